Background: an optimization exercise with open tools, aiming at small area, a short achievable clock period and few clock cycles per item. Do not read the settings as production practice.
In this exercise RTL edits were held to simulation tests only and were not proved equivalent to the original.
The runs stand in the order in which they began. Some may have run side by side, so a run need not build on the results above it, and the first need not be the original design.
The series may have gaps, and a smaller design here may also do less where the tests do not look.
Power is estimated from default activity; no workload was simulated.

$ cat design/flow/run.sh
#!/bin/bash
# synth_recipe.tcl (not shown) runs the flow's synth.tcl, then flattens the netlist and writes it again
# the make line also repeats each setting of config.mk as NAME=value (left out here)
make -C /OpenROAD-flow-scripts/flow DESIGN_CONFIG=/design/flow/config.mk WORK_HOME=/design/flow/orfs CLKGATE_MAP_FILE= SYNTH_SCRIPT=/design/flow/synth_recipe.tcl finish
$ cat design/flow/config.mk
export PLATFORM = sky130hd
export DESIGN_NAME = wte_sha384
export DESIGN_NICKNAME = wte_sha384
export VERILOG_FILES = /design/flow/design.v
export SDC_FILE = /design/flow/constraint.sdc
export NUM_CORES = 4
export LEC_CHECK = 0
export CAP_MARGIN = 20
export CORE_MARGIN = 2
export CORE_UTILIZATION = 40
export SLEW_MARGIN = 20
export SYNTH_MEMORY_MAX_BITS = 16384
$ cat design/flow/constraint.sdc
create_clock -name core_clock -period 11.0 [get_ports {clk}]
set_input_delay 2.2000 -clock core_clock [delete_from_list [all_inputs] [get_ports {clk}]]
set_output_delay 2.2000 -clock core_clock [all_outputs]
set_load 0.01 [all_outputs]
$ cat design/flow/design.v
module wte_sha384 (
    input  wire         clk,
    input  wire         rst,           
    input  wire         in_valid,
    output wire         in_ready,
    input  wire [63:0]  in_word,
    input  wire         in_first,      
    input  wire         in_last,       
    output wire         out_valid,
    input  wire         out_ready,
    output wire [383:0] out_digest
);
    localparam [63:0] IV0 = 64'hcbbb9d5dc1059ed8;
    localparam [63:0] IV1 = 64'h629a292a367cd507;
    localparam [63:0] IV2 = 64'h9159015a3070dd17;
    localparam [63:0] IV3 = 64'h152fecd8f70e5939;
    localparam [63:0] IV4 = 64'h67332667ffc00b31;
    localparam [63:0] IV5 = 64'h8eb44a8768581511;
    localparam [63:0] IV6 = 64'hdb0c2e0d64f98fa7;
    localparam [63:0] IV7 = 64'h47b5481dbefa4fa4;
    localparam [1:0] S_INIT = 2'd0,    
                     S_IDLE = 2'd1,    
                     S_RUN  = 2'd2,    
                     S_FIN  = 2'd3;    
    function [63:0] kconst(input [6:0] t);
        case (t)
            7'd0 : kconst = 64'h428a2f98d728ae22;
            7'd1 : kconst = 64'h7137449123ef65cd;
            7'd2 : kconst = 64'hb5c0fbcfec4d3b2f;
            7'd3 : kconst = 64'he9b5dba58189dbbc;
            7'd4 : kconst = 64'h3956c25bf348b538;
            7'd5 : kconst = 64'h59f111f1b605d019;
            7'd6 : kconst = 64'h923f82a4af194f9b;
            7'd7 : kconst = 64'hab1c5ed5da6d8118;
            7'd8 : kconst = 64'hd807aa98a3030242;
            7'd9 : kconst = 64'h12835b0145706fbe;
            7'd10: kconst = 64'h243185be4ee4b28c;
            7'd11: kconst = 64'h550c7dc3d5ffb4e2;
            7'd12: kconst = 64'h72be5d74f27b896f;
            7'd13: kconst = 64'h80deb1fe3b1696b1;
            7'd14: kconst = 64'h9bdc06a725c71235;
            7'd15: kconst = 64'hc19bf174cf692694;
            7'd16: kconst = 64'he49b69c19ef14ad2;
            7'd17: kconst = 64'hefbe4786384f25e3;
            7'd18: kconst = 64'h0fc19dc68b8cd5b5;
            7'd19: kconst = 64'h240ca1cc77ac9c65;
            7'd20: kconst = 64'h2de92c6f592b0275;
            7'd21: kconst = 64'h4a7484aa6ea6e483;
            7'd22: kconst = 64'h5cb0a9dcbd41fbd4;
            7'd23: kconst = 64'h76f988da831153b5;
            7'd24: kconst = 64'h983e5152ee66dfab;
            7'd25: kconst = 64'ha831c66d2db43210;
            7'd26: kconst = 64'hb00327c898fb213f;
            7'd27: kconst = 64'hbf597fc7beef0ee4;
            7'd28: kconst = 64'hc6e00bf33da88fc2;
            7'd29: kconst = 64'hd5a79147930aa725;
            7'd30: kconst = 64'h06ca6351e003826f;
            7'd31: kconst = 64'h142929670a0e6e70;
            7'd32: kconst = 64'h27b70a8546d22ffc;
            7'd33: kconst = 64'h2e1b21385c26c926;
            7'd34: kconst = 64'h4d2c6dfc5ac42aed;
            7'd35: kconst = 64'h53380d139d95b3df;
            7'd36: kconst = 64'h650a73548baf63de;
            7'd37: kconst = 64'h766a0abb3c77b2a8;
            7'd38: kconst = 64'h81c2c92e47edaee6;
            7'd39: kconst = 64'h92722c851482353b;
            7'd40: kconst = 64'ha2bfe8a14cf10364;
            7'd41: kconst = 64'ha81a664bbc423001;
            7'd42: kconst = 64'hc24b8b70d0f89791;
            7'd43: kconst = 64'hc76c51a30654be30;
            7'd44: kconst = 64'hd192e819d6ef5218;
            7'd45: kconst = 64'hd69906245565a910;
            7'd46: kconst = 64'hf40e35855771202a;
            7'd47: kconst = 64'h106aa07032bbd1b8;
            7'd48: kconst = 64'h19a4c116b8d2d0c8;
            7'd49: kconst = 64'h1e376c085141ab53;
            7'd50: kconst = 64'h2748774cdf8eeb99;
            7'd51: kconst = 64'h34b0bcb5e19b48a8;
            7'd52: kconst = 64'h391c0cb3c5c95a63;
            7'd53: kconst = 64'h4ed8aa4ae3418acb;
            7'd54: kconst = 64'h5b9cca4f7763e373;
            7'd55: kconst = 64'h682e6ff3d6b2b8a3;
            7'd56: kconst = 64'h748f82ee5defb2fc;
            7'd57: kconst = 64'h78a5636f43172f60;
            7'd58: kconst = 64'h84c87814a1f0ab72;
            7'd59: kconst = 64'h8cc702081a6439ec;
            7'd60: kconst = 64'h90befffa23631e28;
            7'd61: kconst = 64'ha4506cebde82bde9;
            7'd62: kconst = 64'hbef9a3f7b2c67915;
            7'd63: kconst = 64'hc67178f2e372532b;
            7'd64: kconst = 64'hca273eceea26619c;
            7'd65: kconst = 64'hd186b8c721c0c207;
            7'd66: kconst = 64'heada7dd6cde0eb1e;
            7'd67: kconst = 64'hf57d4f7fee6ed178;
            7'd68: kconst = 64'h06f067aa72176fba;
            7'd69: kconst = 64'h0a637dc5a2c898a6;
            7'd70: kconst = 64'h113f9804bef90dae;
            7'd71: kconst = 64'h1b710b35131c471b;
            7'd72: kconst = 64'h28db77f523047d84;
            7'd73: kconst = 64'h32caab7b40c72493;
            7'd74: kconst = 64'h3c9ebe0a15c9bebc;
            7'd75: kconst = 64'h431d67c49c100d4c;
            7'd76: kconst = 64'h4cc5d4becb3e42b6;
            7'd77: kconst = 64'h597f299cfc657e2a;
            7'd78: kconst = 64'h5fcb6fab3ad6faec;
            7'd79: kconst = 64'h6c44198c4a475817;
            default: kconst = 64'h0;
        endcase
    endfunction
    function [63:0] maj3(input [63:0] x, input [63:0] y, input [63:0] z);
        maj3 = (x & y) | (x & z) | (y & z);
    endfunction
    reg  [1:0]  st;
    reg  [6:0]  cnt;           
    reg  [3:0]  ph;            
    reg  [4:0]  m;             
    reg  [1:0]  nstart;        
    reg         nfirst, nlast, cfirst, clast;
    reg         fact;
    reg         dig_valid;
    reg  [63:0] a, b, c, d, e, f, g, h;
    reg  [63:0] w [0:15];
    reg  [63:0] kr;            
    reg  [63:0] x0, x1, x2, x3;    
    reg  [63:0] y0, y1, y2, y3;    
    wire        run = (st == S_RUN);
    wire [1:0]  j   = ph[1:0];
    wire fin_act = (st == S_FIN) && ((j == 2'd0) ? !dig_valid : fact);
    wire ivload  = (st == S_INIT) || (fin_act && clast);
    wire ready_n = (st == S_IDLE) ||
                   (j == 2'd3 && (st == S_INIT || fin_act));
    assign in_ready = (m != 5'd16) && !(run && cnt < 7'd68) &&
                      ((m == 5'd0) ? (j == 2'd0)
                                   : (ph == {nstart, 2'b00} + m[3:0]));
    wire acc = in_valid && in_ready;
    wire full_n = (m == 5'd16) || (m == 5'd15 && acc);
    wire go     = ready_n && full_n && ((ph + 4'd1) == {nstart, 2'b00});
    assign out_valid  = dig_valid;
    assign out_digest = {x3, x2, x1, x0, y3, y2};
    always @(posedge clk) begin
        if (rst) begin
            st        <= S_INIT;
            ph        <= 4'd0;
            m         <= 5'd0;
            fact      <= 1'b0;
            dig_valid <= 1'b0;
        end else begin
            ph   <= ph + 4'd1;
            fact <= fin_act;
            if (go)
                m <= 5'd0;
            else if (acc)
                m <= m + 5'd1;
            if (dig_valid && out_ready)
                dig_valid <= 1'b0;
            if (fin_act && j == 2'd3 && clast)
                dig_valid <= 1'b1;
            if (go)
                st <= S_RUN;
            else if (run && cnt == 7'd79)
                st <= S_FIN;
            else if (ready_n)
                st <= S_IDLE;
        end
    end
    always @(posedge clk) begin
        if (acc && m == 5'd0) begin
            nstart <= ph[3:2];
            nfirst <= in_first;
            nlast  <= in_last;
        end
        if (go) begin
            cfirst <= nfirst;
            clast  <= nlast;
            cnt    <= 7'd0;
        end else begin
            cnt    <= cnt + 7'd1;
        end
        kr <= kconst(run ? cnt + 7'd1 : 7'd0);
    end
    wire [63:0] w0 = w[0], w1 = w[1], w9 = w[9], w14 = w[14];
    wire [63:0] ss0 = {w1[0], w1[63:1]} ^ {w1[7:0], w1[63:8]} ^ {7'd0, w1[63:7]};
    wire [63:0] ss1 = {w14[18:0], w14[63:19]} ^ {w14[60:0], w14[63:61]} ^ {6'd0, w14[63:6]};
    wire [63:0] m1s = w0 ^ w9 ^ ss0;
    wire [63:0] m1c = {maj3(w0, w9, ss0), 1'b0};
    wire [63:0] m2s = m1s ^ m1c ^ ss1;
    wire [63:0] m2c = {maj3(m1s, m1c, ss1), 1'b0};
    wire [63:0] w_new = m2s + m2c;
    wire [63:0] w_tail = (run && cnt < 7'd64) ? w_new : (acc ? in_word : w0);
    integer i;
    always @(posedge clk) begin
        for (i = 0; i < 15; i = i + 1)
            w[i] <= w[i + 1];
        w[15] <= w_tail;
    end
    wire [63:0] bs1 = {e[13:0], e[63:14]} ^ {e[17:0], e[63:18]} ^ {e[40:0], e[63:41]};
    wire [63:0] bs0 = {a[27:0], a[63:28]} ^ {a[33:0], a[63:34]} ^ {a[38:0], a[63:39]};
    wire [63:0] ch  = (e & f) ^ (~e & g);
    wire [63:0] mj  = maj3(a, b, c);
    wire [63:0] r1s = h ^ kr ^ w0;
    wire [63:0] r1c = {maj3(h, kr, w0), 1'b0};
    wire [63:0] r2s = r1s ^ r1c ^ bs1;
    wire [63:0] r2c = {maj3(r1s, r1c, bs1), 1'b0};
    wire [63:0] r3s = bs0 ^ ch ^ mj;
    wire [63:0] r3c = {maj3(bs0, ch, mj), 1'b0};
    wire [63:0] r4s = r2s ^ r2c ^ r3s;
    wire [63:0] r4c = {maj3(r2s, r2c, r3s), 1'b0};
    wire [63:0] r5s = r4s ^ r4c ^ r3c;
    wire [63:0] r5c = {maj3(r4s, r4c, r3c), 1'b0};
    wire [63:0] a_rnd = r5s + r5c;
    wire [63:0] r6s = r2s ^ r2c ^ ch;
    wire [63:0] r6c = {maj3(r2s, r2c, ch), 1'b0};
    wire [63:0] r7s = r6s ^ r6c ^ d;
    wire [63:0] r7c = {maj3(r6s, r6c, d), 1'b0};
    wire [63:0] e_rnd = r7s + r7c;
    reg [63:0] iva, ive;
    always @(*) begin
        case (j)
            2'd0: begin iva = IV3; ive = IV7; end
            2'd1: begin iva = IV2; ive = IV6; end
            2'd2: begin iva = IV1; ive = IV5; end
            default: begin iva = IV0; ive = IV4; end
        endcase
    end
    wire [63:0] hop_a = fin_act ? (cfirst ? iva : x0) : 64'd0;
    wire [63:0] hop_e = fin_act ? (cfirst ? ive : y0) : 64'd0;
    wire [63:0] sum_a = hop_a + d;
    wire [63:0] sum_e = hop_e + h;
    always @(posedge clk) begin
        b <= a;
        c <= b;
        d <= c;
        f <= e;
        g <= f;
        h <= g;
        if (run) begin
            a <= a_rnd;
            e <= e_rnd;
        end else begin
            a <= ivload ? iva : sum_a;
            e <= ivload ? ive : sum_e;
        end
    end
    always @(posedge clk) begin
        if (fin_act) begin
            x0 <= x1; x1 <= x2; x2 <= x3; x3 <= sum_a;
            y0 <= y1; y1 <= y2; y2 <= y3; y3 <= sum_e;
        end
    end
endmodule
==> results of run 1 <==
-- synthesized netlist by cell type (30+ instances only) --
cell,count,area share [%]
dfxtp_1,1620,33
inv_1,780,3.0
a21oi_1,611,3.2
nand2_1,574,2.2
xnor2_1,574,5.2
fa_1,570,12
edfxtp_1,518,16
o21ai_0,462,2.4
nor2_1,417,1.6
ha_1,347,4.5
clkbuf_1,316,1.2
a21o_1,250,1.9
xor2_1,250,2.3
nand2b_1,130,0.84
a31oi_1,125,0.81
nand3_1,110,0.57
nor3_1,84,0.43
nand4_1,80,0.52
o22ai_1,80,0.52
a211oi_1,70,0.54
o21bai_1,64,0.50
o211ai_1,56,0.43
and3_1,45,0.29
mux2i_1,44,0.45
nor2b_1,41,0.26
a221oi_1,40,0.36
and2_1,40,0.26
mux2_2,40,0.46
o21a_1,40,0.31
o21ai_1,37,0.19
a311oi_1,30,0.27
buf_1,30,0.12
-- per-stage QoR --
step	instance area, µm²	utilization, %
after floorplan	97000	-
after global placement	105000	43.7
after detailed placement	105000	43.7
after CTS	113000	47.0
after global routing	113000	47.0
final	113000	47.0
-- flip-flops by register name, summed over array words and instances, names as in the netlist, 4 cells and up --
signal / cells
w: 1024
a: 64
b: 64
c: 64
d: 64
e: 64
f: 64
g: 64
h: 64
kr: 64
x0: 64
x1: 64
x2: 64
x3: 64
y0: 64
y1: 64
y2: 64
y3: 64
cnt: 7
m: 5
ph: 4
-- worst max-delay path, stage by stage (launching register included) --
cell	delay, ps
dfxtp_1	400
inv_1	150
ha_1	450
mux2i_1	340
nand3_4	380
inv_16	630
nand2_1	500
nor2_1	220
ha_1	250
nand2_1	120
or4_1	680
a211oi_1	790
nor4b_1	250
buf_4	220
o41ai_2	590
a31oi_1	210
xnor2_1	370
o21ai_1	120
o21ai_1	100
-- cell families after synthesis --
| group | after synthesis | synth area share [%] |
|---|---|---|
| adder cells (fa/ha/maj) | 935 | 16.4 |
| XOR/XNOR | 824 | 7.44 |
| flip-flops | 2138 | 49.5 |
| buffers and inverters | 1146 | 4.46 |
| AND/OR/NAND/NOR | 1618 | 7.73 |
| AO/OA/AOI/OAI | 2093 | 13.5 |
| multiplexers | 85 | 0.930 |
-- cell type report --
| cell class | count | area, µm² |
|---|---|---|
| diodes | 5 | 12.5 |
| repair buffers | 566 | 5400 |
| clock buffers | 291 | 6100 |
| multi-input cells | 5555 | 45000 |
| well taps | 3185 | 3990 |
| inverters | 782 | 2950 |
| fillers | 22300 | 128000 |
| clock inverters | 125 | 1660 |
| flip-flops and latches | 2138 | 48000 |
-- metal layers --
| metal | vias up | share of wire [%] |
|---|---|---|
| li1 | 31100 | - |
| met1 | 35900 | 44 |
| met2 | 3546 | 42 |
| met3 | 760 | 9.5 |
| met4 | 26 | 4.7 |
| met5 | - | 0.042 |
-- worst max path at each step --
stage                                 from                to  depth (start not counted)
after detailed placement  ph[0]$_SDFF_PP0_  x3[57]$_DFFE_PP_                         19
after global routing      ph[0]$_SDFF_PP0_     e[60]$_DFF_P_                         19
after floorplan           ph[0]$_SDFF_PP0_     e[50]$_DFF_P_                         20
final                     ph[0]$_SDFF_PP0_     a[56]$_DFF_P_                         18
after global placement    ph[0]$_SDFF_PP0_     e[60]$_DFF_P_                         19
after CTS                 ph[0]$_SDFF_PP0_  x3[57]$_DFFE_PP_                         19
==> summary.md, run 1 <==
| Metric | Value |
|---|---|
| Top Usage Layer GRT | met2 |
| Worst path arrival time | 7990 ps |
| Max_slew headroom | 10.4% |
| IO Port Bufs | 455 |
| Cell count after synthesis | 8839 |
| Post-synthesis sequential area ratio | 49.5% |
| Finished Layout Cells | 12600 |
| Drc violations | 0 |
| Drt total wl | 397000 µm |
| Met1 usage | 44.7% |
| Number of synthesized flops with an enable pin | 518 |
| Final Skew | 157 ps |
| Vias/cell | 5.64 |
| RSZ-0062 raised after global routing | no |
| Avg Cell Area, Syn | 11.0 µm² |
| Clk slew on worst S/H paths | 60 ps |
| Initial Utilization | 40.3% |
| Die area | 246000 µm² |
| Kind of end point of the critical path | flop |
| FFs w/ async S/R, synth | 0% |
| Root Driver | clkbuf_16 |
| H-tree lvl count | 4 |
| Crit Path Max Fanout | 157 |
| Dpl hpwl | 313000 µm |
| TNS Setup | 0 ps |
| Synthesized Nets | 9826 |
| Mapped Area | 97000 µm² |
| Critical Path Source Type | flop |
| Reg2Reg Setup Slack | 3770 ps |
| Outcome | timing/DRC/antenna clean |
| Final setup viols | 0 |
| Vias | 71300 |
| WL per Instance | 31.4 µm |
| Total global routing overflow | 0 |
| CTS buffer count | 219 |
| HP Class | reg2reg |
| Initial drt markers | 8338 |
| End of the worst hold path | w[3][60]$_DFF_P_ |
| TritonCTS Sinks | 2138 |
| CTS Buffer Depth | 3 |
| Placed cell count | 12200 |
| Grt met2 use | 45.9% |
| Least-Margin Pin Slew | 1330 ps |
| CTS tree | built |
| Core Area | 241000 µm² |
| Post-CTS setup buffers | 0 |
| Worst Reg-to-Reg Cells | 18 |
| WS Path Type | reg2reg |
| Met3 usage | 8.02% |
| Main synth FF type | dfxtp_1 |
| First-pass GRT wire length | 542000 µm |
| Worst R2R End | a[56]$_DFF_P_ |
| Fin. Hold Viols | 0 |
| Antenna violations before repair | 40 |
| Total GRT Usage | 31.6% |
| Total of warnings raised by yosys | 2 |
| Gpl congestion | 1.01 |
| PnR worst setup slack | 3770 ps |
| Hold Buf Count CTS | 0 |
| Pre-CTS setup slack | 3990 ps |
| Reg2reg start | ph[0]$_SDFF_PP0_ |
| Most frequent cells in the layout | dfxtp_1, inv_1, a21oi_1 |
| Hold Startpoint | w[4][60]$_DFF_P_ |
| Cell variety after synth | 98 |
| Area Growth Syn to Fin | 16.6% |
| Share of layout cells above drive strength 1 | 6.46% |
| Final nets | 10200 |
| Post-CTS resize count | 0 |
| Max Cap Violations | 0 |
| Max-slew violations | 0 |
| Die Span Y | 496 µm |
| Pre-Repair DR Iteration Count | 6 |
| Vias in the first global route | 70100 |
| Die width | 496 µm |
| WHS Path Cells | 0 |
| Crit share post-route | 65.7% |
| CP required | 11760 ps |
| Largest net degree at the start of global routing | 158 |
| Rows | 180 |
| Commonest non-fill, non-tap cell in the layout | dfxtp_1 |
| Final ANT Viol Nets | 0 |
| Max Freq | 0.138 GHz |
| Yosys reg bits | 2138 |
| I/O pin count | 456 |
| Worst skew pair latency | 920 ps |
| WHS | 206 ps |
| Tmin final | 7230 ps |
Testbench counts, summed over its fixed seeds: cycles 202,348, blocks 2,407.
Power of run 1 is left out: the tool's default activity adds up to more than one toggle a clock period on the data nets, which glitch-free logic cannot reach.
==> inputs of run 2 (changes only) <==
--- a/design/flow/design.v
+++ b/design/flow/design.v
@@ -18,6 +18,8 @@
     localparam [63:0] IV5 = 64'h8eb44a8768581511;
     localparam [63:0] IV6 = 64'hdb0c2e0d64f98fa7;
     localparam [63:0] IV7 = 64'h47b5481dbefa4fa4;
+    localparam [63:0] K0  = 64'h428a2f98d728ae22;
+    localparam [63:0] K1  = 64'h7137449123ef65cd;
     localparam [1:0] S_INIT = 2'd0,    
                      S_IDLE = 2'd1,    
                      S_RUN  = 2'd2,    
@@ -110,57 +112,114 @@
     function [63:0] maj3(input [63:0] x, input [63:0] y, input [63:0] z);
         maj3 = (x & y) | (x & z) | (y & z);
     endfunction
+    function [63:0] add_sk(input [63:0] x, input [63:0] y);
+        reg [63:0] g, p, gn, pn;
+        integer l, i;
+        begin
+            g = x & y;
+            p = x ^ y;
+            for (l = 0; l < 6; l = l + 1) begin
+                gn = g;
+                pn = p;
+                for (i = 0; i < 64; i = i + 1)
+                    if (i & (1 << l)) begin
+                        gn[i] = g[i] | (p[i] & g[((i >> l) << l) - 1]);
+                        pn[i] = p[i] & p[((i >> l) << l) - 1];
+                    end
+                g = gn;
+                p = pn;
+            end
+            add_sk = (x ^ y) ^ {g[62:0], 1'b0};
+        end
+    endfunction
+    function [63:0] add_bk(input [63:0] x, input [63:0] y);
+        reg [63:0] g, p;
+        integer l, i;
+        begin
+            g = x & y;
+            p = x ^ y;
+            for (l = 0; l < 6; l = l + 1)
+                for (i = (2 << l) - 1; i < 64; i = i + (2 << l)) begin
+                    g[i] = g[i] | (p[i] & g[i - (1 << l)]);
+                    p[i] = p[i] & p[i - (1 << l)];
+                end
+            for (l = 4; l >= 0; l = l - 1)
+                for (i = (3 << l) - 1; i < 64; i = i + (2 << l)) begin
+                    g[i] = g[i] | (p[i] & g[i - (1 << l)]);
+                    p[i] = p[i] & p[i - (1 << l)];
+                end
+            add_bk = (x ^ y) ^ {g[62:0], 1'b0};
+        end
+    endfunction
     reg  [1:0]  st;
     reg  [6:0]  cnt;           
     reg  [3:0]  ph;            
     reg  [4:0]  m;             
     reg  [1:0]  nstart;        
     reg         nfirst, nlast, cfirst, clast;
-    reg         fact;
     reg         dig_valid;
+    reg         run;           
+    reg         rl64;          
+    reg         fin;           
+    reg         fxa;           
+    reg  [3:0]  fcj;           
+    reg  [3:0]  ivj;           
+    reg         nivl;          
+    reg         rdy;           
     reg  [63:0] a, b, c, d, e, f, g, h;
     reg  [63:0] w [0:15];
     reg  [63:0] kr;            
+    reg  [63:0] p;             
+    reg  [63:0] ws;            
     reg  [63:0] x0, x1, x2, x3;    
     reg  [63:0] y0, y1, y2, y3;    
-    wire        run = (st == S_RUN);
-    wire [1:0]  j   = ph[1:0];
-    wire fin_act = (st == S_FIN) && ((j == 2'd0) ? !dig_valid : fact);
-    wire ivload  = (st == S_INIT) || (fin_act && clast);
-    wire ready_n = (st == S_IDLE) ||
-                   (j == 2'd3 && (st == S_INIT || fin_act));
-    assign in_ready = (m != 5'd16) && !(run && cnt < 7'd68) &&
-                      ((m == 5'd0) ? (j == 2'd0)
-                                   : (ph == {nstart, 2'b00} + m[3:0]));
-    wire acc = in_valid && in_ready;
+    wire [1:0]  j = ph[1:0];
+    assign in_ready = rdy;
+    wire acc = in_valid && rdy;
+    wire ready  = (st == S_IDLE) || (j == 2'd3 && (st == S_INIT || fin));
     wire full_n = (m == 5'd16) || (m == 5'd15 && acc);
-    wire go     = ready_n && full_n && ((ph + 4'd1) == {nstart, 2'b00});
-    assign out_valid  = dig_valid;
-    assign out_digest = {x3, x2, x1, x0, y3, y2};
+    wire go     = ready && full_n && ((ph + 4'd1) == {nstart, 2'b00});
+    wire [3:0] ph_n = ph + 4'd1;
+    wire blk_n = run && cnt < 7'd67;
+    wire rdy0 = (m != 5'd16) && !blk_n &&
+                ((m == 5'd0) ? (ph_n[1:0] == 2'd0)
+                             : (ph_n == {nstart, 2'b00} + m[3:0]));
+    wire rdy1 = (m != 5'd15) && !blk_n;
+    wire dig_n = (dig_valid && !out_ready) || (fin && j == 2'd3 && clast);
+    wire fin_end = fin && j == 2'd3;
+    wire [1:0] st_n = go ? S_RUN :
+                      (run && cnt == 7'd79) ? S_FIN :
+                      ready ? S_IDLE : st;
+    wire fin_n = (st_n == S_FIN) && ((ph_n[1:0] == 2'd0) ? !dig_n : fin && !fin_end);
+    wire ivl_n = (st == S_INIT && j != 2'd3) || (fin_n && clast);
+    wire [3:0] jn_oh = 4'b0001 << ph_n[1:0];
     always @(posedge clk) begin
         if (rst) begin
             st        <= S_INIT;
             ph        <= 4'd0;
             m         <= 5'd0;
-            fact      <= 1'b0;
             dig_valid <= 1'b0;
+            run       <= 1'b0;
+            rl64      <= 1'b0;
+            fin       <= 1'b0;
+            fxa       <= 1'b0;
+            fcj       <= 4'd0;
+            ivj       <= 4'b0001;
+            nivl      <= 1'b0;
+            rdy       <= 1'b1;
         end else begin
-            ph   <= ph + 4'd1;
-            fact <= fin_act;
-            if (go)
-                m <= 5'd0;
-            else if (acc)
-                m <= m + 5'd1;
-            if (dig_valid && out_ready)
-                dig_valid <= 1'b0;
-            if (fin_act && j == 2'd3 && clast)
-                dig_valid <= 1'b1;
-            if (go)
-                st <= S_RUN;
-            else if (run && cnt == 7'd79)
-                st <= S_FIN;
-            else if (ready_n)
-                st <= S_IDLE;
+            st        <= st_n;
+            ph        <= ph_n;
+            m         <= go ? 5'd0 : m + {4'd0, acc};
+            dig_valid <= dig_n;
+            run       <= go || (run && cnt != 7'd79);
+            rl64      <= go || (run && cnt < 7'd63);
+            fin       <= fin_n;
+            fxa       <= fin_n && !cfirst;
+            fcj       <= (fin_n && cfirst) ? jn_oh : 4'd0;
+            ivj       <= ivl_n ? jn_oh : 4'd0;
+            nivl      <= !ivl_n;
+            rdy       <= acc ? rdy1 : rdy0;
         end
     end
     always @(posedge clk) begin
@@ -176,56 +235,53 @@
         end else begin
             cnt    <= cnt + 7'd1;
         end
-        kr <= kconst(run ? cnt + 7'd1 : 7'd0);
-    end
-    wire [63:0] w0 = w[0], w1 = w[1], w9 = w[9], w14 = w[14];
-    wire [63:0] ss0 = {w1[0], w1[63:1]} ^ {w1[7:0], w1[63:8]} ^ {7'd0, w1[63:7]};
+        kr <= run ? kconst(cnt + 7'd2) : (j == 2'd3 ? K1 : K0);
+    end
+    assign out_valid  = dig_valid;
+    assign out_digest = {x3, x2, x1, x0, y3, y2};
+    wire [63:0] w1 = w[1], w2 = w[2], w10 = w[10], w14 = w[14];
+    wire [63:0] ss0 = {w2[0], w2[63:1]} ^ {w2[7:0], w2[63:8]} ^ {7'd0, w2[63:7]};
     wire [63:0] ss1 = {w14[18:0], w14[63:19]} ^ {w14[60:0], w14[63:61]} ^ {6'd0, w14[63:6]};
-    wire [63:0] m1s = w0 ^ w9 ^ ss0;
-    wire [63:0] m1c = {maj3(w0, w9, ss0), 1'b0};
-    wire [63:0] m2s = m1s ^ m1c ^ ss1;
-    wire [63:0] m2c = {maj3(m1s, m1c, ss1), 1'b0};
-    wire [63:0] w_new = m2s + m2c;
-    wire [63:0] w_tail = (run && cnt < 7'd64) ? w_new : (acc ? in_word : w0);
-    integer i;
-    always @(posedge clk) begin
-        for (i = 0; i < 15; i = i + 1)
-            w[i] <= w[i + 1];
-        w[15] <= w_tail;
-    end
+    wire [63:0] q1s = w10 ^ ss0 ^ w1;
+    wire [63:0] q1c = {maj3(w10, ss0, w1), 1'b0};
     wire [63:0] bs1 = {e[13:0], e[63:14]} ^ {e[17:0], e[63:18]} ^ {e[40:0], e[63:41]};
     wire [63:0] bs0 = {a[27:0], a[63:28]} ^ {a[33:0], a[63:34]} ^ {a[38:0], a[63:39]};
     wire [63:0] ch  = (e & f) ^ (~e & g);
     wire [63:0] mj  = maj3(a, b, c);
-    wire [63:0] r1s = h ^ kr ^ w0;
-    wire [63:0] r1c = {maj3(h, kr, w0), 1'b0};
+    wire [63:0] r1s = p ^ ch ^ mj;
+    wire [63:0] r1c = {maj3(p, ch, mj), 1'b0};
     wire [63:0] r2s = r1s ^ r1c ^ bs1;
     wire [63:0] r2c = {maj3(r1s, r1c, bs1), 1'b0};
-    wire [63:0] r3s = bs0 ^ ch ^ mj;
-    wire [63:0] r3c = {maj3(bs0, ch, mj), 1'b0};
-    wire [63:0] r4s = r2s ^ r2c ^ r3s;
-    wire [63:0] r4c = {maj3(r2s, r2c, r3s), 1'b0};
-    wire [63:0] r5s = r4s ^ r4c ^ r3c;
-    wire [63:0] r5c = {maj3(r4s, r4c, r3c), 1'b0};
-    wire [63:0] a_rnd = r5s + r5c;
-    wire [63:0] r6s = r2s ^ r2c ^ ch;
-    wire [63:0] r6c = {maj3(r2s, r2c, ch), 1'b0};
-    wire [63:0] r7s = r6s ^ r6c ^ d;
-    wire [63:0] r7c = {maj3(r6s, r6c, d), 1'b0};
-    wire [63:0] e_rnd = r7s + r7c;
-    reg [63:0] iva, ive;
-    always @(*) begin
-        case (j)
-            2'd0: begin iva = IV3; ive = IV7; end
-            2'd1: begin iva = IV2; ive = IV6; end
-            2'd2: begin iva = IV1; ive = IV5; end
-            default: begin iva = IV0; ive = IV4; end
-        endcase
-    end
-    wire [63:0] hop_a = fin_act ? (cfirst ? iva : x0) : 64'd0;
-    wire [63:0] hop_e = fin_act ? (cfirst ? ive : y0) : 64'd0;
-    wire [63:0] sum_a = hop_a + d;
-    wire [63:0] sum_e = hop_e + h;
+    wire [63:0] r3s = r2s ^ r2c ^ bs0;
+    wire [63:0] r3c = {maj3(r2s, r2c, bs0), 1'b0};
+    wire [63:0] a_rnd = r3s + r3c;
+    wire [63:0] r4s = p ^ d ^ ch;
+    wire [63:0] r4c = {maj3(p, d, ch), 1'b0};
+    wire [63:0] r5s = r4s ^ r4c ^ bs1;
+    wire [63:0] r5c = {maj3(r4s, r4c, bs1), 1'b0};
+    wire [63:0] e_rnd = add_sk(r5s, r5c);
+    wire [63:0] p1s = g ^ kr ^ w1;
+    wire [63:0] p1c = {maj3(g, kr, w1), 1'b0};
+    function [63:0] iv_a(input [3:0] oh);
+        iv_a = ({64{oh[0]}} & IV3) | ({64{oh[1]}} & IV2) |
+               ({64{oh[2]}} & IV1) | ({64{oh[3]}} & IV0);
+    endfunction
+    function [63:0] iv_e(input [3:0] oh);
+        iv_e = ({64{oh[0]}} & IV7) | ({64{oh[1]}} & IV6) |
+               ({64{oh[2]}} & IV5) | ({64{oh[3]}} & IV4);
+    endfunction
+    wire [63:0] hop_a = iv_a(fcj) | ({64{fxa}} & x0);
+    wire [63:0] hop_e = iv_e(fcj) | ({64{fxa}} & y0);
+    wire [63:0] sum_a = add_sk(rl64 ? ss1 : hop_a, rl64 ? ws : d);
+    wire [63:0] sum_e = add_bk(hop_e, h);
+    integer i;
+    always @(posedge clk) begin
+        for (i = 0; i < 15; i = i + 1)
+            w[i] <= w[i + 1];
+        w[15] <= rl64 ? sum_a : (rdy ? in_word : w[0]);
+        ws <= add_bk(q1s, q1c);
+        p  <= add_bk(p1s, p1c);
+    end
     always @(posedge clk) begin
         b <= a;
         c <= b;
@@ -237,12 +293,12 @@
             a <= a_rnd;
             e <= e_rnd;
         end else begin
-            a <= ivload ? iva : sum_a;
-            e <= ivload ? ive : sum_e;
-        end
-    end
-    always @(posedge clk) begin
-        if (fin_act) begin
+            a <= iv_a(ivj) | ({64{nivl}} & sum_a);
+            e <= iv_e(ivj) | ({64{nivl}} & sum_e);
+        end
+    end
+    always @(posedge clk) begin
+        if (fin) begin
             x0 <= x1; x1 <= x2; x2 <= x3; x3 <= sum_a;
             y0 <= y1; y1 <= y2; y2 <= y3; y3 <= sum_e;
         end
==> design/flow/flow/run.sh (new file) <==
#!/bin/bash
set -euo pipefail
bash standard.sh SETUP_SLACK_MARGIN=6.5 finish > standard_flow.log 2>&1
==> design/flow/standard.sh (new file) <==
#!/bin/bash
# synth_recipe.tcl (not shown) runs the flow's synth.tcl, then flattens the netlist and writes it again
# the make line also repeats each setting of config.mk as NAME=value (left out here)
make -C /OpenROAD-flow-scripts/flow DESIGN_CONFIG=/design/flow/config.mk WORK_HOME=/design/flow/orfs CLKGATE_MAP_FILE= SYNTH_SCRIPT=/design/flow/synth_recipe.tcl "${@:-finish}"
--- a/design/flow/config.mk
+++ b/design/flow/config.mk
@@ -5,8 +5,9 @@
 export SDC_FILE = /design/flow/constraint.sdc
 export NUM_CORES = 4
 export LEC_CHECK = 0
-export CAP_MARGIN = 20
+export ABC_AREA = 1
+export CAP_MARGIN = 40
 export CORE_MARGIN = 2
 export CORE_UTILIZATION = 40
-export SLEW_MARGIN = 20
+export SLEW_MARGIN = 40
 export SYNTH_MEMORY_MAX_BITS = 16384
removed: design/flow/run.sh
==> run 2 against run 1 <==
Still clean on timing, DRC and antenna. Clock-buffer cell count increased by 24. First-iteration DRC count grew 1.6%. Final cell count is 14% higher. Via count grew 7.3%.
==> summary.md, run 2 <==
| Metric | Value |
|---|---|
| Kind of end point of the critical path | flop |
| Area share of the largest cell type after synthesis | 35.1% (+1.7 points) |
| Final setup viols | 0 (unchanged) |
| First-pass GRT wire length | 636000 µm (+17%) |
| Die width | 505 µm (+1.7%) |
| Antenna violations before repair | 63 (+57%) |
| Number of synthesized flops with an enable pin | 518 (unchanged) |
| Vias in the first global route | 75200 (+7.3%) |
| Vias | 76500 (+7.3%) |
| Worst R2R End | kr[2]$_DFF_P_ |
| Crit Path Max Fanout | 37 (-76%) |
| Rows | 183 (+1.7%) |
| Worst Reg-to-Reg Cells | 14 (-4) |
| Largest area contributor in the netlist | dfxtp_1 |
| Commonest non-fill, non-tap cell in the layout | nand2_1 |
| TNS Setup | 0 ps (unchanged) |
| Critical-path cell list | buf_4 > inv_1 > buf_4 > ha_2 > buf_6 > nor2_2 > buf_4 > inv_1 > nand2_1 > inv_1 > nand2_1 > o21ai_1 > o211ai_1 > a21oi_2 |
| WL per Instance | 33.2 µm (+5.8%) |
| Most frequent cells in the layout | nand2_1, dfxtp_1, inv_1 |
| Crit share post-route | 41.5% (-24 points) |
| Worst path max stage delay | 490 ps (-300 ps) |
| Critical Path Source Type | flop |
| Outcome | timing/DRC/antenna clean |
| Clk slew on worst S/H paths | 60 ps (about the same) |
| HP Class | reg2reg |
| Count leader, synth | nand2_1 |
| Hold Startpoint | f[39]$_DFF_P_ |
| Worst skew pair latency | 940 ps (+20 ps) |
| CTS buffer count | 232 (+5.9%) |
| Seq. cell area | 51200 µm² (+6.6%) |
| Avg Cell Area, Syn | 9.96 µm² (-9.2%) |
| End of the worst hold path | g[39]$_DFF_P_ |
| Core Area | 249000 µm² (+3.5%) |
| Initial Utilization | 40.3% (about the same) |
| Tmin final | 4560 ps (-2670 ps) |
| Fin. Hold Viols | 0 (unchanged) |
| Top cells by count, synth | nand2_1, dfxtp_1, inv_1 |
| Drc violations | 0 (unchanged) |
| Max Cap Violations | 0 (unchanged) |
| Drt total wl | 477000 µm (+20%) |
| Fill count | 23200 (+4.1%) |
| Multi-input gate area | 45900 µm² (+2.1%) |
| CP max-delay cell | inv_1 |
| Largest net degree at the start of global routing | 126 (-20%) |
| FFs w/ async S/R, synth | 0% (unchanged) |
| CTS Buffer Depth | 3 (unchanged) |
| Flip-flop count of the largest register after layout | 1024 (unchanged) |
| Main synth FF type | dfxtp_1 |
| CP required | 11720 ps (-40 ps) |
| Yosys reg bits | 2279 (+6.6%) |
| Most flops, register | w |
| Final ANT Viol Nets | 0 (unchanged) |
| Final nets | 11800 (+15%) |
| Vias/cell | 5.33 (-5.5%) |
| WS Path Type | reg2reg |
| Max_slew headroom | 32.9% (+22 points) |
| Share of layout cells above drive strength 1 | 13.2% (+6.8 points) |
| Reg2reg start | cnt[1]$_SDFF_PP0_ |
| CTS tree | built |
| Area Growth Syn to Fin | 21.5% |
| Initial drt markers | 8474 (+1.6%) |
| Die area | 255000 µm² (+3.5%) |
| Total global routing overflow | 0 (unchanged) |
| Max-slew violations | 0 (unchanged) |
| RSZ-0062 raised after global routing | yes |
| Gpl congestion | 1.03 (+2.0%) |
| Reg2Reg Setup Slack | 6440 ps (+2670 ps) |
| Synth top area cells | dfxtp_1, edfxtp_1, fa_1, nand2_1, inv_1 |
| Max Freq | 0.219 GHz (+58%) |
| Final Skew | 129 ps (-27.8 ps) |
| Die Span Y | 505 µm (+1.7%) |
| Pre-Repair DR Iteration Count | 6 (unchanged) |
| IO Port Bufs | 455 (unchanged) |
| I/O pin count | 456 (unchanged) |
| Least-Margin Pin Slew | 996 ps (-336 ps) |
| Total of warnings raised by yosys | 2 (unchanged) |
| Mapped Area | 100000 µm² (+3.5%) |
| WHS Path Cells | 0 (unchanged) |
| Dpl hpwl | 391000 µm (+25%) |
| Post-synthesis sequential area ratio | 50.6% (+1.1 points) |
| Worst path arrival time | 5280 ps (-2710 ps) |
| TritonCTS Sinks | 2279 (+6.6%) |
| Synthesized Nets | 11100 (+13%) |
| Cell count after synthesis | 10100 (+14%) |
| Total GRT Usage | 36.6% (+5.0 points) |
| H-tree lvl count | 4 (unchanged) |
| Root Driver | clkbuf_16 |
| Cell variety after synth | 62 (-37%) |
-- run 2: cell count changes in the layout (fill, tap and decap cells not counted), sizes merged, moves of 141 or more --
cell	previous run	this run
nand3	110	573
nand2	575	1855
inv	802	1548
a21o	250	24
xnor2	574	252
dfxtp	1620	1761
-- run 2: final cells by class --
| cell class | count | area share, % |
|---|---|---|
| Sequential cell | 2279 | 42.0 |
| Multi-Input combinational cell | 6066 | 37.7 |
| Clock buffer | 315 | 5.49 |
| Timing Repair Buffer | 686 | 5.48 |
| Inverter | 1529 | 4.73 |
| Tap cell | 3330 | 3.42 |
| Clock inverter | 126 | 1.19 |
| Antenna cell | 31 | 0.0636 |
-- run 2: worst max-delay path by stage --
stage | from | endpoint
2_1_floorplan | fin$_SDFF_PP0_ | ivj[1]$_SDFF_PP0_
3_3_place_gp | rl64$_SDFF_PP0_ | a[32]$_DFF_P_
3_5_place_dp | e[8]$_DFF_P_ | a[50]$_DFF_P_
4_1_cts | e[49]$_DFF_P_ | a[50]$_DFF_P_
5_1_grt | e[51]$_DFF_P_ | a[61]$_DFF_P_
6_report | cnt[1]$_SDFF_PP0_ | kr[2]$_DFF_P_
-- run 2: timing repair --
action | 4_1_cts | 5_1_grt
setup endpoints to repair | 303 | 81
pin swaps | 31 | 74
gates cloned | 0 | 1
gates resized for setup | 554 | 343
hold buffers | 0 | 0
setup buffers | 42 | 45
-- run 2: layer usage --
metal,track usage [%],vias to the layer above,part of all wire [%],routed length [µm]
met5,0,-,0.019,90
met4,22.6,12,7.5,35900
met3,6.21,925,7.4,35400
met2,57.3,3609,45,214000
met1,47.2,38300,40,192000
li1,-,33700,-,-
-- run 2: cell families after synthesis --
| family | Yosys count | synth area share [%] |
|---|---|---|
| adders and majority gates | 1004 | 16.4 |
| and+or+nand+nor | 3152 | 13.1 |
| AOI/OAI and AO/OA | 1177 | 6.58 |
| buffers and inverters | 1729 | 6.61 |
| xor gates and xnor gates | 631 | 5.56 |
| muxes | 102 | 1.09 |
| DFF | 2279 | 50.6 |
-- run 2: critical path, delay by kind of cell (launching register included) --
family / cells / cell delay (ps)
fa+ha+maj: 1 / 330
simple gates: 3 / 720
flops: 1 / 300
compound gates: 3 / 1050
buf+inv: 7 / 1980
-- run 2: metrics by stage --
step | instances | utilization (%) | setup WS, ps | hold slack (ps) | cell area [µm²]
after global routing | 14300 | 48.9 | 6380 | 267 | 122000
final | 14400 | 48.9 | 6440 | 260 | 122000
after CTS | 14300 | 48.2 | 6360 | 251 | 120000
after global placement | 13800 | 43.9 | 5200 | 309 | 109000
after detailed placement | 13800 | 44.0 | 5300 | 312 | 110000
after floorplan | 10100 | - | 5850 | 310 | 100000
Testbench counts for the RTL of run 2, summed over its fixed seeds: cycles 202,348, blocks 2,407.
Power of run 2 is not shown: the default activity estimate is doubtful for this run.
==> inputs of run 3 (changes only) <==
--- a/design/flow/design.v
+++ b/design/flow/design.v
@@ -159,17 +159,24 @@
     reg         nfirst, nlast, cfirst, clast;
     reg         dig_valid;
     reg         run;           
+    reg         arnd;          
     reg         rl64;          
     reg         fin;           
     reg         fxa;           
     reg  [3:0]  fcj;           
     reg  [3:0]  ivj;           
     reg         nivl;          
+    reg         fin_a;         
+    reg         fxa_a;
+    reg  [3:0]  fcj_a;
+    reg  [3:0]  ivj_a;         
+    reg         nivl_a;
+    reg         dlast;         
     reg         rdy;           
     reg  [63:0] a, b, c, d, e, f, g, h;
     reg  [63:0] w [0:15];
     reg  [63:0] kr;            
-    reg  [63:0] p;             
+    reg  [63:0] q;             
     reg  [63:0] ws;            
     reg  [63:0] x0, x1, x2, x3;    
     reg  [63:0] y0, y1, y2, y3;    
@@ -185,7 +192,7 @@
                 ((m == 5'd0) ? (ph_n[1:0] == 2'd0)
                              : (ph_n == {nstart, 2'b00} + m[3:0]));
     wire rdy1 = (m != 5'd15) && !blk_n;
-    wire dig_n = (dig_valid && !out_ready) || (fin && j == 2'd3 && clast);
+    wire dig_n = (dig_valid && !out_ready) || dlast;
     wire fin_end = fin && j == 2'd3;
     wire [1:0] st_n = go ? S_RUN :
                       (run && cnt == 7'd79) ? S_FIN :
@@ -200,12 +207,19 @@
             m         <= 5'd0;
             dig_valid <= 1'b0;
             run       <= 1'b0;
+            arnd      <= 1'b0;
             rl64      <= 1'b0;
             fin       <= 1'b0;
             fxa       <= 1'b0;
             fcj       <= 4'd0;
             ivj       <= 4'b0001;
             nivl      <= 1'b0;
+            fin_a     <= 1'b0;
+            fxa_a     <= 1'b0;
+            fcj_a     <= 4'd0;
+            ivj_a     <= 4'd0;
+            nivl_a    <= 1'b1;
+            dlast     <= 1'b0;
             rdy       <= 1'b1;
         end else begin
             st        <= st_n;
@@ -213,12 +227,19 @@
             m         <= go ? 5'd0 : m + {4'd0, acc};
             dig_valid <= dig_n;
             run       <= go || (run && cnt != 7'd79);
+            arnd      <= run;
             rl64      <= go || (run && cnt < 7'd63);
             fin       <= fin_n;
             fxa       <= fin_n && !cfirst;
             fcj       <= (fin_n && cfirst) ? jn_oh : 4'd0;
             ivj       <= ivl_n ? jn_oh : 4'd0;
             nivl      <= !ivl_n;
+            fin_a     <= fin;
+            fxa_a     <= fxa;
+            fcj_a     <= fcj;
+            ivj_a     <= ivj;
+            nivl_a    <= nivl;
+            dlast     <= fin_end && clast;
             rdy       <= acc ? rdy1 : rdy0;
         end
     end
@@ -248,20 +269,19 @@
     wire [63:0] bs0 = {a[27:0], a[63:28]} ^ {a[33:0], a[63:34]} ^ {a[38:0], a[63:39]};
     wire [63:0] ch  = (e & f) ^ (~e & g);
     wire [63:0] mj  = maj3(a, b, c);
-    wire [63:0] r1s = p ^ ch ^ mj;
-    wire [63:0] r1c = {maj3(p, ch, mj), 1'b0};
-    wire [63:0] r2s = r1s ^ r1c ^ bs1;
-    wire [63:0] r2c = {maj3(r1s, r1c, bs1), 1'b0};
+    wire [63:0] r1s = q ^ bs1 ^ ch;
+    wire [63:0] r1c = {maj3(q, bs1, ch), 1'b0};
+    wire [63:0] e_rnd = r1s + r1c;
+    wire [63:0] nd  = ~d;
+    wire [63:0] r2s = e ^ nd ^ mj;
+    wire [63:0] r2c = {maj3(e, nd, mj), 1'b1};
     wire [63:0] r3s = r2s ^ r2c ^ bs0;
     wire [63:0] r3c = {maj3(r2s, r2c, bs0), 1'b0};
     wire [63:0] a_rnd = r3s + r3c;
-    wire [63:0] r4s = p ^ d ^ ch;
-    wire [63:0] r4c = {maj3(p, d, ch), 1'b0};
-    wire [63:0] r5s = r4s ^ r4c ^ bs1;
-    wire [63:0] r5c = {maj3(r4s, r4c, bs1), 1'b0};
-    wire [63:0] e_rnd = add_sk(r5s, r5c);
     wire [63:0] p1s = g ^ kr ^ w1;
     wire [63:0] p1c = {maj3(g, kr, w1), 1'b0};
+    wire [63:0] p2s = p1s ^ p1c ^ b;
+    wire [63:0] p2c = {maj3(p1s, p1c, b), 1'b0};
     function [63:0] iv_a(input [3:0] oh);
         iv_a = ({64{oh[0]}} & IV3) | ({64{oh[1]}} & IV2) |
                ({64{oh[2]}} & IV1) | ({64{oh[3]}} & IV0);
@@ -270,17 +290,17 @@
         iv_e = ({64{oh[0]}} & IV7) | ({64{oh[1]}} & IV6) |
                ({64{oh[2]}} & IV5) | ({64{oh[3]}} & IV4);
     endfunction
-    wire [63:0] hop_a = iv_a(fcj) | ({64{fxa}} & x0);
+    wire [63:0] hop_a = iv_a(fcj_a) | ({64{fxa_a}} & x0);
     wire [63:0] hop_e = iv_e(fcj) | ({64{fxa}} & y0);
-    wire [63:0] sum_a = add_sk(rl64 ? ss1 : hop_a, rl64 ? ws : d);
-    wire [63:0] sum_e = add_bk(hop_e, h);
+    wire [63:0] sum_e = add_sk(rl64 ? ss1 : hop_e, rl64 ? ws : h);
+    wire [63:0] sum_a = add_bk(hop_a, d);
     integer i;
     always @(posedge clk) begin
         for (i = 0; i < 15; i = i + 1)
             w[i] <= w[i + 1];
-        w[15] <= rl64 ? sum_a : (rdy ? in_word : w[0]);
+        w[15] <= rl64 ? sum_e : (rdy ? in_word : w[0]);
         ws <= add_bk(q1s, q1c);
-        p  <= add_bk(p1s, p1c);
+        q  <= add_sk(p2s, p2c);
     end
     always @(posedge clk) begin
         b <= a;
@@ -289,17 +309,20 @@
         f <= e;
         g <= f;
         h <= g;
-        if (run) begin
+        if (arnd)
             a <= a_rnd;
+        else
+            a <= iv_a(ivj_a) | ({64{nivl_a}} & sum_a);
+        if (run)
             e <= e_rnd;
-        end else begin
-            a <= iv_a(ivj) | ({64{nivl}} & sum_a);
+        else
             e <= iv_e(ivj) | ({64{nivl}} & sum_e);
-        end
     end
     always @(posedge clk) begin
-        if (fin) begin
+        if (fin_a) begin
             x0 <= x1; x1 <= x2; x2 <= x3; x3 <= sum_a;
+        end
+        if (fin) begin
             y0 <= y1; y1 <= y2; y2 <= y3; y3 <= sum_e;
         end
     end
==> design/flow/flow/run.sh (replaced) <==
#!/bin/bash
set -euo pipefail
bash standard.sh SETUP_SLACK_MARGIN=7.2 finish > standard_flow.log 2>&1
==> run 3 against run 2 <==
Setup slack gained 590 ps. Fmax grew 15%. Final cell count grew 4.5%. Synthesized cell count grew 5.4%. Critical endpoint is now x3[63]$_DFFE_PP_. Highest routed layer unchanged.
==> summary.md, run 3 <==
| Metric | Value |
|---|---|
| Comb pwr share | 45.8% |
| Worst skew pair latency | 940 ps (about the same) |
| FFs w/ async S/R, synth | 0% (unchanged) |
| H-tree lvl count | 4 (unchanged) |
| I/O pin count | 456 (unchanged) |
| Cell leakage power | 55.8 nW |
| Outcome | timing/DRC/antenna clean |
| Clk slew on worst S/H paths | 70 ps (about the same) |
| Vias | 80800 (+5.5%) |
| Tmin final | 3980 ps (-589 ps) |
| Cell variety after synth | 61 (-1.6%) |
| RSZ-0062 raised after global routing | yes |
| Stages on worst setup path | 28 (+14) |
| TNS Setup | 0 ps (unchanged) |
| Top cells by count, synth | nand2_1, dfxtp_1, inv_1 |
| HP Class | reg2reg |
| CTS tree | built |
| Final ANT Viol Nets | 0 (unchanged) |
| Most flops, register | w |
| Vias in the first global route | 77900 (+3.6%) |
| Initial drt markers | 9379 (+11%) |
| Sw Share | 43.6% |
| Avg Cell Area, Syn | 9.53 µm² (-4.3%) |
| Main synth FF type | dfxtp_1 |
| Synth top area cells | dfxtp_1, edfxtp_1, fa_1, nand2_1, inv_1 |
| Pre-Repair DR Iteration Count | 6 (unchanged) |
| Rows | 184 (+0.55%) |
| Root Driver | clkbuf_16 |
| WL per Instance | 31.8 µm (-4.2%) |
| Worst path max stage delay | 430 ps (-60 ps) |
| PnR worst setup slack | 7020 ps (+589 ps) |
| Final Skew | 99.2 ps (-30.3 ps) |
| Area share of the largest cell type after synthesis | 35.1% (about the same) |
| WHS Path Cells | 0 (unchanged) |
| Max Freq | 0.252 GHz (+15%) |
| Worst path arrival time | 4630 ps (-650 ps) |
| Total GRT Usage | 36.1% (-0.49 points) |
| Total of warnings raised by yosys | 2 (unchanged) |
| CTS buffer count | 229 (-1.3%) |
| Max_slew headroom | 27.3% (-5.6 points) |
| Flip-flop count of the largest register after layout | 1024 (unchanged) |
| Worst Reg-to-Reg Cells | 28 (+14) |
| Maximum VDD drop | 0.217 mV |
| Most frequent cells in the layout | nand2_1, dfxtp_1, inv_1 |
| Final nets | 12400 (+4.8%) |
| Net switching power | 15.3 mW |
| Antenna violations before repair | 40 (-37%) |
| Max Cap Violations | 0 (unchanged) |
| CP max-delay cell | fa_2 |
| Crit Path Max Fanout | 4 (-89%) |
| Number of synthesized flops with an enable pin | 518 (unchanged) |
| Pwr per Cell Area | 283 nW/µm² |
| Cell family with most CP delay | simple AND/OR/NAND/NOR gates |
| Max-slew violations | 0 (unchanged) |
| Yosys reg bits | 2292 (+0.57%) |
| Core Area | 251000 µm² (+0.92%) |
| Critical Path Source Type | flop |
| Pre-CTS setup slack | 5170 ps (-127 ps) |
| Clk pwr share | 23.8% |
| Total global routing overflow | 0 (unchanged) |
| Worst Path Buf+Inv | 4 (-3) |
| IO Port Bufs | 455 (unchanged) |
| Dpl hpwl | 381000 µm (-2.4%) |
| Fin. Hold Viols | 0 (unchanged) |
| Die area | 257000 µm² (+0.80%) |
| Vias/cell | 5.38 (+0.98%) |
| First-pass GRT wire length | 637000 µm (+0.28%) |
| Area Growth Syn to Fin | 22.7% |
| Synthesized Nets | 11500 (+4.1%) |
| Int Power | 19.8 mW |
| CP required | 11650 ps (-70 ps) |
| Initial Utilization | 40.2% (-0.042 points) |
| WS Path Type | reg2reg |
| Largest net degree at the start of global routing | 161 (+28%) |
| Kind of end point of the critical path | flop |
| Least-Margin Pin Slew | 1080 ps (+82.8 ps) |
| Most numerous cell on the critical path | nand2_4 |
| Largest area contributor in the netlist | dfxtp_1 |
| Hold Buf Count CTS | 0 (unchanged) |
| Sequential Power Share | 30.4% |
| Count leader, synth | nand2_1 |
| Drc violations | 0 (unchanged) |
| Crit share post-route | 36.1% (-5.4 points) |
| Cell count after synthesis | 10600 (+5.4%) |
| TritonCTS Sinks | 2292 (+0.57%) |
| Final setup viols | 0 (unchanged) |
| CTS Buffer Depth | 3 (unchanged) |
| Mapped Area | 101000 µm² (+0.81%) |
| Die Span Y | 507 µm (+0.40%) |
| Gpl congestion | 1.02 (-1.1%) |
| Fin area | 124000 µm² (+1.9%) |
| Die width | 507 µm (+0.40%) |
| Post-synthesis sequential area ratio | 50.5% (-0.15 points) |
| Commonest non-fill, non-tap cell in the layout | nand2_1 |
| Share of layout cells above drive strength 1 | 18.1% (+4.9 points) |
| Drt total wl | 477000 µm (+0.10%) |
| Fill count | 23600 (+1.7%) |
| Placed inst area | 110000 µm² (+0.30%) |
[run 3: cell types whose count changed in the layout (fill, tap and decap cells not counted), sizes merged, moves of 59 or more]
cell	previous run	this run
a21oi	517	624
o21a	8	72
mux2i	42	104
o21ai	385	470
buf	229	644
clkdlybuf4s50	455	69
nor2	498	680
maj3	61	2
clkdlybuf4s15	0	94
fa	544	452
nand2	1855	2042
[run 3: area by class of cell]
class                      instances  area, µm²  share of cell area [%]
sequential                      2292      51700                    41.6
multi-input combinational       6576      47400                    38.2
timing repair buffer             864       7060                    5.68
clock buffer                     306       6530                    5.26
inverter                        1491       5620                    4.53
tap                             3348       4190                    3.37
clock inverter                   124       1620                    1.30
antenna                            6       15.0                  0.0121
[run 3: per-stage QoR]
| step | power [mW] | hold slack (ps) | util (%) | std cells |
|---|---|---|---|---|
| finish | 35.2 | 254 | 49.4 | 15000 |
| global route | 36.8 | 250 | 49.4 | 15000 |
| CTS | 33.4 | 247 | 48.1 | 14900 |
| detailed placement | 24.0 | 312 | 43.7 | 14300 |
| global placement | 24.0 | 310 | 43.7 | 14300 |
| floorplan | 18.6 | 310 | - | 10600 |
[run 3: path summary, 6_finish.rpt]
kind | end | from | slack, ps
hold / removal | w[4][21]$_DFF_P_ | w[5][21]$_DFF_P_ | 250
setup / recovery | x3[63]$_DFFE_PP_ | fcj_a[1]$_SDFF_PP0_ | 7020
setup reg to reg | x3[63]$_DFFE_PP_ | fcj_a[1]$_SDFF_PP0_ | 7020
hold reg to reg | w[4][21]$_DFF_P_ | w[5][21]$_DFF_P_ | 250
[run 3: kinds of logic (layout without fill, tap and decap cells)]
| logic type | Yosys count | in the layout | synth area share (%) |
|---|---|---|---|
| DFF | 2292 | 2292 | 50.5 |
| other | 0 | 6 | 0 |
| buffers and inverters | 1751 | 2785 | 6.61 |
| and+or+nand+nor | 3535 | 3537 | 14.4 |
| muxes | 106 | 106 | 1.05 |
| adders and majority gates | 853 | 853 | 13.9 |
| xor gates and xnor gates | 623 | 623 | 5.44 |
| AOI/OAI and AO/OA | 1457 | 1457 | 8.13 |
[run 3: routing by layer]
layer	wire [µm]	track usage, %
met1	208000	51.2
met2	205000	54.2
met3	41500	6.93
met4	23000	14.4
met5	102	0
[run 3: what timing repair did]
| item | in CTS | in global routing |
|---|---|---|
| endpoints found under the setup margin | 831 | 357 |
| cloned | 7 | 1 |
| setup buffers | 196 | 86 |
| pin swaps | 66 | 115 |
| resized for setup | 1991 | 667 |
[run 3: power by group through the flow]
stage	Clock [mW]	Combinational, mW	Sequential (mW)
after floorplan	0	8.49	10.1
after global placement	0	13.2	10.8
after detailed placement	0	13.2	10.8
after CTS	8.43	14.3	10.7
after global routing	8.75	17.3	10.7
final	8.35	16.1	10.7
Testbench counts for the RTL of run 3, summed over its fixed seeds: cycles 202,356, blocks 2,407.
==> inputs of run 4 (changes only) <==
--- a/design/flow/design.v
+++ b/design/flow/design.v
@@ -293,13 +293,13 @@
     wire [63:0] hop_a = iv_a(fcj_a) | ({64{fxa_a}} & x0);
     wire [63:0] hop_e = iv_e(fcj) | ({64{fxa}} & y0);
     wire [63:0] sum_e = add_sk(rl64 ? ss1 : hop_e, rl64 ? ws : h);
-    wire [63:0] sum_a = add_bk(hop_a, d);
+    wire [63:0] sum_a = add_sk(hop_a, d);
     integer i;
     always @(posedge clk) begin
         for (i = 0; i < 15; i = i + 1)
             w[i] <= w[i + 1];
         w[15] <= rl64 ? sum_e : (rdy ? in_word : w[0]);
-        ws <= add_bk(q1s, q1c);
+        ws <= add_sk(q1s, q1c);
         q  <= add_sk(p2s, p2c);
     end
     always @(posedge clk) begin
==> run 4 against run 3 <==
Still clean. Clock skew about the same. Utilization decreased by 1.7 points. Final cell count increased by 9.1%. Highest routed layer unchanged.
==> summary.md, run 4 <==
| Metric | Value |
|---|---|
| Die Span Y | 517 µm (+1.9%) |
| Finished Layout Cells | 16400 (+9.1%) |
| Critical-path cell list | buf_2 |
| TNS Setup | 0 ps (unchanged) |
| Root Driver | clkbuf_16 |
| Cell family with most CP delay | flip-flops |
| Mapped Area | 105000 µm² (+3.9%) |
| Most frequent cells in the layout | nand2_1, inv_1, dfxtp_1 |
| Fin. Hold Viols | 0 (unchanged) |
| Pwr per Cell Area | 271 nW/µm² (-4.3%) |
| Flip-flop count of the largest register after layout | 1024 (unchanged) |
| Max Cap Violations | 0 (unchanged) |
| Drt total wl | 444000 µm (-7.1%) |
| Post-synthesis sequential area ratio | 48.6% (-1.9 points) |
| I/O pin count | 456 (unchanged) |
| Total global routing overflow | 0 (unchanged) |
| Clk slew on worst S/H paths | 70 ps (about the same) |
| Kind of end point of the critical path | output port |
| First-pass GRT wire length | 602000 µm (-5.5%) |
| Cell count after synthesis | 11900 (+12%) |
| HP Class | reg2reg |
| CTS buffer count | 233 (+1.7%) |
| Least-Margin Pin Slew | 1120 ps (+41.7 ps) |
| Die area | 267000 µm² (+3.8%) |
| Tmin final | 3860 ps (-119 ps) |
| Cell leakage power | 59.4 nW (+6.4%) |
| Cell variety after synth | 58 (-4.9%) |
| Vias/cell | 5.14 (-4.6%) |
| Largest net degree at the start of global routing | 104 (-35%) |
| Final nets | 13500 (+9.0%) |
| Vias | 84100 (+4.1%) |
| Top cells by count, synth | nand2_1, inv_1, dfxtp_1 |
| Final ANT Viol Nets | 0 (unchanged) |
| Commonest non-fill, non-tap cell in the layout | nand2_1 |
| Rows | 188 (+2.2%) |
| Fill count | 25300 (+7.3%) |
| CP max-delay cell | edfxtp_1 |
| Maximum VDD drop | 0.200 mV (-7.8%) |
| Synth top area cells | dfxtp_1, edfxtp_1, nand2_1, fa_1, inv_1 |
| FFs w/ async S/R, synth | 0% (unchanged) |
| Worst Path Buf+Inv | 1 (-3) |
| Yosys reg bits | 2292 (unchanged) |
| Main synth FF type | dfxtp_1 |
| Gpl congestion | 1.04 (+2.1%) |
| Area Growth Syn to Fin | 18.9% |
| Initial drt markers | 9674 (+3.1%) |
| H-tree lvl count | 4 (unchanged) |
| Core Area | 262000 µm² (+4.1%) |
| Worst path arrival time | 1660 ps (-2970 ps) |
| WL per Instance | 27.1 µm (-15%) |
| Drc violations | 0 (unchanged) |
| RSZ-0062 raised after global routing | yes |
| Final setup viols | 0 (unchanged) |
| Final Skew | 99.1 ps (-0.0848 ps) |
| WS Path Type | reg2out |
| Largest area contributor in the netlist | dfxtp_1 |
| Number of synthesized flops with an enable pin | 518 (unchanged) |
| Pre-Repair DR Iteration Count | 8 (+2) |
| Worst path max stage delay | 530 ps (+100 ps) |
| Crit share post-route | 35.1% (-1.1 points) |
| Worst skew pair latency | 930 ps (about the same) |
| Crit Path Max Fanout | 2 (-2) |
| Vias in the first global route | 78400 (+0.69%) |
| Dpl hpwl | 355000 µm (-6.9%) |
| Total of warnings raised by yosys | 2 (unchanged) |
| Die width | 517 µm (+1.9%) |
| CTS Buffer Depth | 3 (unchanged) |
| TritonCTS Sinks | 2292 (unchanged) |
| Max Freq | 0.259 GHz (+3.1%) |
| CP required | 8800 ps (-2850 ps) |
| Synthesized Nets | 12800 (+11%) |
| Total GRT Usage | 32.4% (-3.7 points) |
| Reg2reg start | cnt[2]$_SDFF_PP0_ |
| Max-slew violations | 0 (unchanged) |
| IO Port Bufs | 455 (unchanged) |
| Critical Path Source Type | flop |
| Outcome | timing/DRC/antenna clean |
| Share of layout cells above drive strength 1 | 11.6% (-6.5 points) |
| Design Power | 33.9 mW (-3.7%) |
| Hold Startpoint | w[4][2]$_DFF_P_ |
| Most flops, register | w |
| Antenna violations before repair | 33 (-18%) |
| Placed cell count | 15700 (+10%) |
| Initial Utilization | 40.1% (-0.11 points) |
| Avg Cell Area, Syn | 8.82 µm² (-7.5%) |
| CTS tree | built |
| Count leader, synth | nand2_1 |
| Max_slew headroom | 25.0% (-2.3 points) |
| Area share of the largest cell type after synthesis | 33.8% (-1.3 points) |
| Crit path from | y3[52]$_DFFE_PP_ |
run 4: final timing paths:
| kind | cells after the start | slack, ps | endpoint |
|---|---|---|---|
| worst max-delay path | 1 | 7140 | out_digest[116] |
| worst max register to register | 12 | 7180 | kr[26]$_DFF_P_ |
| worst min register to register | 0 | 250 | w[3][2]$_DFF_P_ |
| worst min-delay path | 0 | 250 | w[3][2]$_DFF_P_ |
run 4: repair_timing:
action                     4_1_cts  5_1_grt
pin swaps                        8       25
gates resized for setup       1386      357
hold buffers                     0        0
setup buffers                  135       39
cloned                           7        3
setup endpoints to repair      783      335
run 4: layout make-up:
class	count	area [µm²]	share of cell area (%)
inverters	1905	7210	5.77
clock inverters	149	1740	1.39
clock buffers	292	6520	5.22
repair inverters	2	17.5	0.0140
diodes	28	70.1	0.0561
well taps	3515	4400	3.52
multi-input cells	7448	47200	37.8
flip-flops and latches	2292	51500	41.2
repair buffers	737	6260	5.01
run 4: per-layer routing:
metal / vias up / global-route usage, % / part of all wire (%)
met4: 8 / 15.5 / 5.7
li1: 39000 / - / -
met5: - / 0 / 0.014
met1: 40600 / 45.5 / 43
met3: 804 / 5.97 / 8.4
met2: 3619 / 48.1 / 42
run 4: stage by stage:
step           setup WS [ps]  cell area, µm²  utilization [%]  hold slack, ps
2_1_floorplan           7230          105000                -             310
3_3_place_gp            5370          114000             43.5             309
3_5_place_dp            5560          114000             43.5             312
4_1_cts                 7080          123000             47.2             238
5_1_grt                 7100          125000             47.7             252
6_report                7140          125000             47.7             247
run 4: cell families (layout without fill, tap and decap cells):
kind of cell / after synthesis / in the layout / share of synthesized area (%)
buffers and inverters: 2181 / 3085 / 7.91
DFF: 2292 / 2292 / 48.6
other: 0 / 28 / 0
adders and majority gates: 803 / 803 / 12.4
AOI/OAI and AO/OA: 1268 / 1268 / 6.77
xor gates and xnor gates: 596 / 596 / 4.98
and+or+nand+nor: 4675 / 4678 / 18.3
muxes: 103 / 103 / 0.984
run 4: power breakdown:
part           total, mW  switching [mW]  internal [mW]
clock network       8.35            3.65           4.70
logic               14.8            10.0           4.82
registers           10.7            1.05           9.61
total               33.9            14.7           19.1
Testbench counts for the RTL of run 4, summed over its fixed seeds: cycles 202,356, blocks 2,407.
==> inputs of run 5 (changes only) <==
--- a/design/flow/config.mk
+++ b/design/flow/config.mk
@@ -9,5 +9,7 @@
 export CAP_MARGIN = 40
 export CORE_MARGIN = 2
 export CORE_UTILIZATION = 40
+export CTS_CLUSTER_DIAMETER = 80
+export CTS_CLUSTER_SIZE = 30
 export SLEW_MARGIN = 40
 export SYNTH_MEMORY_MAX_BITS = 16384
==> run 5 against run 4 <==
Non-clock buffer count increased by 43. Clock power decreased by about 30%. Setup slack got worse by 26 ps. First-iteration DRC count increased by 1.8%. Global-route usage decreased by 0.27 points. Die area unchanged. Utilization decreased by 1.0 points. Wire length decreased by 0.48%. Final cell count decreased by 1.0%. Critical endpoint is now kr[39]$_SDFF_PN1_. Highest routed layer unchanged.
==> summary.md, run 5 <==
| Metric | Value |
|---|---|
| Most frequent cells in the layout | nand2_1, inv_1, dfxtp_1 |
| H-tree lvl count | 4 (unchanged) |
| Share of layout cells above drive strength 1 | 9.91% (-1.6 points) |
| Final setup viols | 0 (unchanged) |
| Final nets | 13400 (-0.42%) |
| CTS buffer count | 133 (-43%) |
| HP Class | reg2reg |
| Vias/cell | 5.17 (+0.56%) |
| Largest net degree at the start of global routing | 104 (unchanged) |
| IO Port Bufs | 455 (unchanged) |
| Worst path arrival time | 4560 ps (+2900 ps) |
| Commonest non-fill, non-tap cell in the layout | nand2_1 |
| Vias in the first global route | 76800 (-2.0%) |
| Pre-Repair DR Iteration Count | 6 (-2) |
| Initial drt markers | 9848 (+1.8%) |
| Total global routing overflow | 0 (unchanged) |
| Fill count | 25600 (+1.1%) |
| Pre-CTS setup slack | 5560 ps (unchanged) |
| CP required | 11680 ps (+2880 ps) |
| Area share of the largest cell type after synthesis | 33.8% (unchanged) |
| TritonCTS Sinks | 2292 (unchanged) |
| Yosys reg bits | 2292 (unchanged) |
| Gpl congestion | 1.04 (unchanged) |
| Number of synthesized flops with an enable pin | 518 (unchanged) |
| Area Growth Syn to Fin | 16.4% |
| Most flops, register | w |
| Reg2reg start | cnt[1]$_SDFF_PP0_ |
| Max-slew violations | 0 (unchanged) |
| Synth top area cells | dfxtp_1, edfxtp_1, nand2_1, fa_1, inv_1 |
| Antenna violations before repair | 35 (+6.1%) |
| Kind of end point of the critical path | flop |
| WL per Instance | 27.2 µm (+0.52%) |
| Die width | 517 µm (unchanged) |
| Pwr per Cell Area | 257 nW/µm² (-5.3%) |
| Flip-flop count of the largest register after layout | 1024 (unchanged) |
| I/O pin count | 456 (unchanged) |
| Final ANT Viol Nets | 0 (unchanged) |
| Drt total wl | 441000 µm (-0.48%) |
| Avg Cell Area, Syn | 8.82 µm² (unchanged) |
| Most numerous cell on the critical path | nand3_1 |
| Maximum VDD drop | 0.178 mV (-11%) |
| Final Skew | 55.5 ps (-43.6 ps) |
| Die area | 267000 µm² (unchanged) |
| CP max-delay cell | nor2_1 |
| Crit share post-route | 35.3% (+0.23 points) |
| Cell leakage power | 58.1 nW (-2.3%) |
| Hold Buf Count CTS | 0 (unchanged) |
| Main synth FF type | dfxtp_1 |
| WHS Path Cells | 0 (unchanged) |
| Max Freq | 0.258 GHz (-0.66%) |
| Worst skew pair latency | 830 ps (-100 ps) |
| Core Area | 262000 µm² (unchanged) |
| Fin. Hold Viols | 0 (unchanged) |
| Die Span Y | 517 µm (unchanged) |
| TNS Setup | 0 ps (unchanged) |
| Total of warnings raised by yosys | 2 (unchanged) |
| Cell family with most CP delay | simple AND/OR/NAND/NOR gates |
| WS Path Type | reg2reg |
| First-pass GRT wire length | 596000 µm (-1.0%) |
| Worst Path Buf+Inv | 3 (+2) |
| Drc violations | 0 (unchanged) |
| Vias | 83700 (-0.44%) |
| CTS Buffer Depth | 3 (unchanged) |
| Total GRT Usage | 32.2% (-0.27 points) |
| Count leader, synth | nand2_1 |
| Worst path max stage delay | 740 ps (+210 ps) |
| Max Cap Violations | 0 (unchanged) |
| Hold Startpoint | w[4][50]$_DFF_P_ |
| Worst R2R End | kr[39]$_SDFF_PN1_ |
| Largest area contributor in the netlist | dfxtp_1 |
| Crit Path Max Fanout | 17 (+15) |
| Clk slew on worst S/H paths | 100 ps (+30 ps) |
| Finished Layout Cells | 16200 (-1.0%) |
| Outcome | timing/DRC/antenna clean |
| RSZ-0062 raised after global routing | yes |
| FFs w/ async S/R, synth | 0% (unchanged) |
| Placed cell count | 15700 (unchanged) |
| Cell count after synthesis | 11900 (unchanged) |
| Reg2Reg Setup Slack | 7120 ps (-60 ps) |
| Tmin final | 3880 ps (+25.7 ps) |
| End of the worst hold path | w[3][50]$_DFF_P_ |
| Final Util | 46.7% (-1.0 points) |
| Dpl hpwl | 355000 µm (unchanged) |
| Cell variety after synth | 58 (unchanged) |
| Synthesized Nets | 12800 (unchanged) |
| Critical Path Source Type | flop |
| Root Driver | clkbuf_16 |
| Post-synthesis sequential area ratio | 48.6% (unchanged) |
| Least-Margin Pin Slew | 1090 ps (-26.7 ps) |
| Critical-path cell list | buf_4 > ha_1 > nand2_2 > inv_2 > nor2_4 > buf_4 > nor2_1 > nand2_1 > nand3_1 > nand3_1 > o211ai_1 > nand2_1 > nand3_1 |
| Max_slew headroom | 26.8% (+1.8 points) |
| PnR worst setup slack | 7120 ps (-25.7 ps) |
| CTS tree | built |
| Top cells by count, synth | nand2_1, inv_1, dfxtp_1 |
| Rows | 188 (unchanged) |
| Worst Reg-to-Reg Cells | 13 (+1) |
| Mapped Area | 105000 µm² (unchanged) |
| Initial Utilization | 40.1% (unchanged) |
[run 5: cell counts after synthesis]
Identical to the previous run, type by type.
[run 5: cell families after synthesis]
kind of cell               share of synthesized area (%)
adders and majority gates                           12.4
buffers and inverters                               7.91
AOI/OAI and AO/OA                                   6.77
xor gates and xnor gates                            4.98
muxes                                              0.984
DFF                                                 48.6
and+or+nand+nor                                     18.3
[run 5: stage by stage]
step	hold WS, ps	total power, mW	area [µm²]
2_1_floorplan	310	19.7	105000
3_3_place_gp	309	24.4	114000
3_5_place_dp	312	24.4	114000
4_1_cts	289	30.5	120000
5_1_grt	301	33.4	122000
6_report	306	31.4	122000
[run 5: power breakdown]
group | switching [mW] | internal (mW)
clock network | 3.36 | 2.51
registers | 1.05 | 9.59
logic | 10.0 | 4.84
total | 14.4 | 16.9
[run 5: area by class of cell]
type	instances	area (µm²)	share of cell area, %
well taps	3515	4400	3.60
flip-flops and latches	2292	51500	42.1
inverters	1905	7220	5.90
repair inverters	3	31.3	0.0256
multi-input cells	7448	47300	38.7
diodes	24	60.1	0.0491
clock inverters	92	1450	1.19
clock buffers	146	3420	2.80
repair buffers	780	6910	5.65
[run 5: timing repair]
action / CTS / global route
endpoints found under the setup margin: 776 / 361
cloned: 8 / 5
pin swaps: 8 / 26
setup buffers: 136 / 79
resized for setup: 1087 / 397
[run 5: worst max-delay path by stage]
| stage | startpoint | end | slack (ps) | cells after the start |
|---|---|---|---|---|
| after global placement | rl64$_SDFF_PP0_ | w[15][33]$_DFF_P_ | 5370 | 21 |
| after floorplan | rl64$_SDFF_PP0_ | e[33]$_DFF_P_ | 7230 | 23 |
| after CTS | e[7]$_DFF_P_ | a[62]$_DFF_P_ | 7130 | 18 |
| final | cnt[1]$_SDFF_PP0_ | kr[39]$_SDFF_PN1_ | 7120 | 13 |
| after detailed placement | rl64$_SDFF_PP0_ | w[15][33]$_DFF_P_ | 5560 | 21 |
| after global routing | cnt[1]$_SDFF_PP0_ | kr[19]$_SDFF_PN1_ | 7100 | 15 |
[run 5: metal layers]
layer | GRT usage (%) | up-vias | share of wire [%]
met2 | 48.2 | 3603 | 43
met3 | 5.62 | 659 | 8.5
met4 | 14.0 | 16 | 5.2
met5 | 0 | - | 0.023
li1 | - | 38800 | -
met1 | 45.4 | 40600 | 43
==> inputs of run 6 (changes only) <==
--- a/design/flow/design.v
+++ b/design/flow/design.v
@@ -271,13 +271,13 @@
     wire [63:0] mj  = maj3(a, b, c);
     wire [63:0] r1s = q ^ bs1 ^ ch;
     wire [63:0] r1c = {maj3(q, bs1, ch), 1'b0};
-    wire [63:0] e_rnd = r1s + r1c;
+    wire [63:0] e_rnd = add_sk(r1s, r1c);
     wire [63:0] nd  = ~d;
     wire [63:0] r2s = e ^ nd ^ mj;
     wire [63:0] r2c = {maj3(e, nd, mj), 1'b1};
     wire [63:0] r3s = r2s ^ r2c ^ bs0;
     wire [63:0] r3c = {maj3(r2s, r2c, bs0), 1'b0};
-    wire [63:0] a_rnd = r3s + r3c;
+    wire [63:0] a_rnd = add_sk(r3s, r3c);
     wire [63:0] p1s = g ^ kr ^ w1;
     wire [63:0] p1c = {maj3(g, kr, w1), 1'b0};
     wire [63:0] p2s = p1s ^ p1c ^ b;
--- a/design/flow/config.mk
+++ b/design/flow/config.mk
@@ -11,5 +11,6 @@
 export CORE_UTILIZATION = 40
 export CTS_CLUSTER_DIAMETER = 80
 export CTS_CLUSTER_SIZE = 30
+export PLACE_DENSITY = 0.72
 export SLEW_MARGIN = 40
 export SYNTH_MEMORY_MAX_BITS = 16384
==> run 6 against run 5 <==
Global-route usage fell by 3.3 points. Non-clock buffer count decreased by 32. Wire length down 13%. Critical path type is now reg2out. Clock-buffer cell count fell by 5. Critical path depth fell by 12. Register-to-register slack better by 60 ps. Sequential power about the same. Sequential share of layout area is 1.9 points higher. Sequential cell count unchanged. Via count decreased by 7.3%. Utilization decreased by 0.18 points. Fmax decreased by 0.21%.
==> summary.md, run 6 <==
| Metric | Value |
|---|---|
| Outcome | timing/DRC/antenna clean |
| FFs w/ async S/R, synth | 0% (unchanged) |
| TritonCTS Sinks | 2292 (unchanged) |
| Initial drt markers | 8689 (-12%) |
| Kind of end point of the critical path | output port |
| Largest area contributor in the netlist | dfxtp_1 |
| Top cells by count, synth | nand2_1, dfxtp_1, inv_1 |
| Crit share post-route | 35.4% (+0.076 points) |
| Max Freq | 0.257 GHz (-0.21%) |
| Vias/cell | 5.23 (+1.4%) |
| Cell leakage power | 54.3 nW (-6.5%) |
| Cell count after synthesis | 10700 (-9.8%) |
| Post-synthesis sequential area ratio | 50.6% (+2.0 points) |
| Pwr per Cell Area | 235 nW/µm² (-8.5%) |
| Vias in the first global route | 72400 (-5.7%) |
| Final nets | 12200 (-9.0%) |
| WHS | 259 ps (-46.7 ps) |
| Drc violations | 0 (unchanged) |
| Pre-Repair DR Iteration Count | 7 (+1) |
| CP max-delay cell | edfxtp_1 |
| Crit Path Max Fanout | 2 (-15) |
| TNS Setup | 0 ps (unchanged) |
| CTS tree | built |
| Least-Margin Pin Slew | 952 ps (-142 ps) |
| CTS Buffer Depth | 3 (unchanged) |
| Gpl congestion | 1.06 (+1.3%) |
| Max-slew violations | 0 (unchanged) |
| Flip-flop count of the largest register after layout | 1024 (unchanged) |
| Fin. Hold Viols | 0 (unchanged) |
| CP required | 8800 ps (-2880 ps) |
| Area share of the largest cell type after synthesis | 35.2% (+1.4 points) |
| Initial Utilization | 40.2% (+0.042 points) |
| Most frequent cells in the layout | nand2_1, dfxtp_1, inv_1 |
| Total of warnings raised by yosys | 2 (unchanged) |
| Cell variety after synth | 58 (unchanged) |
| IO Port Bufs | 455 (unchanged) |
| Area Growth Syn to Fin | 15.8% |
| Largest net degree at the start of global routing | 117 (+13%) |
| WS Path Type | reg2out |
| Commonest non-fill, non-tap cell in the layout | nand2_1 |
| Clk slew on worst S/H paths | 110 ps (about the same) |
| Fill count | 23500 (-8.2%) |
| Maximum VDD drop | 0.191 mV (+7.3%) |
| Critical Path Source Type | flop |
| Dpl hpwl | 297000 µm (-16%) |
| Worst path arrival time | 1690 ps (-2870 ps) |
| Count leader, synth | nand2_1 |
| Core Area | 251000 µm² (-4.1%) |
| Die Span Y | 506 µm (-2.0%) |
| Mapped Area | 101000 µm² (-4.0%) |
| Tmin final | 3890 ps (+8.34 ps) |
| Most flops, register | w |
| Final Skew | 102 ps (+46.6 ps) |
| Share of layout cells above drive strength 1 | 9.50% (-0.41 points) |
| Yosys reg bits | 2292 (unchanged) |
| Rows | 184 (-2.1%) |
| HP Class | reg2reg |
| Final setup viols | 0 (unchanged) |
| Avg Cell Area, Syn | 9.39 µm² (+6.5%) |
| Cell family with most CP delay | flip-flops |
| Synthesized Nets | 11600 (-9.1%) |
| Die width | 506 µm (-2.0%) |
| Critical-path cell list | buf_2 |
| Number of synthesized flops with an enable pin | 518 (unchanged) |
| Total global routing overflow | 0 (unchanged) |
| Synth top area cells | dfxtp_1, edfxtp_1, nand2_1, fa_1, inv_1 |
| Hold Buf Count CTS | 0 (unchanged) |
| RSZ-0062 raised after global routing | yes |
| Main synth FF type | dfxtp_1 |
| Antenna violations before repair | 20 (-43%) |
| Max_slew headroom | 35.9% (+9.1 points) |
| Final ANT Viol Nets | 0 (unchanged) |
| CTS buffer count | 116 (-13%) |
| Drt total wl | 382000 µm (-13%) |
| Root Driver | clkbuf_16 |
| Die area | 256000 µm² (-3.9%) |
| Worst skew pair latency | 900 ps (+70 ps) |
| Worst path max stage delay | 580 ps (-160 ps) |
| Max Cap Violations | 0 (unchanged) |
| H-tree lvl count | 3 (-1) |
| I/O pin count | 456 (unchanged) |
| First-pass GRT wire length | 525000 µm (-12%) |
| Total GRT Usage | 28.8% (-3.3 points) |
| Worst Path Buf+Inv | 1 (-2) |
| Vias | 77600 (-7.3%) |
| WL per Instance | 25.8 µm (-5.3%) |
[run 6: metal layers]
| metal | share of wire, % | global-route usage, % | vias up | wire length [µm] |
|---|---|---|---|---|
| met3 | 9.4 | 5.89 | 876 | 35900 |
| li1 | - | - | 35400 | - |
| met4 | 7.4 | 17.4 | 10 | 28200 |
| met2 | 44 | 44.2 | 3708 | 166000 |
| met1 | 40 | 37.5 | 37600 | 152000 |
| met5 | 0.020 | 0 | - | 77 |
[run 6: logic make-up after synthesis]
kind of cell	after synthesis	share of synthesized area [%]
buffers and inverters	1830	6.97
XOR/XNOR	595	5.21
flip-flops	2292	50.6
adder cells (fa/ha/maj)	864	13.6
multiplexers	106	1.05
AO/OA/AOI/OAI	1123	6.27
AND/OR/NAND/NOR	3935	16.3
[run 6: through the flow]
| step | instances | utilization, % | total power [mW] | instance area (µm²) | setup slack (ps) |
|---|---|---|---|---|---|
| CTS | 14700 | 45.8 | 26.6 | 115000 | 7100 |
| detailed placement | 14400 | 43.6 | 20.9 | 109000 | 5400 |
| finish | 14800 | 46.5 | 27.4 | 117000 | 7110 |
| global placement | 14400 | 43.5 | 20.7 | 109000 | 5370 |
| global route | 14800 | 46.5 | 29.3 | 117000 | 7090 |
| floorplan | 10700 | - | 18.0 | 101000 | 7200 |
[run 6: final cells by class]
cell class | count | area, µm² | area share [%]
Sequential cell | 2292 | 51500 | 44.1
Multi-Input combinational cell | 6627 | 44200 | 37.8
Timing Repair Buffer | 748 | 6720 | 5.75
Inverter | 1563 | 5900 | 5.05
Tap cell | 3348 | 4190 | 3.58
Clock buffer | 141 | 3050 | 2.61
Clock inverter | 70 | 1240 | 1.07
Antenna cell | 25 | 62.6 | 0.0535
[run 6: path summary, 6_finish.rpt]
check                                          to  slack [ps]  cells past startpoint         startpoint
worst min-delay path             w[8][56]$_DFF_P_         260                      0   w[9][56]$_DFF_P_
worst max register to register  kr[42]$_SDFF_PN1_        7180                     11  cnt[0]$_SDFF_PP0_
worst min register to register   w[8][56]$_DFF_P_         260                      0   w[9][56]$_DFF_P_
worst max-delay path               out_digest[38]        7110                      1   y2[38]$_DFFE_PP_
[run 6: what timing repair did]
action | CTS | global route
endpoints found under the setup margin | 744 | 338
pin swaps | 14 | 38
setup buffers | 126 | 70
gates cloned | 6 | 3
gates resized for setup | 982 | 380
[run 6: where the power goes]
part / switching, mW / total, mW / internal, mW
sequential: 0.944 / 10.5 / 9.59
combinational: 7.17 / 11.5 / 4.31
clock: 3.20 / 5.42 / 2.23
Testbench counts for the RTL of run 6, summed over its fixed seeds: cycles 202,356, blocks 2,407.
==> inputs of run 7 (changes only) <==
==> design/flow/run.sh (new file) <==
#!/bin/bash
# synth_recipe.tcl (not shown) runs the flow's synth.tcl, then flattens the netlist and writes it again
# the make line also repeats each setting of config.mk as NAME=value (left out here)
make -C /OpenROAD-flow-scripts/flow DESIGN_CONFIG=/design/flow/config.mk WORK_HOME=/design/flow/orfs CLKGATE_MAP_FILE= SYNTH_SCRIPT=/design/flow/synth_recipe.tcl finish
--- a/design/flow/config.mk
+++ b/design/flow/config.mk
@@ -12,5 +12,6 @@
 export CTS_CLUSTER_DIAMETER = 80
 export CTS_CLUSTER_SIZE = 30
 export PLACE_DENSITY = 0.72
+export SETUP_SLACK_MARGIN = 5
 export SLEW_MARGIN = 40
 export SYNTH_MEMORY_MAX_BITS = 16384
removed: design/flow/flow/run.sh
removed: design/flow/standard.sh
==> run 7 against run 6 <==
Clock skew rose by 9.3 ps. Total power fell by 4.5%. Register-to-register slack got worse by 1600 ps. Final area fell by 2.8%. Final cell count fell by 1.5%. Clock power fell by 2%. Wire length fell by 5.7%. Highest routed layer unchanged.
==> summary.md, run 7 <==
| Metric | Value |
|---|---|
| Fill count | 23700 (+1.1%) |
| HP Class | reg2reg |
| Antenna violations before repair | 31 (+55%) |
| Post-synthesis sequential area ratio | 50.6% (unchanged) |
| RSZ-0062 raised after global routing | no |
| Main synth FF type | dfxtp_1 |
| Avg Cell Area, Syn | 9.39 µm² (unchanged) |
| Synth top area cells | dfxtp_1, edfxtp_1, nand2_1, fa_1, inv_1 |
| Initial drt markers | 8891 (+2.3%) |
| CTS Buffer Depth | 3 (unchanged) |
| Post-CTS setup buffers | 0 (-100%) |
| IO Port Bufs | 455 (unchanged) |
| Outcome | timing/DRC/antenna clean |
| Largest net degree at the start of global routing | 142 (+21%) |
| WHS | 293 ps (+33.6 ps) |
| Die area | 256000 µm² (unchanged) |
| Kind of end point of the critical path | flop |
| CTS buffer count | 115 (-0.86%) |
| Root Driver | clkbuf_16 |
| Total GRT Usage | 27.3% (-1.5 points) |
| Top cells by count, synth | nand2_1, dfxtp_1, inv_1 |
| CTS tree | built |
| TritonCTS Sinks | 2292 (unchanged) |
| Max-slew violations | 0 (unchanged) |
| Most flops, register | w |
| Total of warnings raised by yosys | 2 (unchanged) |
| I/O pin count | 456 (unchanged) |
| Die Span Y | 506 µm (unchanged) |
| Largest area contributor in the netlist | dfxtp_1 |
| Final ANT Viol Nets | 0 (unchanged) |
| Tmin final | 5390 ps (+1500 ps) |
| Vias | 75900 (-2.1%) |
| Most frequent cells in the layout | nand2_1, dfxtp_1, inv_1 |
| CP required | 11810 ps (+3010 ps) |
| Crit Path Max Fanout | 65 (+63) |
| Maximum VDD drop | 0.207 mV (+8.7%) |
| Mapped Area | 101000 µm² (unchanged) |
| Final nets | 12000 (-1.7%) |
| Clk slew on worst S/H paths | 100 ps (about the same) |
| Design Power | 26.2 mW (-4.5%) |
| Worst skew pair latency | 890 ps (about the same) |
| Placed cell count | 14400 (-0.056%) |
| Total global routing overflow | 0 (unchanged) |
| Cell count after synthesis | 10700 (unchanged) |
| TNS Setup | 0 ps (unchanged) |
| Synthesized Nets | 11600 (unchanged) |
| Least-Margin Pin Slew | 1020 ps (+64.8 ps) |
| Worst path arrival time | 6210 ps (+4520 ps) |
| Fin. Hold Viols | 0 (unchanged) |
| Drt total wl | 361000 µm (-5.7%) |
| Max Freq | 0.185 GHz (-28%) |
| Commonest non-fill, non-tap cell in the layout | nand2_1 |
| Number of synthesized flops with an enable pin | 518 (unchanged) |
| First-pass GRT wire length | 502000 µm (-4.4%) |
| WL per Instance | 24.7 µm (-4.2%) |
| WS Path Type | reg2reg |
| Max Cap Violations | 0 (unchanged) |
| Core Area | 251000 µm² (unchanged) |
| Finished Layout Cells | 14600 (-1.5%) |
| Final Skew | 111 ps (+9.33 ps) |
| Cell leakage power | 52.4 nW (-3.5%) |
| Initial Utilization | 40.2% (unchanged) |
| Area share of the largest cell type after synthesis | 35.2% (unchanged) |
| Share of layout cells above drive strength 1 | 3.35% (-6.2 points) |
| Max_slew headroom | 32.2% (-3.6 points) |
| Cell variety after synth | 58 (unchanged) |
| Rows | 184 (unchanged) |
| Gpl congestion | 1.07 (+1.5%) |
| Final setup viols | 0 (unchanged) |
| FFs w/ async S/R, synth | 0% (unchanged) |
| Vias/cell | 5.21 (-0.56%) |
| Count leader, synth | nand2_1 |
| Drc violations | 0 (unchanged) |
| Crit share post-route | 49.0% (+14 points) |
| Pwr per Cell Area | 231 nW/µm² (-1.7%) |
| Pre-Repair DR Iteration Count | 9 (+2) |
| Dpl hpwl | 288000 µm (-3.1%) |
| Critical Path Source Type | flop |
| Area Growth Syn to Fin | 12.6% |
| Flip-flop count of the largest register after layout | 1024 (unchanged) |
| Yosys reg bits | 2292 (unchanged) |
| Die width | 506 µm (unchanged) |
| H-tree lvl count | 3 (unchanged) |
| Vias in the first global route | 71000 (-2.0%) |
run 7: cell counts after synthesis:
No cell type changed its count.
run 7: stage by stage:
| stage | setup slack, ps | util [%] | cell area [µm²] |
|---|---|---|---|
| after CTS | 5490 | 45.2 | 113000 |
| final | 5610 | 45.2 | 114000 |
| after detailed placement | 5480 | 43.5 | 109000 |
| after global placement | 5510 | 43.5 | 109000 |
| after global routing | 5220 | 45.2 | 114000 |
| after floorplan | 6270 | - | 101000 |
run 7: what timing repair did:
| action | 4_1_cts | 5_1_grt |
|---|---|---|
| hold buffers | 0 | 0 |
| resized for setup | 0 | 1 |
| setup endpoints to repair | 0 | 1 |
run 7: logic make-up (layout without fill, tap and decap cells):
logic type                 count (synthesis)  in the layout  synth area share [%]
AOI/OAI and AO/OA                       1123           1123                  6.27
xor gates and xnor gates                 595            595                  5.21
adders and majority gates                864            864                  13.6
buffers and inverters                   1830           2307                  6.97
DFF                                     2292           2292                  50.6
muxes                                    106            106                  1.05
other                                      0             16                     0
and+or+nand+nor                         3935           3935                  16.3
run 7: path summary, 6_finish.rpt:
kind	cells past startpoint	start	end	slack (ps)
setup / recovery	22	rl64$_SDFF_PP0_	w[15][33]$_DFF_P_	5610
hold / removal	0	f[41]$_DFF_P_	g[41]$_DFF_P_	290
setup reg to reg	22	rl64$_SDFF_PP0_	w[15][33]$_DFF_P_	5610
hold reg to reg	0	f[41]$_DFF_P_	g[41]$_DFF_P_	290
run 7: layout make-up:
| type | count | area [µm²] | share of cell area (%) |
|---|---|---|---|
| well taps | 3348 | 4190 | 3.69 |
| inverters | 1563 | 5870 | 5.17 |
| repair buffers | 541 | 5320 | 4.68 |
| clock inverters | 62 | 1110 | 0.974 |
| diodes | 16 | 40.0 | 0.0352 |
| multi-input cells | 6623 | 42900 | 37.8 |
| clock buffers | 141 | 3030 | 2.66 |
| flip-flops and latches | 2292 | 51100 | 45.0 |
run 7: power breakdown:
part,internal (mW),switching (mW)
Clock,2.20,3.11
Sequential,9.57,0.923
Combinational,3.78,6.62
run 7: per-layer routing:
metal,GRT usage (%),vias to the layer above,share of wire (%)
met5,0,-,0.017
met4,17.6,8,7.6
met3,5.16,863,8.9
met2,42.0,3601,44
met1,35.3,36500,40
li1,-,34900,-
run 7: critical path, stage by stage (launching register included):
cell,delay (ps)
dfxtp_4,460
inv_4,520
buf_6,550
o21ai_0,170
inv_1,90
ha_1,130
inv_1,50
fa_1,480
inv_1,80
nand3_1,60
nand2_1,130
nand2_1,70
nand2_1,180
nand2_1,80
nand2_1,460
nand2_1,120
nand2_1,110
buf_4,400
inv_1,130
fa_1,450
xnor2_1,300
nor2_1,70
a31oi_1,150
==> inputs of run 8 (changes only) <==
==> design/flow/flow/run.sh (new file) <==
#!/bin/bash
set -euo pipefail
bash standard.sh SETUP_SLACK_MARGIN=7.2 finish > standard_flow.log 2>&1
==> design/flow/standard.sh (new file) <==
#!/bin/bash
# synth_recipe.tcl (not shown) runs the flow's synth.tcl, then flattens the netlist and writes it again
# the make line also repeats each setting of config.mk as NAME=value (left out here)
make -C /OpenROAD-flow-scripts/flow DESIGN_CONFIG=/design/flow/config.mk WORK_HOME=/design/flow/orfs CLKGATE_MAP_FILE= SYNTH_SCRIPT=/design/flow/synth_recipe.tcl "${@:-finish}"
--- a/design/flow/config.mk
+++ b/design/flow/config.mk
@@ -6,12 +6,11 @@
 export NUM_CORES = 4
 export LEC_CHECK = 0
 export ABC_AREA = 1
-export CAP_MARGIN = 40
+export CAP_MARGIN = 20
 export CORE_MARGIN = 2
 export CORE_UTILIZATION = 40
 export CTS_CLUSTER_DIAMETER = 80
 export CTS_CLUSTER_SIZE = 30
 export PLACE_DENSITY = 0.72
-export SETUP_SLACK_MARGIN = 5
-export SLEW_MARGIN = 40
+export SLEW_MARGIN = 20
 export SYNTH_MEMORY_MAX_BITS = 16384
removed: design/flow/run.sh
==> run 8 against run 7 <==
Wire length is 5.9% higher. Utilization is 1.1 points higher. Final area is 2.4% higher. Synthesized cell count stayed put. Register-to-register slack better by 1400 ps. Synthesized area stayed put. Setup slack better by 1400 ps. Global-route usage is 1.6 points higher. Final cell count is 1.2% higher. Clock-buffer cell count is 5 lower. Via count is 2.0% higher. Total power is 3.8% higher. Critical path type unchanged.
==> summary.md, run 8 <==
| Metric | Value |
|---|---|
| Outcome | timing/DRC/antenna clean |
| Die width | 506 µm (unchanged) |
| Top cells by count, synth | nand2_1, dfxtp_1, inv_1 |
| Final nets | 12200 (+1.5%) |
| Worst skew pair latency | 900 ps (about the same) |
| End of the worst hold path | w[10][58]$_DFF_P_ |
| Critical Path Source Type | flop |
| Pwr per Cell Area | 234 nW/µm² (+1.4%) |
| TNS Setup | 0 ps (unchanged) |
| Total global routing overflow | 0 (unchanged) |
| Max Cap Violations | 0 (unchanged) |
| Worst path arrival time | 4670 ps (-1540 ps) |
| Crit path from | cnt[1]$_SDFF_PP0_ |
| Fill count | 23600 (-0.41%) |
| Share of layout cells above drive strength 1 | 9.25% (+5.9 points) |
| Avg Cell Area, Syn | 9.39 µm² (unchanged) |
| Final Util | 46.3% (+1.1 points) |
| Crit share post-route | 36.2% (-13 points) |
| Root Driver | clkbuf_16 |
| Placed cell count | 14400 (+0.049%) |
| Post-synthesis sequential area ratio | 50.6% (unchanged) |
| RSZ-0062 raised after global routing | yes |
| Most flops, register | w |
| Drc violations | 0 (unchanged) |
| Initial Utilization | 40.2% (unchanged) |
| FFs w/ async S/R, synth | 0% (unchanged) |
| Area share of the largest cell type after synthesis | 35.2% (unchanged) |
| Worst R2R End | kr[10]$_SDFF_PN1_ |
| Drt total wl | 382000 µm (+5.9%) |
| WHS | 281 ps (-11.6 ps) |
| Largest area contributor in the netlist | dfxtp_1 |
| Tmin final | 3980 ps (-1420 ps) |
| Finished Layout Cells | 14800 (+1.2%) |
| Vias/cell | 5.25 (+0.77%) |
| H-tree lvl count | 3 (unchanged) |
| Worst Reg-to-Reg Cells | 13 (-41%) |
| Dpl hpwl | 297000 µm (+3.2%) |
| Fin area | 116000 µm² (+2.4%) |
| Reg2reg start | cnt[1]$_SDFF_PP0_ |
| WL per Instance | 25.9 µm (+4.7%) |
| WHS Path Cells | 0 (unchanged) |
| TritonCTS Sinks | 2292 (unchanged) |
| Crit Path Max Fanout | 39 (-40%) |
| Cell variety after synth | 58 (unchanged) |
| Area Growth Syn to Fin | 15.3% |
| Main synth FF type | dfxtp_1 |
| Commonest non-fill, non-tap cell in the layout | nand2_1 |
| Number of synthesized flops with an enable pin | 518 (unchanged) |
| Most frequent cells in the layout | nand2_1, dfxtp_1, inv_1 |
| Die Span Y | 506 µm (unchanged) |
| HP Class | reg2reg |
| Rows | 184 (unchanged) |
| Vias | 77500 (+2.0%) |
| Core Area | 251000 µm² (unchanged) |
| Synthesized Nets | 11600 (unchanged) |
| Max-slew violations | 0 (unchanged) |
| Gpl congestion | 1.06 (-1.5%) |
| Synth top area cells | dfxtp_1, edfxtp_1, nand2_1, fa_1, inv_1 |
| Final setup viols | 0 (unchanged) |
| Final Skew | 118 ps (+6.39 ps) |
| Total GRT Usage | 28.9% (+1.6 points) |
| Yosys reg bits | 2292 (unchanged) |
| Fin. Hold Viols | 0 (unchanged) |
| Count leader, synth | nand2_1 |
| Vias in the first global route | 72600 (+2.3%) |
| I/O pin count | 456 (unchanged) |
| Placed inst area | 109000 µm² (about the same) |
| Hold Startpoint | w[11][58]$_DFF_P_ |
| Maximum VDD drop | 0.197 mV (-4.9%) |
| Final ANT Viol Nets | 0 (unchanged) |
| Least-Margin Pin Slew | 1240 ps (+219 ps) |
| Reg2Reg Setup Slack | 7020 ps (+1420 ps) |
| Kind of end point of the critical path | flop |
| CTS tree | built |
| Pre-Repair DR Iteration Count | 8 (-1) |
| CTS Buffer Depth | 3 (unchanged) |
| Die area | 256000 µm² (unchanged) |
| IO Port Bufs | 455 (unchanged) |
| WS Path Type | reg2reg |
| First-pass GRT wire length | 526000 µm (+4.8%) |
| Antenna violations before repair | 21 (-32%) |
| Mapped Area | 101000 µm² (unchanged) |
| Clk slew on worst S/H paths | 110 ps (about the same) |
| Max Freq | 0.251 GHz (+36%) |
| Largest net degree at the start of global routing | 141 (-0.70%) |
| Flip-flop count of the largest register after layout | 1024 (unchanged) |
| Total of warnings raised by yosys | 2 (unchanged) |
| Cell leakage power | 54.0 nW (+3.0%) |
| CP required | 11700 ps (-110 ps) |
| Cell count after synthesis | 10700 (unchanged) |
| Initial drt markers | 8628 (-3.0%) |
| CTS buffer count | 110 (-4.3%) |
| Max_slew headroom | 16.8% (-15 points) |
[run 8: cell counts after synthesis]
Identical to the previous run, type by type.
[run 8: how the worst max path moves through the flow]
stage	end	slack [ps]	cells after the start
after floorplan	w[15][33]$_DFF_P_	7200	23
after CTS	out_digest[37]	7100	1
after global routing	fcj[1]$_SDFF_PP0_	7110	7
final	kr[10]$_SDFF_PN1_	7020	13
after detailed placement	w[15][33]$_DFF_P_	5400	23
after global placement	w[15][33]$_DFF_P_	5370	23
[run 8: cell families after synthesis]
logic type / count (synthesis) / synth area share, %
flip-flops: 2292 / 50.6
buffers and inverters: 1830 / 6.97
AND/OR/NAND/NOR: 3935 / 16.3
adder cells (fa/ha/maj): 864 / 13.6
XOR/XNOR: 595 / 5.21
multiplexers: 106 / 1.05
AO/OA/AOI/OAI: 1123 / 6.27
[run 8: timing repair]
item                       4_1_cts  5_1_grt
setup buffers                  123       44
gates resized for setup       1041      366
cloned                           7        2
pin swaps                       15       34
setup endpoints to repair      738      310
hold buffers                     0        0
[run 8: where the power goes]
part	leakage [nW]	internal, mW	switching, mW	total, mW
logic	32.4	4.30	7.17	11.5
registers	19.6	9.59	0.937	10.5
clock network	1.91	2.13	3.10	5.23
total	54.0	16.0	11.2	27.2
[run 8: cell type report]
cell class	count	area (µm²)	area share, %
Timing Repair Buffer	718	6480	5.57
Multi-Input combinational cell	6627	44200	38.0
Inverter	1563	5900	5.07
Clock buffer	136	2870	2.47
Clock inverter	64	1150	0.989
Tap cell	3348	4190	3.60
Sequential cell	2292	51500	44.3
Antenna cell	16	40.0	0.0344
[run 8: critical path, stage by stage, from the launching register on]
cell and delay, ps:
dfxtp_1 320, buf_4 270, inv_4 150, ha_2 330, clkbuf_8 270, nand2_1 250, inv_1 250, nor2_1 630
nand2_1 210, o21ai_0 310, a21oi_1 230, nand2_1 120, a21oi_1 60, o21ai_1 330
[run 8: per-stage QoR]
step | power (mW) | worst slack [ps]
5_1_grt | 29.0 | 7110
3_5_place_dp | 20.9 | 5400
2_1_floorplan | 18.0 | 7200
4_1_cts | 26.4 | 7100
6_report | 27.2 | 7020
3_3_place_gp | 20.7 | 5370
[run 8: routing by layer]
metal / track usage (%) / share of wire (%) / vias to the layer above
met3: 5.53 / 9.5 / 874
met1: 37.9 / 40 / 37500
met2: 44.2 / 44 / 3698
li1: - / - / 35300
met5: 0 / 0.017 / -
met4: 17.4 / 7.3 / 10
==> inputs of run 9 (changes only) <==
--- a/design/flow/config.mk
+++ b/design/flow/config.mk
@@ -6,11 +6,11 @@
 export NUM_CORES = 4
 export LEC_CHECK = 0
 export ABC_AREA = 1
-export CAP_MARGIN = 20
+export CAP_MARGIN = 40
 export CORE_MARGIN = 2
-export CORE_UTILIZATION = 40
+export CORE_UTILIZATION = 50
 export CTS_CLUSTER_DIAMETER = 80
 export CTS_CLUSTER_SIZE = 30
 export PLACE_DENSITY = 0.72
-export SLEW_MARGIN = 20
+export SLEW_MARGIN = 40
 export SYNTH_MEMORY_MAX_BITS = 16384
==> run 9 against run 8 <==
Still clean on timing, DRC and antenna. Clock power grew 3%. Final area grew 0.67%. Setup slack gained 160 ps. Sequential power is essentially flat. Register-to-register slack gained 160 ps. Highest routed layer unchanged.
==> summary.md, run 9 <==
| Metric | Value |
|---|---|
| Pre-Repair DR Iteration Count | 7 (-1) |
| Outcome | timing/DRC/antenna clean |
| Max Freq | 0.262 GHz (+4.1%) |
| Total of warnings raised by yosys | 2 (unchanged) |
| Vias in the first global route | 75900 (+4.6%) |
| Area share of the largest cell type after synthesis | 35.2% (unchanged) |
| Total GRT Usage | 38.5% (+9.6 points) |
| CP max-delay cell | edfxtp_1 |
| Max_slew headroom | 35.2% (+18 points) |
| Fin area | 117000 µm² (+0.67%) |
| Rows | 164 (-11%) |
| Max Cap Violations | 0 (unchanged) |
| Reg2reg start | cnt[1]$_SDFF_PP0_ |
| Number of synthesized flops with an enable pin | 518 (unchanged) |
| Finished Layout Cells | 14200 (-4.0%) |
| Count leader, synth | nand2_1 |
| Die Span Y | 453 µm (-10%) |
| Share of layout cells above drive strength 1 | 11.0% (+1.7 points) |
| Die width | 453 µm (-10%) |
| Critical Path Source Type | flop |
| Worst path arrival time | 1620 ps (-3050 ps) |
| Largest net degree at the start of global routing | 160 (+13%) |
| Drc violations | 0 (unchanged) |
| Tmin final | 3820 ps (-156 ps) |
| Cell family with most CP delay | flip-flops |
| Worst R2R End | kr[41]$_DFF_P_ |
| Most flops, register | w |
| Core Area | 200000 µm² (-20%) |
| Least-Margin Pin Slew | 971 ps (-264 ps) |
| CTS tree | built |
| CTS Buffer Depth | 3 (unchanged) |
| Mapped Area | 101000 µm² (unchanged) |
| Vias/cell | 5.59 (+6.6%) |
| Main synth FF type | dfxtp_1 |
| Placed inst area | 109000 µm² (-0.68%) |
| Hold Startpoint | w[15][31]$_DFF_P_ |
| RSZ-0062 raised after global routing | yes |
| Worst Path Buf+Inv | 1 (-3) |
| IO Port Bufs | 455 (unchanged) |
| Final nets | 12300 (+0.86%) |
| End of the worst hold path | w[14][31]$_DFF_P_ |
| TritonCTS Sinks | 2292 (unchanged) |
| Yosys reg bits | 2292 (unchanged) |
| Avg Cell Area, Syn | 9.39 µm² (unchanged) |
| WS Path Type | reg2out |
| WL per Instance | 28.4 µm (+9.9%) |
| Vias | 79200 (+2.3%) |
| WHS | 294 ps (+12.5 ps) |
| Fill count | 17200 (-27%) |
| Worst path max stage delay | 550 ps (-80 ps) |
| H-tree lvl count | 3 (unchanged) |
| CP required | 8800 ps (-2900 ps) |
| Max-slew violations | 0 (unchanged) |
| Reg2Reg Setup Slack | 7180 ps (+160 ps) |
| Critical-path cell list | buf_2 |
| Initial Utilization | 50.4% (+10 points) |
| Cell variety after synth | 58 (unchanged) |
| Placed cell count | 13700 (-4.8%) |
| Kind of end point of the critical path | output port |
| Total global routing overflow | 0 (unchanged) |
| Flip-flop count of the largest register after layout | 1024 (unchanged) |
| Cell leakage power | 54.7 nW (+1.3%) |
| Pwr per Cell Area | 240 nW/µm² (+2.7%) |
| CTS buffer count | 117 (+6.4%) |
| Post-synthesis sequential area ratio | 50.6% (unchanged) |
| Root Driver | clkbuf_16 |
| I/O pin count | 456 (unchanged) |
| Initial drt markers | 9570 (+11%) |
| Dpl hpwl | 315000 µm (+6.2%) |
| Clk slew on worst S/H paths | 110 ps (about the same) |
| Synthesized Nets | 11600 (unchanged) |
| PnR worst setup slack | 7180 ps (+156 ps) |
| Final setup viols | 0 (unchanged) |
| Final Skew | 55.6 ps (-62.2 ps) |
| Antenna violations before repair | 36 (+71%) |
| Die area | 205000 µm² (-20%) |
| Area Growth Syn to Fin | 16.1% |
| Synth top area cells | dfxtp_1, edfxtp_1, nand2_1, fa_1, inv_1 |
| Cell count after synthesis | 10700 (unchanged) |
| HP Class | reg2reg |
| Worst Reg-to-Reg Cells | 12 (-1) |
| Final ANT Viol Nets | 0 (unchanged) |
| Crit share post-route | 34.7% (-1.4 points) |
| Crit Path Max Fanout | 2 (-95%) |
| FFs w/ async S/R, synth | 0% (unchanged) |
| Most frequent cells in the layout | nand2_1, dfxtp_1, inv_1 |
| Top cells by count, synth | nand2_1, dfxtp_1, inv_1 |
| Drt total wl | 403000 µm (+5.5%) |
| Fin. Hold Viols | 0 (unchanged) |
| WHS Path Cells | 0 (unchanged) |
| Worst skew pair latency | 860 ps (-40 ps) |
| Commonest non-fill, non-tap cell in the layout | nand2_1 |
| TNS Setup | 0 ps (unchanged) |
| Maximum VDD drop | 0.222 mV (+12%) |
| First-pass GRT wire length | 556000 µm (+5.6%) |
| Largest area contributor in the netlist | dfxtp_1 |
| Gpl congestion | 1.07 (+0.75%) |
| Pre-CTS setup slack | 5490 ps (+95.4 ps) |
==> run 9: changes by cell type in the layout (fill, tap and decap cells not counted), sizes merged, moves of 3 or more <==
cell,previous run,this run
buf,322,433
bufinv,3,0
clkbuf,146,156
clkdlybuf4s15,157,122
clkinv,35,31
clkinvlp,3,6
diode,16,10
dlygate4sd2,158,175
inv,1586,1592
nand2,2315,2318
==> run 9: power by group <==
part / switching, mW / leakage [nW] / total [mW] / internal [mW]
registers: 0.958 / 19.6 / 10.6 / 9.59
clock network: 3.17 / 2.00 / 5.39 / 2.22
logic: 7.64 / 33.0 / 12.2 / 4.57
total: 11.8 / 54.7 / 28.2 / 16.4
==> run 9: stage by stage <==
| stage | total power [mW] | utilization [%] |
|---|---|---|
| after floorplan | 18.0 | - |
| after global placement | 20.8 | 54.2 |
| after detailed placement | 21.1 | 54.3 |
| after CTS | 27.1 | 57.4 |
| after global routing | 29.8 | 58.5 |
| final | 28.2 | 58.5 |
==> run 9: layout make-up <==
cell class	instances	area [µm²]	share of cell area, %
antenna	10	25.0	0.0214
clock buffer	144	3100	2.65
clock inverter	66	1120	0.956
inverter	1563	5900	5.04
multi-input combinational	6629	44900	38.4
sequential	2292	51600	44.0
tap	2656	3320	2.84
timing repair buffer	814	7170	6.12
==> run 9: logic make-up after synthesis <==
group | synth area share, %
compound gates | 6.27
xor+xnor | 5.21
fa+ha+maj | 13.6
buf+inv | 6.97
flops | 50.6
mux | 1.05
simple gates | 16.3
==> run 9: worst max-delay path by stage <==
| stage | from | end | cells past startpoint |
|---|---|---|---|
| 2_1_floorplan | rl64$_SDFF_PP0_ | w[15][33]$_DFF_P_ | 23 |
| 5_1_grt | a[47]$_DFF_P_ | a[51]$_DFF_P_ | 15 |
| 4_1_cts | y3[57]$_DFFE_PP_ | out_digest[121] | 1 |
| 6_report | y3[57]$_DFFE_PP_ | out_digest[121] | 1 |
| 3_5_place_dp | rl64$_SDFF_PP0_ | w[15][33]$_DFF_P_ | 23 |
| 3_3_place_gp | rl64$_SDFF_PP0_ | w[15][33]$_DFF_P_ | 23 |
==> run 9: timing repair <==
action / CTS / global route
hold buffers: 0 / 0
pin swaps: 20 / 53
resized for setup: 1138 / 419
setup endpoints to repair: 781 / 332
setup buffers: 140 / 115
gates cloned: 9 / 1
==> run 9: metal layers <==
metal / vias up / share of wire [%] / track usage, %
li1: 35500 / - / -
met5: - / 0.026 / 0
met4: 16 / 7.4 / 23.6
met1: 38800 / 40 / 51.1
met2: 3933 / 44 / 58.3
met3: 983 / 9.0 / 7.11

## what the ideal ports hide
The results above use ideal ports. As a check the final layouts listed here were re-extracted and re-timed, cells and wires unchanged. Step 1 (the two cells are an assumption about what drives the block):
set clk [get_ports {clk}]
set_driving_cell -lib_cell sky130_fd_sc_hd__clkbuf_16 $clk
set_driving_cell -lib_cell sky130_fd_sc_hd__buf_2 [delete_from_list [all_inputs] $clk]
Step 2 times the ports against the registers' clock, not the clock port: input delays grow and output delays shrink by t, the midpoint of the rising clock arrivals with the driver on. Slacks: ideal / step 1 / step 2; pairs: ideal / step 1.
run	t, ns	slack for setup (ns)	worst register clock-pin slew, ns
run 1	0.934	3.769 / 3.769 / 3.769	0.07 / 0.07
run 2	0.983	6.436 / 6.436 / 6.030	0.08 / 0.08
run 3	0.988	7.025 / 7.007 / 6.443	0.07 / 0.07
run 4	0.997	7.144 / 7.037 / 6.688	0.08 / 0.08
run 5	0.918	7.118 / 7.093 / 6.733	0.11 / 0.11
run 6	0.931	7.109 / 7.018 / 6.621	0.12 / 0.12
run 7	0.932	5.606 / 5.606 / 5.606	0.12 / 0.12
run 8	0.938	7.022 / 7.013 / 6.225	0.12 / 0.12
run 9	0.933	7.178 / 7.075 / 6.634	0.12 / 0.12
After both steps every run listed still meets setup and hold. For run 8, which loses most, drivers alone change the setup slack by -0.009 ns; drivers and shift together by -0.797 ns.
